This is an optimization exercise on Yosys and OpenROAD, whose aim is small area, a short achievable clock period and few clock cycles per item, not a production implementation. Only simulation tests tie the RTL to the original design; equivalence was not proved. Runs are listed by start time; runs that overlapped did not see each other's results, and the first one shown may already differ from the original design. Not every run is shown, and edits may drop behaviour that the tests do not exercise.

==> flow/design.v <==
module lle_round (
    input                    s,
    input  signed [12:0]     e,
    input         [63:0]     m,
    output reg    [31:0]     f
);
    integer i;
    reg        [6:0]   k;        
    reg signed [13:0]  ex;       
    reg signed [13:0]  sh;       
    reg signed [13:0]  nsh;
    reg        [127:0] w;
    reg        [63:0]  mant;
    reg                g, st;
    reg        [7:0]   ef;
    reg        [30:0]  pk;
    always @* begin
        w   = 128'b0;
        nsh = 14'sd0;
        k   = 7'd0;
        for (i = 0; i < 64; i = i + 1)
            if (m[i]) k = i[6:0];
        ex = e + $signed({7'b0, k});
        if (ex >= -126) begin
            sh = $signed({7'b0, k}) - 14'sd23;
            ef = ex[7:0] + 8'd127;
        end else begin
            sh = -14'sd149 - e;
            ef = 8'd0;
        end
        if (sh > 0) begin
            w    = {m, 64'b0} >> ((sh > 127) ? 7'd127 : sh[6:0]);
            mant = w[127:64];
            g    = w[63];
            st   = |w[62:0];
        end else begin
            nsh  = -sh;
            mant = m << ((nsh > 63) ? 6'd63 : nsh[5:0]);
            g    = 1'b0;
            st   = 1'b0;
        end
        pk = {ef, mant[22:0]} + {30'b0, g & (st | mant[0])};
        if (m == 64'b0)
            f = {s, 31'b0};
        else if (ex >= 128)
            f = {s, 8'hFF, 23'b0};
        else
            f = {s, pk};
    end
endmodule
module lle_fadd (
    input  [31:0] a,
    input  [31:0] b,
    output [31:0] y
);
    wire a_nan = (a[30:23] == 8'hFF) && (a[22:0] != 0);
    wire b_nan = (b[30:23] == 8'hFF) && (b[22:0] != 0);
    wire a_inf = (a[30:23] == 8'hFF) && (a[22:0] == 0);
    wire b_inf = (b[30:23] == 8'hFF) && (b[22:0] == 0);
    wire        swap = b[30:0] > a[30:0];
    wire [31:0] x    = swap ? b : a;
    wire [31:0] z    = swap ? a : b;
    wire [7:0]  xe   = (x[30:23] == 0) ? 8'd1 : x[30:23];
    wire [7:0]  ze   = (z[30:23] == 0) ? 8'd1 : z[30:23];
    wire [23:0] xm   = {x[30:23] != 0, x[22:0]};
    wire [23:0] zm   = {z[30:23] != 0, z[22:0]};
    wire [7:0]  d    = xe - ze;
    wire        sub  = x[31] ^ z[31];
    wire [99:0] zw    = {zm, 76'b0} >> ((d > 99) ? 7'd99 : d[6:0]);
    wire [49:0] za    = {zw[99:51], zw[50] | (|zw[49:0])};
    wire [50:0] sum   = sub ? ({1'b0, xm, 26'b0} - {1'b0, za}) : ({1'b0, xm, 26'b0} + {1'b0, za});
    wire        zsign = sub ? 1'b0 : x[31];
    wire        rs    = (sum == 0) ? zsign : x[31];
    wire [31:0] r;
    lle_round u_round (
        .s (rs),
        .e ($signed({5'b0, xe}) - 13'sd176),
        .m ({13'b0, sum}),
        .f (r)
    );
    assign y = (a_nan || b_nan || (a_inf && b_inf && (a[31] != b[31]))) ? 32'h7FC00000 :
               a_inf ? a :
               b_inf ? b :
               r;
endmodule
module lle_fmul (
    input  [31:0] a,
    input  [31:0] b,
    output [31:0] y
);
    wire a_nan  = (a[30:23] == 8'hFF) && (a[22:0] != 0);
    wire b_nan  = (b[30:23] == 8'hFF) && (b[22:0] != 0);
    wire a_inf  = (a[30:23] == 8'hFF) && (a[22:0] == 0);
    wire b_inf  = (b[30:23] == 8'hFF) && (b[22:0] == 0);
    wire a_zero = a[30:0] == 0;
    wire b_zero = b[30:0] == 0;
    wire s      = a[31] ^ b[31];
    wire [23:0] am = {a[30:23] != 0, a[22:0]};
    wire [23:0] bm = {b[30:23] != 0, b[22:0]};
    wire signed [12:0] ae = (a[30:23] == 0) ? -13'sd149 : $signed({5'b0, a[30:23]}) - 13'sd150;
    wire signed [12:0] be = (b[30:23] == 0) ? -13'sd149 : $signed({5'b0, b[30:23]}) - 13'sd150;
    wire [47:0] pm = am * bm;
    wire [31:0] r;
    lle_round u_round (
        .s (s),
        .e (ae + be),
        .m ({16'b0, pm}),
        .f (r)
    );
    assign y = (a_nan || b_nan || (a_inf && b_zero) || (b_inf && a_zero)) ? 32'h7FC00000 :
               (a_inf || b_inf) ? {s, 8'hFF, 23'b0} :
               r;
endmodule
module lle_fdiv (
    input             clk,
    input             rst,
    input             start,
    input      [31:0] a,
    input      [31:0] b,
    output reg        done,
    output reg [31:0] y
);
    localparam IDLE = 2'd0, ITER = 2'd1, FIN = 2'd2;
    integer i;
    reg [1:0]  state;
    reg [24:0] rem;
    reg [23:0] dv;
    reg [26:0] q;
    reg [4:0]  cnt;
    reg        sgn;
    reg signed [12:0] qe;
    wire a_nan  = (a[30:23] == 8'hFF) && (a[22:0] != 0);
    wire b_nan  = (b[30:23] == 8'hFF) && (b[22:0] != 0);
    wire a_inf  = (a[30:23] == 8'hFF) && (a[22:0] == 0);
    wire b_inf  = (b[30:23] == 8'hFF) && (b[22:0] == 0);
    wire a_zero = a[30:0] == 0;
    wire b_zero = b[30:0] == 0;
    wire s      = a[31] ^ b[31];
    reg [23:0] am, bm;
    reg [4:0]  al, bl;
    always @* begin
        al = 5'd0;
        bl = 5'd0;
        for (i = 0; i < 24; i = i + 1) begin
            if ({a[30:23] != 0, a[22:0]} >> i != 0) al = 5'd23 - i[4:0];
            if ({b[30:23] != 0, b[22:0]} >> i != 0) bl = 5'd23 - i[4:0];
        end
        am = {a[30:23] != 0, a[22:0]} << al;
        bm = {b[30:23] != 0, b[22:0]} << bl;
    end
    wire signed [12:0] ae = ((a[30:23] == 0) ? -13'sd149 : $signed({5'b0, a[30:23]}) - 13'sd150) - $signed({8'b0, al});
    wire signed [12:0] be = ((b[30:23] == 0) ? -13'sd149 : $signed({5'b0, b[30:23]}) - 13'sd150) - $signed({8'b0, bl});
    wire [31:0] r;
    lle_round u_round (
        .s (sgn),
        .e (qe),
        .m ({36'b0, q, rem != 0}),
        .f (r)
    );
    always @(posedge clk) begin
        done <= 1'b0;
        if (rst) begin
            state <= IDLE;
        end else begin
            case (state)
                IDLE: if (start) begin
                    if (a_nan || b_nan || (a_inf && b_inf) || (a_zero && b_zero)) begin
                        y     <= 32'h7FC00000;
                        done  <= 1'b1;
                    end else if (a_inf || b_zero) begin
                        y     <= {s, 8'hFF, 23'b0};
                        done  <= 1'b1;
                    end else if (a_zero || b_inf) begin
                        y     <= {s, 31'b0};
                        done  <= 1'b1;
                    end else begin
                        rem   <= {1'b0, am};
                        dv    <= bm;
                        q     <= 27'b0;
                        cnt   <= 5'd26;
                        sgn   <= s;
                        qe    <= ae - be - 13'sd27;
                        state <= ITER;
                    end
                end
                ITER: begin
                    if (rem >= {1'b0, dv}) begin
                        q   <= {q[25:0], 1'b1};
                        rem <= (rem - {1'b0, dv}) << 1;
                    end else begin
                        q   <= {q[25:0], 1'b0};
                        rem <= rem << 1;
                    end
                    cnt <= cnt - 5'd1;
                    if (cnt == 0) state <= FIN;
                end
                FIN: begin
                    y     <= r;
                    done  <= 1'b1;
                    state <= IDLE;
                end
                default: state <= IDLE;
            endcase
        end
    end
endmodule
module loop_law (
    input             clk,
    input             rst,
    input             start,
    output            ready,
    output reg        done,
    input             en,           
    input             sign,         
    input             track,        
    input             bank,         
    input             rec_ecc,      
    input             rights_ok,    
    input      [15:0] age_max,
    input      [15:0] period,
    input      [31:0] out_min,
    input      [31:0] out_max,
    input      [31:0] rate,
    input      [31:0] kp_a,
    input      [31:0] ki_a,
    input      [31:0] kd_a,
    input      [31:0] kp_b,
    input      [31:0] ki_b,
    input      [31:0] kd_b,
    input      [31:0] shape,
    input      [31:0] pv_value,
    input      [31:0] pv_status,
    input      [31:0] sp_value,
    input      [31:0] sp_status,
    input      [31:0] out_value,
    input      [31:0] out_status,
    input      [31:0] iprev_i,
    input      [31:0] dprev_i,
    input      [31:0] yprev_i,
    input      [31:0] uprev_i,
    input      [31:0] flags_i,
    output reg [3:0]  code,         
    output reg        wr,           
    output reg [31:0] iprev_o,
    output reg [31:0] dprev_o,
    output reg [31:0] yprev_o,
    output reg [31:0] uprev_o,
    output reg [31:0] flags_o,
    output reg [31:0] fe_o          
);
    function f_lt;   
        input [31:0] a, b;
        begin
            if ((a[30:23] == 8'hFF && a[22:0] != 0) || (b[30:23] == 8'hFF && b[22:0] != 0))
                f_lt = 1'b0;
            else if (a[30:0] == 0 && b[30:0] == 0)
                f_lt = 1'b0;
            else if (a[31] != b[31])
                f_lt = a[31];
            else if (a[31])
                f_lt = a[30:0] > b[30:0];
            else
                f_lt = a[30:0] < b[30:0];
        end
    endfunction
    function f_eq;
        input [31:0] a, b;
        f_eq = (a == b) || (a[30:0] == 0 && b[30:0] == 0);
    endfunction
    function [31:0] f_min;   
        input [31:0] x, y;
        f_min = f_lt(y, x) ? y : x;
    endfunction
    function [31:0] f_max;
        input [31:0] x, y;
        f_max = f_lt(x, y) ? y : x;
    endfunction
    function finite;
        input [31:0] a;
        finite = a[30:23] != 8'hFF;
    endfunction
    function [31:0] plus0;   
        input [31:0] a;
        plus0 = (a[30:0] == 0) ? 32'h0 : a;
    endfunction
    function [31:0] u2f;
        input [15:0] v;
        input [7:0]  sc;
        integer j;
        reg [4:0] msb;
        reg [23:0] mm;
        begin
            msb = 5'd0;
            for (j = 0; j < 16; j = j + 1)
                if (v[j]) msb = j[4:0];
            mm = {8'b0, v} << (5'd23 - msb);
            if (v == 0)
                u2f = 32'h0;
            else
                u2f = {1'b0, 8'd127 + {3'b0, msb} - sc, mm[22:0]};
        end
    endfunction
    localparam [31:0] F_100 = 32'h42C80000;
    localparam [31:0] F_255 = 32'h437F0000;
    wire [31:0] kp = bank ? kp_b : kp_a;
    wire [31:0] ki = bank ? ki_b : ki_a;
    wire [31:0] kd = bank ? kd_b : kd_a;
    wire [7:0]  bw = bank ? shape[23:16] : shape[7:0];
    wire [7:0]  df = bank ? shape[31:24] : shape[15:8];
    wire [31:0] y = pv_value;
    wire [31:0] r = sp_value;
    wire init_f    = flags_i[0];
    wire restart_f = flags_i[1];
    wire bump_f    = flags_i[2];
    wire pv_ok  = (pv_status[2:0] == 3'd1) || (pv_status[2:0] == 3'd3);
    wire sp_ok  = (sp_status[2:0] == 3'd1) || (sp_status[2:0] == 3'd3);
    wire out_ok = (out_status[2:0] == 3'd1) || (out_status[2:0] == 3'd3);
    wire age_bad = (age_max != 0) && (pv_status[31:16] > age_max);
    reg [3:0] pre_code;
    always @* begin
        if (!en)              pre_code = 4'h9;
        else if (rec_ecc)     pre_code = 4'h8;
        else if (!rights_ok)  pre_code = 4'h6;
        else if (!pv_ok)      pre_code = 4'h3;
        else if (age_bad)     pre_code = 4'h4;
        else if (!sp_ok)      pre_code = 4'h5;
        else                  pre_code = 4'hF;
    end
    localparam M_EVAL = 2'd0, M_INIT = 2'd1, M_TRACK = 2'd2;
    wire [1:0] mode = (track && out_status[7:4] != 4'hF && out_ok) ? M_TRACK :
                      init_f ? M_INIT : M_EVAL;
    wire [31:0] a_f  = u2f({8'b0, df}, 8'd8);
    wire [31:0] ca_f = u2f(16'd256 - {8'b0, df}, 8'd8);
    wire [31:0] v0    = f_min(f_max(out_value, out_min), out_max);
    wire [31:0] u0    = out_ok ? v0 : out_min;
    wire [31:0] vsel  = (mode == M_INIT) ? u0 : v0;
    localparam [4:0]
        S_H    = 5'd0,    
        S_B    = 5'd1,    
        S_RMY  = 5'd2,    
        S_BR   = 5'd3,    
        S_EP   = 5'd4,    
        S_P    = 5'd5,    
        S_DIN  = 5'd6,    
        S_KDD  = 5'd7,    
        S_DRAW = 5'd8,    
        S_AD   = 5'd9,    
        S_CAD  = 5'd10,   
        S_D    = 5'd11,   
        S_UMP  = 5'd12,   
        S_IB   = 5'd13,   
        S_KIH  = 5'd14,   
        S_INC  = 5'd15,   
        S_IC   = 5'd16,   
        S_DEL  = 5'd17,   
        S_UPD  = 5'd18,   
        S_UMD  = 5'd19,   
        S_T1   = 5'd20,   
        S_UR1  = 5'd21,   
        S_T2   = 5'd22,   
        S_UR2  = 5'd23,   
        S_X    = 5'd24,   
        S_IT   = 5'd25,   
        S_FIN  = 5'd26,
        S_IDLE = 5'd31;
    reg [4:0] step;
    reg       div_busy;
    reg [31:0] h, b, rmy, br, ep, p, din, kdd, draw, ad, cad, d, ump, ib;
    reg [31:0] kih, inc, icand, delta, upd, umd, t1, uraw1, t2, uraw2, x, itr;
    wire [31:0] e     = {rmy[31] ^ sign, rmy[30:0]};
    wire [31:0] iprev = bump_f ? ib : iprev_i;
    wire [31:0] dsel  = (mode == M_INIT) ? 32'h0 : d;
    wire [31:0] hi    = f_min(out_max, upd);
    wire [31:0] lo    = f_max(out_min, umd);
    function [4:0] next_step;
        input [4:0] s;
        input [1:0] md;
        begin
            next_step = s + 5'd1;
            case (md)
                M_INIT: case (s)
                    S_H:   next_step = S_B;
                    S_P:   next_step = S_X;
                    default: ;
                endcase
                M_TRACK: if (s == S_D) next_step = S_X;
                default: if (s == S_UR2) next_step = S_FIN;
            endcase
        end
    endfunction
    reg  [31:0] add_a, add_b, mul_a, mul_b, div_a, div_b;
    wire [31:0] add_y, mul_y, div_y;
    wire        div_done;
    always @* begin
        add_a = 32'h0; add_b = 32'h0;
        mul_a = 32'h0; mul_b = 32'h0;
        div_a = 32'h0; div_b = 32'h0;
        case (step)
            S_H:    begin div_a = u2f(period, 8'd0);        div_b = F_100; end
            S_B:    begin div_a = u2f({8'b0, bw}, 8'd0);    div_b = F_255; end
            S_RMY:  begin add_a = r;       add_b = {~y[31], y[30:0]}; end
            S_BR:   begin mul_a = b;       mul_b = r; end
            S_EP:   begin add_a = br;      add_b = {~y[31], y[30:0]}; end
            S_P:    begin mul_a = kp;      mul_b = ep; end
            S_DIN:  begin add_a = yprev_i; add_b = {~y[31], y[30:0]}; end
            S_KDD:  begin mul_a = kd;      mul_b = din; end
            S_DRAW: begin div_a = kdd;     div_b = h; end
            S_AD:   begin mul_a = a_f;     mul_b = dprev_i; end
            S_CAD:  begin mul_a = ca_f;    mul_b = draw; end
            S_D:    begin add_a = ad;      add_b = cad; end
            S_UMP:  begin add_a = uprev_i; add_b = {~p[31], p[30:0]}; end
            S_IB:   begin add_a = ump;     add_b = {~d[31], d[30:0]}; end
            S_KIH:  begin mul_a = ki;      mul_b = h; end
            S_INC:  begin mul_a = kih;     mul_b = e; end
            S_IC:   begin add_a = iprev;   add_b = inc; end
            S_DEL:  begin mul_a = rate;    mul_b = h; end
            S_UPD:  begin add_a = uprev_i; add_b = delta; end
            S_UMD:  begin add_a = uprev_i; add_b = {~delta[31], delta[30:0]}; end
            S_T1:   begin add_a = p;       add_b = icand; end
            S_UR1:  begin add_a = t1;      add_b = d; end
            S_T2:   begin add_a = p;       add_b = iprev; end
            S_UR2:  begin add_a = t2;      add_b = d; end
            S_X:    begin add_a = vsel;    add_b = {~p[31], p[30:0]}; end
            S_IT:   begin add_a = x;       add_b = {~dsel[31], dsel[30:0]}; end
            default: ;
        endcase
    end
    wire div_go = !div_busy && (step == S_H || step == S_B || step == S_DRAW);
    lle_fadd u_add (.a(add_a), .b(add_b), .y(add_y));
    lle_fmul u_mul (.a(mul_a), .b(mul_b), .y(mul_y));
    lle_fdiv u_div (.clk(clk), .rst(rst), .start(div_go), .a(div_a), .b(div_b),
                    .done(div_done), .y(div_y));
    wire crossed  = f_lt(hi, lo);
    wire up_above = f_lt(out_max, uprev_i);
    wire up_below = f_lt(uprev_i, out_min);
    wire inc_nz   = inc[30:0] != 0;
    wire held     = crossed ||
                    (f_lt(hi, uraw1) && f_lt(32'h0, inc)) ||
                    (f_lt(uraw1, lo) && f_lt(inc, 32'h0));
    wire [31:0] inew_e  = held ? iprev : icand;
    wire [31:0] uraw_f  = (held && !crossed) ? uraw2 : uraw1;
    wire [31:0] u_e     = plus0(crossed ? (up_above ? umd : upd) : f_min(f_max(uraw_f, lo), hi));
    wire lim_hi   = crossed ? up_above : f_lt(hi, uraw_f);
    wire lim_lo   = crossed ? up_below : f_lt(uraw_f, lo);
    wire rate_lim = (f_eq(u_e, upd) || f_eq(u_e, umd)) &&
                    (crossed || (f_lt(out_min, u_e) && f_lt(u_e, out_max)));
    wire frozen   = held && inc_nz;
    wire [31:0] u_i = plus0(u0);
    reg        num_ok;
    always @* begin
        case (mode)
            M_EVAL:  num_ok = finite(p) && finite(d) && finite(inew_e) && finite(uraw_f) && finite(u_e);
            M_INIT:  num_ok = finite(p) && finite(itr) && finite(u_i);
            default: num_ok = finite(p) && finite(d) && finite(itr);
        endcase
    end
    wire [15:0] holds_inc = (flags_i[31:16] == 16'hFFFF) ? 16'hFFFF : flags_i[31:16] + 16'd1;
    assign ready = (step == S_IDLE);
    always @(posedge clk) begin
        done <= 1'b0;
        if (rst) begin
            step     <= S_IDLE;
            div_busy <= 1'b0;
        end else if (step == S_IDLE) begin
            if (start) begin
                if (pre_code != 4'hF) begin
                    code    <= pre_code;
                    wr      <= 1'b0;
                    iprev_o <= iprev_i;
                    dprev_o <= dprev_i;
                    yprev_o <= yprev_i;
                    uprev_o <= uprev_i;
                    fe_o    <= 32'h0;
                    if (pre_code == 4'h9)
                        flags_o <= {flags_i[31:12], 4'h9, flags_i[7:0]};
                    else
                        flags_o <= {holds_inc, flags_i[15:12], pre_code, flags_i[7:2],
                                    flags_i[1] | !init_f, flags_i[0]};
                    done <= 1'b1;
                end else begin
                    step <= (mode == M_INIT) ? S_B : S_H;
                end
            end
        end else if (step == S_FIN) begin
            wr      <= 1'b0;
            iprev_o <= iprev_i;
            dprev_o <= dprev_i;
            yprev_o <= yprev_i;
            uprev_o <= uprev_i;
            fe_o    <= {1'b0, rmy[30:0]};
            if (!num_ok) begin
                code    <= 4'h7;
                flags_o <= {holds_inc, flags_i[15:12], 4'h7, flags_i[7:2],
                            flags_i[1] | !init_f, flags_i[0]};
            end else begin
                code    <= {2'b0, mode};
                yprev_o <= y;
                flags_o[31:16] <= init_f ? 16'h0 : flags_i[31:16];
                flags_o[15:12] <= flags_i[15:12];
                flags_o[11:8]  <= {2'b0, mode};
                flags_o[7:4]   <= (mode == M_EVAL) ? {rate_lim, lim_lo, lim_hi, frozen} : 4'h0;
                flags_o[3]     <= bank;
                flags_o[2:0]   <= 3'b0;
                case (mode)
                    M_EVAL: begin
                        wr      <= 1'b1;
                        iprev_o <= inew_e;
                        dprev_o <= d;
                        uprev_o <= u_e;
                    end
                    M_INIT: begin
                        wr      <= 1'b1;
                        iprev_o <= itr;
                        dprev_o <= 32'h0;
                        uprev_o <= u_i;
                    end
                    default: begin
                        iprev_o <= itr;
                        dprev_o <= d;
                        uprev_o <= v0;
                    end
                endcase
            end
            done <= 1'b1;
            step <= S_IDLE;
        end else if (step == S_H || step == S_B || step == S_DRAW) begin
            if (div_go) begin
                div_busy <= 1'b1;
            end else if (div_done) begin
                div_busy <= 1'b0;
                case (step)
                    S_H:     h    <= div_y;
                    S_B:     b    <= div_y;
                    default: draw <= div_y;
                endcase
                step <= next_step(step, mode);
            end
        end else begin
            case (step)
                S_RMY:  rmy   <= add_y;
                S_BR:   br    <= mul_y;
                S_EP:   ep    <= {add_y[31] ^ sign, add_y[30:0]};
                S_P:    p     <= mul_y;
                S_DIN:  din   <= restart_f ? 32'h0 : {add_y[31] ^ sign, add_y[30:0]};
                S_KDD:  kdd   <= mul_y;
                S_AD:   ad    <= mul_y;
                S_CAD:  cad   <= mul_y;
                S_D:    d     <= add_y;
                S_UMP:  ump   <= add_y;
                S_IB:   ib    <= add_y;
                S_KIH:  kih   <= mul_y;
                S_INC:  inc   <= mul_y;
                S_IC:   icand <= add_y;
                S_DEL:  delta <= mul_y;
                S_UPD:  upd   <= add_y;
                S_UMD:  umd   <= add_y;
                S_T1:   t1    <= add_y;
                S_UR1:  uraw1 <= add_y;
                S_T2:   t2    <= add_y;
                S_UR2:  uraw2 <= add_y;
                S_X:    x     <= add_y;
                S_IT:   itr   <= add_y;
                default: ;
            endcase
            step <= (step == S_IT) ? S_FIN : next_step(step, mode);
        end
    end
endmodule
==> flow/run.sh <==
#!/bin/bash
# synth_recipe.tcl (not shown) runs the flow's synth.tcl, then flattens the netlist and writes it again
# the make line also repeats each setting of config.mk as NAME=value (left out here)
make -C /OpenROAD-flow-scripts/flow DESIGN_CONFIG=/design/flow/config.mk WORK_HOME=/design/flow/orfs CLKGATE_MAP_FILE= SYNTH_SCRIPT=/design/flow/synth_recipe.tcl finish
==> flow/config.mk <==
export PLATFORM = sky130hd
export DESIGN_NAME = loop_law
export DESIGN_NICKNAME = loop_law
export VERILOG_FILES = /design/flow/design.v
export SDC_FILE = /design/flow/constraint.sdc
export NUM_CORES = 4
export LEC_CHECK = 0
export CAP_MARGIN = 20
export CORE_MARGIN = 2
export CORE_UTILIZATION = 40
export PLACE_DENSITY = 0.6
export SLEW_MARGIN = 20
==> flow/constraint.sdc <==
create_clock -name core_clock -period 35.0 [get_ports {clk}]
set_input_delay 7.0000 -clock core_clock [delete_from_list [all_inputs] [get_ports {clk}]]
set_output_delay 7.0000 -clock core_clock [all_outputs]
set_load 0.01 [all_outputs]
==> reports/summary.md, run 1 <==
The path with the worst hold slack has its endpoint at b[13]. The placed instances occupy a cell area of 146300 µm². The slew of the pin with the lowest slew margin was 1.340 ns. The final clock period utilization by the worst path is 0.9618. At the end of the flow, the number of nets in the layout was 17930. The biggest area contributor in the post-synthesis netlist is edfxtp_1. The path class of the tightest hold or removal check is reg2reg.

The run gives 0.3968 as the combined global-route utilization of all metal layers. After routing the design area is 151500 µm². For this run, the slowest stage of the critical path takes 0.68 ns. For this run the aggregate overflow at the end of global routing stands at 0. The startpoint-to-endpoint class of the critical path is in2reg.

The headroom to the max-slew limit was 0.1058; the final max-slew violation count was 0. After legalization and detailed placement, the total HPWL measured 513300 µm. The clock input transition at the sequential cells of the worst setup and hold paths is 0.06 ns. The remaining antenna violation count was 0. The share of async-settable or async-resettable flops after synthesis works out to 0.

The average wire per cell in the routed design was 31.98 µm; the total of endpoints with negative setup slack in the final report was 0. 912 I/O pins were placed. In the post-synthesis netlist, the biggest area contributors are edfxtp_1 28%, ha_1 8.4%, fa_1 8.1%, mux2i_1 5.9%, nand2_1 5.1%.

The fraction of the core area covered by cells at the end of the flow was 0.4916. The count of buffer and inverter cells on the critical path came out at 18. The main flop type after synthesis was edfxtp_1. The tool flagged a number of max-cap violations equal to 0. At the later pin of the worst-skew pair, clock insertion delay measures 0.88 ns. In the layout the commonest cells are 1679 x nand2_1, 1359 x buf_4, 1154 x edfxtp_1, 1088 x inv_1, 1012 x nor2_1. The run gives 0 as the number of buffers inserted for hold repair after clock tree synthesis.

The endpoint identified for the worst register-to-register timing path is br[23]. Entering global routing, the biggest net connects 158 pins. TritonCTS built the clock tree.

Leaving out fill and tap cells, the most frequent cell in the layout is nand2_1. The time the final worst path needs with I/O delays and setup works out to 33.66 ns. Worst endpoint required time: 35.58 ns.

A synthesized cell averages 8.655 µm². The cell family contributing the most delay on the critical path is compound AO/OA/AOI/OAI gates. The area growth from synthesis to layout is 22.63%. The tools report the final-report hold violation count as 0.

The number of nets in the synthesized netlist is 16310. The routed via count is 128600, and the area of the core is 308100 µm². The initial antenna violation count was 87. The ratio of cells with drive above 1 in the final layout works out to 0.1395.

Counting cells, the worst reg-to-reg path comes to 75. The startpoint kind of the worst setup timing path is a primary input. Synthesis produced 14270 cells. After routing, the total negative slack on setup checks comes to 0 ns. H-tree depth: 4.

Counting flops and latches in the post-synthesis netlist gives 1164. Setup repair after global routing left no endpoint under its margin. Post-synthesis sequential area ratio: 0.2822. Wires add up to 646000 µm.

For the netlist area before placement, the log shows 123500 µm². The critical-path cell with the highest stage delay is nor4_2. The pre-antenna-repair detailed-routing pass consisted of 10 iterations. The weighted congestion reported at the end of routability-driven placement is 1.075, and the count of input and output buffers is 836. The run gives 121000 as the via count of the first global-routing pass. The first global-routing pass estimated 901200 µm of wire. Registers take 34850 µm². The flow ran to the end and the layout has no timing, DRC or antenna violations.

The worst hold path passes through 0 cells. Data arrives at the worst endpoint at 34.25 ns. The tools report the die area as 313200 µm².

The clock net in this run drives a total of 1164 sinks. After floorplanning, the core was divided into 204 placement rows. The longest clock path from root to sink contains 4 buffers. After the first detailed-routing iteration, the DRC count stood at 18440.

Yosys mapped the design onto 140 distinct sky130hd cell types. The highest clock rate is 0.02971 GHz. The synthesis warning total came out at 3. Startpoint of the worst hold path: u_div.y[13]. The minimum setup slack among reg-to-reg paths came out at 9.14 ns. The area share of the leading cell type in the synthesized netlist is 0.2806, and the initial cell density of the core is 0.4009.

From left edge to right edge, the die measures 559.7 µm. The filler cells instantiated in the layout total 29750. The total CTS buffers is 143. The number of synthesized flops with an enable pin came out at 1154.

Largest clock skew in the final design: 0.08718 ns. The tools report the CTS root buffer as clkbuf_16. The peak fanout along the critical path is 13, and the multi-input combinational cell area is 82540 µm².

The startpoint of the worst-slack reg-to-reg timing path is step[0]. The ratio of routed vias to standard cells works out to 6.367. STA classifies the critical path endpoint as a flop. In the routed design, unresolved DRC markers number 0. The die extent in y works out to 559.7 µm.
[worst max path at each step]
| stage | startpoint | to | slack [ns] | depth (start not counted) |
|---|---|---|---|---|
| floorplan | out_min[23] | d[27] | 2.95 | 128 |
| global placement | out_min[28] | upd[21] | 1.08 | 119 |
| detailed placement | out_min[28] | upd[21] | 1.06 | 122 |
| CTS | out_min[28] | upd[21] | 1.75 | 122 |
| global route | out_min[16] | upd[21] | 0.05 | 123 |
| finish | out_min[16] | upd[21] | 1.34 | 123 |
[Yosys cell counts, types with 166 or more instances]
library cell,instances
a21o_1,190
a21oi_1,917
a22oi_1,229
and2_1,166
clkbuf_1,613
edfxtp_1,1154
fa_1,499
ha_1,826
inv_1,1088
mux2_2,186
mux2i_1,734
nand2_1,1684
nand3_1,382
nand4_1,262
nor2_1,1092
nor2b_1,181
nor3_1,316
nor4_1,189
o21ai_0,794
xnor2_1,260
[metrics by stage]
stage / worst slack, ns / std cells / hold WS, ns
finish: 1.337 / 20200 / 0.5020
global route: 0.04752 / 20140 / 0.5187
CTS: 1.751 / 20120 / 0.5155
detailed placement: 1.061 / 19860 / 0.5041
global placement: 1.084 / 19860 / 0.4931
floorplan: 2.947 / 14270 / 0.4401
[repair_timing]
item                                    CTS  global route
gates resized for setup                   0             3
setup buffers                             0             1
endpoints found under the setup margin    0           172
[logic make-up after synthesis]
logic type	after synthesis	synth area share
AND/OR/NAND/NOR	4895	0.1885
AO/OA/AOI/OAI	3681	0.1989
adder cells (fa/ha/maj)	1325	0.1646
XOR/XNOR	384	0.02740
multiplexers	938	0.07938
buffers and inverters	1882	0.05902
flip-flops	1164	0.2822
other	1	0.00003036
[layer usage]
| metal | track usage | part of all wire | vias to the layer above |
|---|---|---|---|
| li1 | - | - | 55860 |
| met2 | 0.5952 | 0.43 | 8743 |
| met5 | 0 | 0.0010 | - |
| met1 | 0.4732 | 0.36 | 61940 |
| met4 | 0.3094 | 0.093 | 42 |
| met3 | 0.1209 | 0.12 | 1989 |
[area by class of cell]
cell class	instances	share of cell area
flip-flops and latches	1164	0.2301
clock buffers	162	0.02438
clock inverters	96	0.007253
repair buffers	2259	0.1307
multi-input cells	11220	0.5450
inverters	1100	0.02727
diodes	71	0.001173
well taps	4120	0.03404
Testbench counts, summed over its fixed seeds: cycles 228,759, evals 2,400.
Power of run 1 is not shown: default switching activity piles up to over one toggle a cycle in this logic, so the estimate is an artifact.
==> run 2, diff against run 1 <==
==> flow/design.v (replaced) <==
module ll_fmul (
    input  [31:0] a,
    input  [31:0] b,
    output [31:0] y
);
    wire [7:0] ea = a[30:23], eb = b[30:23];
    wire a_nan  = (&ea) && (|a[22:0]);
    wire b_nan  = (&eb) && (|b[22:0]);
    wire a_inf  = (&ea) && !(|a[22:0]);
    wire b_inf  = (&eb) && !(|b[22:0]);
    wire a_zero = !(|a[30:0]);
    wire b_zero = !(|b[30:0]);
    wire s      = a[31] ^ b[31];
    wire [23:0] ma = {|ea, a[22:0]};
    wire [23:0] mb = {|eb, b[22:0]};
    wire [47:0] pm;
    ll_umul24 u_pm (.a(ma), .b(mb), .p(pm));
    function [4:0] lz24;
        input [23:0] m;
        integer i;
        begin
            lz24 = 5'd0;
            for (i = 0; i < 24; i = i + 1)
                if (m[i]) lz24 = 5'd23 - i[4:0];
        end
    endfunction
    function [4:0] tz24;
        input [23:0] m;
        integer i;
        begin
            tz24 = 5'd0;
            for (i = 23; i >= 0; i = i - 1)
                if (m[i]) tz24 = i[4:0];
        end
    endfunction
    wire [4:0] za = lz24(ma), zb = lz24(mb);
    wire [5:0] z  = {1'b0, za} + {1'b0, zb};
    wire [5:0] tzp = {1'b0, tz24(ma)} + {1'b0, tz24(mb)};
    wire signed [10:0] T = $signed({3'b0, (|ea) ? ea : 8'd1}) + $signed({3'b0, (|eb) ? eb : 8'd1}) - 11'sd127;
    wire norm = T >= $signed({5'b0, z});
    wire rgt  = T < 11'sd0;
    wire [4:0] sl = norm ? z[4:0] : T[4:0];
    wire [10:0] nT = -T;
    wire [4:0] sr = (nT > 11'd31) ? 5'd31 : nT[4:0];
    wire [47:0] pl = pm << sl;
    wire [25:0] wl = pl[47:22];
    wire [25:0] wr = pm[47:22] >> sr;
    wire [25:0] w  = rgt ? wr : wl;
    wire stk = rgt ? ({1'b0, tzp} < 7'd22 + {2'b0, sr}) : ({1'b0, tzp} + {2'b0, sl} < 7'd22);
    wire signed [10:0] e0 = norm ? (T + 11'sd1 - $signed({5'b0, z})) : 11'sd1;
    wire adj = !w[25] && norm && (e0 > 11'sd1);
    wire [23:0] mant = adj ? w[24:1] : w[25:2];
    wire        g    = adj ? w[0] : w[1];
    wire        st   = adj ? stk : (stk | w[0]);
    wire signed [10:0] e1 = adj ? e0 - 11'sd1 : e0;
    wire [9:0]  ef  = e1[9:0] - 10'd1 + {9'b0, mant[23]};
    wire [32:0] pk  = {ef, mant[22:0]} + {32'b0, g & (st | mant[0])};
    wire ovf = (e1 > 11'sd254) || (pk[30:23] == 8'hFF);
    assign y = (a_nan || b_nan || (a_inf && b_zero) || (b_inf && a_zero)) ? 32'h7FC00000 :
               (a_inf || b_inf) ? {s, 8'hFF, 23'b0} :
               (a_zero || b_zero) ? {s, 31'b0} :
               ovf ? {s, 8'hFF, 23'b0} :
               {s, pk[30:0]};
endmodule
module ll_umul24 (
    input  [23:0] a,
    input  [23:0] b,
    output [47:0] p
);
    wire [26:0] bx = {2'b0, b, 1'b0};
    reg  [47:0] rows [0:12];
    reg  [47:0] negs;
    integer i;
    reg neg, one, two;
    reg [24:0] mag, pp;
    always @* begin
        negs = 48'b0;
        for (i = 0; i < 13; i = i + 1) begin
            neg = bx[2*i+2];
            one = bx[2*i+1] ^ bx[2*i];
            two = (bx[2*i+2] & ~bx[2*i+1] & ~bx[2*i]) | (~bx[2*i+2] & bx[2*i+1] & bx[2*i]);
            mag = ({25{one}} & {1'b0, a}) | ({25{two}} & {a, 1'b0});
            pp  = mag ^ {25{neg}};
            rows[i] = {22'b0, ~neg, pp} << (2*i);
            negs[2*i] = neg;
        end
    end
    function [47:0] corr;
        input dummy;
        integer j;
        reg [63:0] c;
        begin
            c = 64'b0;
            for (j = 0; j < 13; j = j + 1)
                c = c + (64'b1 << (25 + 2*j));
            corr = -c[47:0];
        end
    endfunction
    assign p = rows[0] + rows[1] + rows[2] + rows[3] + rows[4] + rows[5] + rows[6] +
               rows[7] + rows[8] + rows[9] + rows[10] + rows[11] + rows[12] + negs + corr(1'b0);
endmodule
module ll_fadd (
    input  [31:0] a,
    input  [31:0] b,
    output [31:0] y
);
    wire a_nan = (&a[30:23]) && (|a[22:0]);
    wire b_nan = (&b[30:23]) && (|b[22:0]);
    wire a_inf = (&a[30:23]) && !(|a[22:0]);
    wire b_inf = (&b[30:23]) && !(|b[22:0]);
    wire        swap = b[30:0] > a[30:0];
    wire [31:0] x    = swap ? b : a;
    wire [31:0] z    = swap ? a : b;
    wire [7:0]  xe   = (|x[30:23]) ? x[30:23] : 8'd1;
    wire [7:0]  ze   = (|z[30:23]) ? z[30:23] : 8'd1;
    wire [23:0] xm   = {|x[30:23], x[22:0]};
    wire [23:0] zm   = {|z[30:23], z[22:0]};
    wire [7:0]  d    = xe - ze;
    wire        sub  = x[31] ^ z[31];
    wire [4:0]  ds   = (d > 8'd26) ? 5'd26 : d[4:0];
    wire [49:0] zsh  = {zm, 26'b0} >> ds;
    wire [26:0] za   = {zsh[49:24], |zsh[23:0]};
    wire [27:0] xa   = {1'b0, xm, 3'b0};
    wire [27:0] S    = sub ? (xa - {1'b0, za}) : (xa + {1'b0, za});
    function [4:0] lz28;
        input [27:0] m;
        integer i;
        begin
            lz28 = 5'd28;
            for (i = 0; i < 28; i = i + 1)
                if (m[i]) lz28 = 5'd27 - i[4:0];
        end
    endfunction
    wire [4:0] lz  = lz28(S);
    wire       nrm = {4'b0, lz} <= {1'b0, xe};    
    wire [4:0] sh  = nrm ? lz : xe[4:0];
    wire [27:0] Sn = S << sh;
    wire [8:0] e1  = nrm ? ({1'b0, xe} + 9'd1 - {4'b0, lz}) : 9'd1;
    wire [23:0] mant = Sn[27:4];
    wire g  = Sn[3];
    wire st = |Sn[2:0];
    wire [8:0]  ef = e1 - 9'd1 + {8'b0, mant[23]};
    wire [31:0] pk = {ef[7:0], mant[22:0]} + {30'b0, g & (st | mant[0])};
    wire ovf = (ef[8]) || (ef[7:0] == 8'hFF) || (pk[30:23] == 8'hFF);
    wire zero = (S == 28'b0);
    wire rs = zero ? (sub ? 1'b0 : x[31]) : x[31];
    assign y = (a_nan || b_nan || (a_inf && b_inf && (a[31] != b[31]))) ? 32'h7FC00000 :
               a_inf ? a :
               b_inf ? b :
               zero ? {rs, 31'b0} :
               ovf ? {rs, 8'hFF, 23'b0} :
               {rs, pk[30:0]};
endmodule
module ll_fdiv #(parameter KS = 8) (
    input             clk,
    input             rst,
    input             go,       
    input      [31:0] k,
    input      [23:0] mh,       
    input      [7:0]  eh,       
    output            valid,
    output     [31:0] y
);
    localparam S_IDLE = 2'd0, S_NORM = 2'd1, S_ITER = 2'd2, S_DONE = 2'd3;
    reg [1:0]  st;
    reg [24:0] rem;
    reg [24:0] q;
    reg [4:0]  cnt;
    reg signed [10:0] er;      
    reg signed [10:0] en;      
    reg        sg;
    reg        spec;
    reg [31:0] specv;
    wire k_nan = (&k[30:23]) && (|k[22:0]);
    wire k_inf = (&k[30:23]) && !(|k[22:0]);
    wire [23:0] mk = {|k[30:23], k[22:0]};
    wire        from_k = (st != S_NORM);
    wire [23:0] m0 = from_k ? mk : rem[23:0];
    wire signed [10:0] e0 = from_k ? $signed({3'b0, k[30:23]}) : en;
    wire        ge = m0 >= mh;
    wire [24:0] t  = ge ? {1'b0, m0} : {m0, 1'b0};
    wire [24:0] r1 = {t[23:0] - mh, 1'b0};
    wire signed [10:0] eres = e0 - $signed({3'b0, eh}) + 11'sd127 - (ge ? 11'sd0 : 11'sd1);
    wire signed [10:0] nb   = (eres >= 11'sd1) ? 11'sd25 : eres + 11'sd24;
    reg [24:0] rs [0:KS];
    reg [24:0] qs [0:KS];
    reg [25:0] df;
    integer i;
    always @* begin
        rs[0] = rem;
        qs[0] = q;
        for (i = 0; i < KS; i = i + 1) begin
            df = {1'b0, rs[i]} - {2'b0, mh};
            if (i < cnt) begin
                rs[i+1] = df[25] ? {rs[i][23:0], 1'b0} : {df[23:0], 1'b0};
                qs[i+1] = {qs[i][23:0], !df[25]};
            end else begin
                rs[i+1] = rs[i];
                qs[i+1] = qs[i];
            end
        end
    end
    wire [4:0] cnt_n = (cnt > KS) ? cnt - KS : 5'd0;
    always @(posedge clk) begin
        if (rst) begin
            st <= S_IDLE;
        end else if (go) begin
            sg   <= k[31];
            spec <= 1'b0;
            if (k_nan) begin
                spec  <= 1'b1;
                specv <= 32'h7FC00000;
                st    <= S_DONE;
            end else if (k_inf) begin
                spec  <= 1'b1;
                specv <= {k[31], 8'hFF, 23'b0};
                st    <= S_DONE;
            end else if (!(|k[30:0])) begin
                spec  <= 1'b1;
                specv <= {k[31], 31'b0};
                st    <= S_DONE;
            end else if (!mk[23]) begin
                rem <= {1'b0, mk};
                en  <= 11'sd1;
                st  <= S_NORM;
            end else begin
                er <= eres;
                if (nb <= 11'sd0) begin
                    q   <= 25'b0;
                    rem <= 25'b0;
                    cnt <= 5'd0;
                    st  <= S_DONE;
                end else begin
                    q   <= 25'b1;
                    rem <= r1;
                    cnt <= nb[4:0] - 5'd1;
                    st  <= (nb == 11'sd1) ? S_DONE : S_ITER;
                end
            end
        end else begin
            case (st)
                S_NORM: begin
                    if (rem[23]) begin
                        er <= eres;
                        if (nb <= 11'sd0) begin
                            q   <= 25'b0;
                            rem <= 25'b0;
                            cnt <= 5'd0;
                            st  <= S_DONE;
                        end else begin
                            q   <= 25'b1;
                            rem <= r1;
                            cnt <= nb[4:0] - 5'd1;
                            st  <= (nb == 11'sd1) ? S_DONE : S_ITER;
                        end
                    end else begin
                        rem <= {rem[23:0], 1'b0};
                        en  <= en - 11'sd1;
                    end
                end
                S_ITER: begin
                    rem <= rs[KS];
                    q   <= qs[KS];
                    cnt <= cnt_n;
                    if (cnt_n == 5'd0) st <= S_DONE;
                end
                default: ;
            endcase
        end
    end
    wire        stk = |rem;
    wire [7:0]  ef0 = (er >= 11'sd1) ? er[7:0] - 8'd1 : 8'd0;
    wire [31:0] pk  = {1'b0, ef0 + {7'b0, q[24]}, q[23:1]} + {31'b0, q[0] & (stk | q[1])};
    wire        ovf = (er >= 11'sd255) || (pk[30:23] == 8'hFF);
    assign valid = (st == S_DONE);
    assign y = spec ? specv : ovf ? {sg, 8'hFF, 23'b0} : {sg, pk[30:0]};
endmodule
module ll_hcalc (
    input  [15:0] n,
    input  [11:0] q,
    output [31:0] h
);
    wire [4:0]  rm  = n[4:0] - (q[4:0] + {q[1:0], 3'b0} + {q[0], 4'b0});
    reg  [19:0] rp;
    always @* begin
        case (rm)
            5'd0:  rp = 20'd0;       5'd1:  rp = 20'd41943;   5'd2:  rp = 20'd83886;
            5'd3:  rp = 20'd125829;  5'd4:  rp = 20'd167772;  5'd5:  rp = 20'd209715;
            5'd6:  rp = 20'd251658;  5'd7:  rp = 20'd293601;  5'd8:  rp = 20'd335544;
            5'd9:  rp = 20'd377487;  5'd10: rp = 20'd419430;  5'd11: rp = 20'd461373;
            5'd12: rp = 20'd503316;  5'd13: rp = 20'd545259;  5'd14: rp = 20'd587202;
            5'd15: rp = 20'd629145;  5'd16: rp = 20'd671088;  5'd17: rp = 20'd713031;
            5'd18: rp = 20'd754974;  5'd19: rp = 20'd796917;  5'd20: rp = 20'd838860;
            5'd21: rp = 20'd880803;  5'd22: rp = 20'd922746;  5'd23: rp = 20'd964689;
            default: rp = 20'd1006632;
        endcase
    end
    wire [51:0] x   = {q, rp, rp};
    function [4:0] lz17;
        input [16:0] v;
        integer i;
        begin
            lz17 = 5'd16;
            for (i = 0; i < 17; i = i + 1)
                if (v[i]) lz17 = 5'd16 - i[4:0];
        end
    endfunction
    wire [4:0]  l   = lz17(x[51:35]);
    wire [51:0] xs  = x << l;
    wire [23:0] mt  = xs[51:28];
    wire        g   = xs[27];
    wire        st  = rm != 5'd0;
    wire [7:0]  ex  = 8'd136 - {3'b0, l};
    wire [30:0] pk  = {ex - 8'd1 + {7'b0, mt[23]}, mt[22:0]} + {30'b0, g & (st | mt[0])};
    assign h = {1'b0, pk};
endmodule
module loop_law (
    input             clk,
    input             rst,
    input             start,
    output            ready,
    output reg        done,
    input             en,           
    input             sign,         
    input             track,        
    input             bank,         
    input             rec_ecc,      
    input             rights_ok,    
    input      [15:0] age_max,
    input      [15:0] period,
    input      [31:0] out_min,
    input      [31:0] out_max,
    input      [31:0] rate,
    input      [31:0] kp_a,
    input      [31:0] ki_a,
    input      [31:0] kd_a,
    input      [31:0] kp_b,
    input      [31:0] ki_b,
    input      [31:0] kd_b,
    input      [31:0] shape,
    input      [31:0] pv_value,
    input      [31:0] pv_status,
    input      [31:0] sp_value,
    input      [31:0] sp_status,
    input      [31:0] out_value,
    input      [31:0] out_status,
    input      [31:0] iprev_i,
    input      [31:0] dprev_i,
    input      [31:0] yprev_i,
    input      [31:0] uprev_i,
    input      [31:0] flags_i,
    output reg [3:0]  code,         
    output reg        wr,           
    output reg [31:0] iprev_o,
    output reg [31:0] dprev_o,
    output reg [31:0] yprev_o,
    output reg [31:0] uprev_o,
    output reg [31:0] flags_o,
    output reg [31:0] fe_o          
);
    function f_lt;   
        input [31:0] a, b;
        begin
            if ((a[30:23] == 8'hFF && a[22:0] != 0) || (b[30:23] == 8'hFF && b[22:0] != 0))
                f_lt = 1'b0;
            else if (a[30:0] == 0 && b[30:0] == 0)
                f_lt = 1'b0;
            else if (a[31] != b[31])
                f_lt = a[31];
            else if (a[31])
                f_lt = !(a[30:0] < b[30:0]) && (a[30:0] != b[30:0]);
            else
                f_lt = a[30:0] < b[30:0];
        end
    endfunction
    function f_eq;
        input [31:0] a, b;
        f_eq = (a == b) || (a[30:0] == 0 && b[30:0] == 0);
    endfunction
    function [31:0] f_min;   
        input [31:0] x, y;
        f_min = f_lt(y, x) ? y : x;
    endfunction
    function [31:0] f_max;
        input [31:0] x, y;
        f_max = f_lt(x, y) ? y : x;
    endfunction
    function finite;
        input [31:0] a;
        finite = a[30:23] != 8'hFF;
    endfunction
    function [31:0] plus0;   
        input [31:0] a;
        plus0 = (a[30:0] == 0) ? 32'h0 : a;
    endfunction
    function [31:0] frac256;
        input [8:0] v;
        reg [2:0] l;
        reg [7:0] m;
        integer j;
        begin
            l = 3'd0;
            for (j = 0; j < 8; j = j + 1)
                if (v[j]) l = 3'd7 - j[2:0];
            m = v[7:0] << l;
            if (v[8])
                frac256 = 32'h3F800000;
            else if (v[7:0] == 8'd0)
                frac256 = 32'h0;
            else
                frac256 = {1'b0, 8'd126 - {5'b0, l}, m[6:0], 16'b0};
        end
    endfunction
    function [31:0] frac255;
        input [7:0] v;
        reg [2:0] l;
        reg [7:0] m;
        reg [23:0] mm;
        integer j;
        begin
            l = 3'd0;
            for (j = 0; j < 8; j = j + 1)
                if (v[j]) l = 3'd7 - j[2:0];
            m  = (v << l) | (v >> (4'd8 - {1'b0, l}));
            mm = {m, m, m} + 24'd1;
            if (v == 8'hFF)
                frac255 = 32'h3F800000;
            else if (v == 8'd0)
                frac255 = 32'h0;
            else
                frac255 = {1'b0, 8'd126 - {5'b0, l}, mm[22:0]};
        end
    endfunction
    wire [31:0] kp = bank ? kp_b : kp_a;
    wire [31:0] ki = bank ? ki_b : ki_a;
    wire [31:0] kd = bank ? kd_b : kd_a;
    wire [7:0]  bw = bank ? shape[23:16] : shape[7:0];
    wire [7:0]  df = bank ? shape[31:24] : shape[15:8];
    wire [31:0] y = pv_value;
    wire [31:0] r = sp_value;
    wire [31:0] ny = {~y[31], y[30:0]};
    wire init_f    = flags_i[0];
    wire restart_f = flags_i[1];
    wire bump_f    = flags_i[2];
    wire pv_ok  = (pv_status[2:0] == 3'd1) || (pv_status[2:0] == 3'd3);
    wire sp_ok  = (sp_status[2:0] == 3'd1) || (sp_status[2:0] == 3'd3);
    wire out_ok = (out_status[2:0] == 3'd1) || (out_status[2:0] == 3'd3);
    wire age_bad = (age_max != 0) && (pv_status[31:16] > age_max);
    reg [3:0] pre_code;
    always @* begin
        if (!en)              pre_code = 4'h9;
        else if (rec_ecc)     pre_code = 4'h8;
        else if (!rights_ok)  pre_code = 4'h6;
        else if (!pv_ok)      pre_code = 4'h3;
        else if (age_bad)     pre_code = 4'h4;
        else if (!sp_ok)      pre_code = 4'h5;
        else                  pre_code = 4'hF;
    end
    localparam M_EVAL = 2'd0, M_INIT = 2'd1, M_TRACK = 2'd2;
    wire [1:0] mode_in = (track && out_status[7:4] != 4'hF && out_ok) ? M_TRACK :
                         init_f ? M_INIT : M_EVAL;
    wire [31:0] v0   = f_min(f_max(out_value, out_min), out_max);
    wire [31:0] u0   = out_ok ? v0 : out_min;
    wire rate_inf    = rate[30:0] == 31'h7F800000;
    localparam DIVKS = 6;
    reg        busy;
    reg [1:0]  mode;
    reg        kz, ks;         
    reg [7:0]  dfr;            
    reg        rs;             
    reg        held2;          
    reg        pf_ur1, pf_ur2, pf_itr, pf_x;    
    localparam NOP = 23;
    localparam O_RMY = 0, O_EP = 1, O_P = 2, O_KDDM = 3, O_KDD = 4, O_AD = 5,
               O_CAD = 6, O_D = 7, O_DEL = 8, O_UPD = 9, O_UMD = 10, O_KIH = 11,
               O_INC = 12, O_UMP = 13, O_IB = 14, O_IC = 15, O_T1 = 16, O_T2 = 17,
               O_UR1 = 18, O_X = 19, O_ITR = 20, O_BR = 21, O_H = 22;
    reg [NOP-1:0] dn;
    reg [31:0] r1, r2, r3, r4, hh;
    wire [31:0] ip = bump_f ? r2 : iprev_i;    
    wire [31:0] e  = {rs ^ sign, fe_o[30:0]};
    wire        div_valid;
    wire [31:0] draw;
    wire        kdd_zero = r1[30:0] == 31'b0;
    wire        div_go   = busy && dn[O_KDDM] && dn[O_H] && !dn[O_KDD] && !kdd_zero;
    ll_fdiv #(.KS(DIVKS)) u_div (
        .clk(clk), .rst(rst), .go(div_go), .k(r1), .mh({1'b1, hh[22:0]}), .eh(hh[30:23]),
        .valid(div_valid), .y(draw)
    );
    wire a_ep   = dn[O_BR] && !dn[O_EP];
    wire a_d    = dn[O_CAD] && dn[O_AD] && !kz && !dn[O_D];
    wire a_ump  = dn[O_P] && !dn[O_UMP];
    wire a_ib   = dn[O_UMP] && dn[O_D] && !dn[O_IB];
    wire a_ic   = dn[O_INC] && dn[O_IB] && !dn[O_IC];
    wire a_t1   = dn[O_IC] && dn[O_P] && dn[O_KDD] && !dn[O_T1];
    wire a_upd  = dn[O_DEL] && !dn[O_UPD];
    wire a_umd  = dn[O_UPD] && !dn[O_UMD];
    wire a_ur1  = dn[O_T1] && dn[O_D] && dn[O_UMD] && !dn[O_UR1];
    wire a_ur2  = held2 && dn[O_T2] && !pf_ur2;
    wire a_x    = dn[O_P] && !dn[O_X];
    wire a_itr  = dn[O_X] && dn[O_D] && !dn[O_ITR];
    wire a_t2   = dn[O_P] && dn[O_IB] && !dn[O_T2];
    wire a_rmy  = !dn[O_RMY];
    localparam A_NONE = 4'd0, A_RMY = 4'd1, A_EP = 4'd2, A_D = 4'd3, A_UMP = 4'd4,
               A_IB = 4'd5, A_IC = 4'd6, A_T1 = 4'd7, A_UPD = 4'd8, A_UMD = 4'd9,
               A_UR1 = 4'd10, A_X = 4'd11, A_ITR = 4'd12, A_UR2 = 4'd13, A_T2 = 4'd14,
               A_DIN = 4'd15;
    reg [3:0] aop;
    always @* begin
        if (!busy)       aop = A_DIN;
        else if (a_rmy)  aop = A_RMY;
        else if (a_ep)   aop = A_EP;
        else if (a_d)    aop = A_D;
        else if (a_ump)  aop = A_UMP;
        else if (a_ib)   aop = A_IB;
        else if (a_ic)   aop = A_IC;
        else if (a_t1)   aop = A_T1;
        else if (a_upd)  aop = A_UPD;
        else if (a_umd)  aop = A_UMD;
        else if (a_ur1)  aop = A_UR1;
        else if (a_x)    aop = A_X;
        else if (a_itr)  aop = A_ITR;
        else if (a_ur2)  aop = A_UR2;
        else if (a_t2)   aop = A_T2;
        else             aop = A_NONE;
    end
    wire m_cad  = div_valid && dn[O_KDD] && !kz && dn[O_KIH] && dn[O_DEL] && !dn[O_CAD];
    wire m_kdd  = !dn[O_KDDM];
    wire m_br   = !dn[O_BR];
    wire m_p    = dn[O_EP] && !dn[O_P];
    wire m_del  = dn[O_H] && !dn[O_DEL];
    wire m_kih  = dn[O_H] && !dn[O_KIH];
    wire m_inc  = dn[O_KIH] && dn[O_RMY] && !dn[O_INC];
    wire m_ad   = !dn[O_AD];
    localparam M_NONE = 4'd0, M_CAD = 4'd1, M_KDD = 4'd2, M_P = 4'd3, M_DEL = 4'd4,
               M_KIH = 4'd5, M_INC = 4'd6, M_AD = 4'd7, M_BR = 4'd8;
    reg [3:0] mop;
    always @* begin
        if (!busy)       mop = M_BR;
        else if (m_cad)  mop = M_CAD;
        else if (m_kdd)  mop = M_KDD;
        else if (m_br)   mop = M_BR;
        else if (m_p)    mop = M_P;
        else if (m_del)  mop = M_DEL;
        else if (m_kih)  mop = M_KIH;
        else if (m_inc)  mop = M_INC;
        else if (m_ad)   mop = M_AD;
        else             mop = M_NONE;
    end
    reg [31:0] add_a, add_b, mul_a, mul_b;
    always @* begin
        case (aop)
            A_DIN:   begin add_a = yprev_i; add_b = ny; end
            A_RMY:   begin add_a = r;       add_b = ny; end
            A_EP:    begin add_a = r2;      add_b = ny; end
            A_D:     begin add_a = dprev_o; add_b = hh; end
            A_UMP:   begin add_a = uprev_i; add_b = {~flags_o[31], flags_o[30:0]}; end
            A_IB:    begin add_a = r2;      add_b = {~dprev_o[31], dprev_o[30:0]}; end
            A_IC:    begin add_a = ip;      add_b = r3; end
            A_T1:    begin add_a = flags_o; add_b = iprev_o; end
            A_UPD:   begin add_a = uprev_i; add_b = yprev_o; end
            A_UMD:   begin add_a = uprev_i; add_b = {~yprev_o[31], yprev_o[30:0]}; end
            A_UR1:   begin add_a = r1;      add_b = dprev_o; end
            A_X:     begin add_a = (mode == M_INIT) ? u0 : v0; add_b = {~flags_o[31], flags_o[30:0]}; end
            A_ITR:   begin add_a = r2;      add_b = {~dprev_o[31], dprev_o[30:0]}; end
            A_UR2:   begin add_a = r4;      add_b = dprev_o; end
            A_T2:    begin add_a = flags_o; add_b = ip; end
            default: begin add_a = 32'h0;   add_b = 32'h0; end
        endcase
        case (mop)
            M_BR:    begin mul_a = frac255(bw); mul_b = r; end
            M_CAD:   begin mul_a = frac256(9'd256 - {1'b0, dfr}); mul_b = draw; end
            M_KDD:   begin mul_a = kd;      mul_b = r1; end
            M_P:     begin mul_a = kp;      mul_b = r2; end
            M_DEL:   begin mul_a = rate;    mul_b = hh; end
            M_KIH:   begin mul_a = ki;      mul_b = hh; end
            M_INC:   begin mul_a = r3;      mul_b = e; end
            M_AD:    begin mul_a = frac256({1'b0, dfr}); mul_b = dprev_i; end
            default: begin mul_a = 32'h0;   mul_b = 32'h0; end
        endcase
    end
    wire [31:0] add_y, mul_y;
    ll_fadd u_add (.a(add_a), .b(add_b), .y(add_y));
    ll_fmul u_mul (.a(mul_a), .b(mul_b), .y(mul_y));
    wire [31:0] add_sg = {add_y[31] ^ sign, add_y[30:0]};
    wire [32:0] n33 = {17'b0, period};
    wire [32:0] qm  = (n33 << 16) + (n33 << 14) + (n33 << 11) - (n33 << 6) - (n33 << 4) - n33;
    wire [31:0] h_in;
    ll_hcalc u_h (.n(period), .q(qm[32:21]), .h(h_in));
    wire [31:0] upd = uprev_o;
    wire [31:0] umd = yprev_o;
    wire [31:0] inc = r3;
    wire [31:0] hi  = f_min(out_max, upd);
    wire [31:0] lo  = f_max(out_min, umd);
    wire crossed  = f_lt(hi, lo);
    wire up_above = f_lt(out_max, uprev_i);
    wire up_below = f_lt(uprev_i, out_min);
    wire inc_nz   = inc[30:0] != 0;
    wire inc_pos  = f_lt(32'h0, inc);
    wire inc_neg  = f_lt(inc, 32'h0);
    wire [31:0] ur      = pf_ur2 ? r4 : r1;
    wire ur_hi    = f_lt(hi, ur);
    wire ur_lo    = f_lt(ur, lo);
    wire held1    = crossed || (ur_hi && inc_pos) || (ur_lo && inc_neg);
    wire is2      = pf_ur2;
    wire held     = is2 || held1;
    wire crs      = !is2 && crossed;
    wire [31:0] inew_e  = held ? ip : iprev_o;
    wire [31:0] clampd  = ur_lo ? lo : (ur_hi ? hi : ur);
    wire [31:0] u_e     = plus0(crs ? (up_above ? umd : upd) : clampd);
    wire lim_hi   = crs ? up_above : ur_hi;
    wire lim_lo   = crs ? up_below : ur_lo;
    wire rate_lim = (f_eq(u_e, upd) || f_eq(u_e, umd)) &&
                    (crs || (f_lt(out_min, u_e) && f_lt(u_e, out_max)));
    wire frozen   = held && inc_nz;
    wire [31:0] u_i = plus0(u0);
    wire fin_eval = pf_ur2 || (pf_ur1 && !(held1 && !crossed));
    wire fin_trk  = pf_itr;
    wire fin_init = pf_x;
    wire fin      = busy && (fin_eval || fin_trk || fin_init);
    reg num_ok;
    always @* begin
        case (mode)
            M_EVAL:  num_ok = finite(flags_o) && finite(dprev_o) && finite(inew_e) && finite(ur) && finite(u_e);
            M_INIT:  num_ok = finite(flags_o) && finite(r2) && finite(u_i);
            default: num_ok = finite(flags_o) && finite(dprev_o) && finite(r2);
        endcase
    end
    wire [15:0] holds_inc = (flags_i[31:16] == 16'hFFFF) ? 16'hFFFF : flags_i[31:16] + 16'd1;
    assign ready = !busy;
    reg [NOP-1:0] dn0;
    always @* begin
        dn0 = {NOP{1'b0}};
        case (mode_in)
            M_INIT: begin
                dn0 = {NOP{1'b1}};
                dn0[O_RMY] = 1'b0; dn0[O_EP] = 1'b0; dn0[O_P] = 1'b0; dn0[O_X] = 1'b0;
                dn0[O_BR] = 1'b0;
            end
            M_TRACK: begin
                dn0[O_DEL] = 1'b1; dn0[O_UPD] = 1'b1; dn0[O_UMD] = 1'b1; dn0[O_KIH] = 1'b1;
                dn0[O_INC] = 1'b1; dn0[O_UMP] = 1'b1; dn0[O_IB] = 1'b1; dn0[O_IC] = 1'b1;
                dn0[O_T1] = 1'b1; dn0[O_T2] = 1'b1; dn0[O_UR1] = 1'b1;
            end
            default: begin
                dn0[O_X] = 1'b1; dn0[O_ITR] = 1'b1;
                if (!bump_f) begin dn0[O_UMP] = 1'b1; dn0[O_IB] = 1'b1; end
                if (rate_inf) begin dn0[O_DEL] = 1'b1; dn0[O_UPD] = 1'b1; dn0[O_UMD] = 1'b1; end
            end
        endcase
        dn0[O_H] = 1'b1; dn0[O_BR] = 1'b1;
        if (restart_f) begin dn0[O_KDDM] = 1'b1; dn0[O_KDD] = 1'b1; dn0[O_CAD] = 1'b1; end
    end
    always @(posedge clk) begin
        done <= 1'b0;
        if (rst) begin
            busy <= 1'b0;
        end else if (!busy) begin
            if (start) begin
                if (pre_code != 4'hF) begin
                    code    <= pre_code;
                    wr      <= 1'b0;
                    iprev_o <= iprev_i;
                    dprev_o <= dprev_i;
                    yprev_o <= yprev_i;
                    uprev_o <= uprev_i;
                    fe_o    <= 32'h0;
                    if (pre_code == 4'h9)
                        flags_o <= {flags_i[31:12], 4'h9, flags_i[7:0]};
                    else
                        flags_o <= {holds_inc, flags_i[15:12], pre_code, flags_i[7:2],
                                    flags_i[1] | !init_f, flags_i[0]};
                    done <= 1'b1;
                end else begin
                    busy  <= 1'b1;
                    mode  <= mode_in;
                    dn    <= dn0;
                    kz    <= restart_f;
                    ks    <= 1'b0;
                    held2 <= 1'b0;
                    pf_ur1 <= 1'b0; pf_ur2 <= 1'b0; pf_itr <= 1'b0; pf_x <= 1'b0;
                    dfr   <= df;
                    hh    <= h_in;
                    r2    <= mul_y;                              
                    r1    <= {add_y[31] ^ sign, add_y[30:0]};    
                    if (rate_inf) begin
                        uprev_o <= 32'h7F800000;
                        yprev_o <= 32'hFF800000;
                    end
                end
            end
        end else begin
            if (dn[O_KDDM] && !dn[O_KDD]) begin
                dn[O_KDD] <= 1'b1;
                if (kdd_zero) begin
                    kz <= 1'b1;
                    ks <= r1[31];
                    dn[O_CAD] <= 1'b1;
                end
            end
            if (kz && dn[O_AD] && !dn[O_D]) begin
                dn[O_D] <= 1'b1;
                if (dprev_o[30:0] == 31'b0)
                    dprev_o <= {dprev_o[31] & ks, 31'b0};
            end
            case (mop)
                M_CAD: begin hh <= mul_y;      dn[O_CAD] <= 1'b1; end
                M_BR:  begin r2 <= mul_y;      dn[O_BR] <= 1'b1; end
                M_KDD: begin r1 <= mul_y;      dn[O_KDDM] <= 1'b1; end
                M_P:   begin flags_o <= mul_y; dn[O_P] <= 1'b1; end
                M_DEL: begin yprev_o <= mul_y; dn[O_DEL] <= 1'b1; end
                M_KIH: begin r3 <= mul_y;      dn[O_KIH] <= 1'b1; end
                M_INC: begin r3 <= mul_y;      dn[O_INC] <= 1'b1; end
                M_AD:  begin dprev_o <= mul_y; dn[O_AD] <= 1'b1; end
                default: ;
            endcase
            case (aop)
                A_RMY: begin fe_o <= {1'b0, add_y[30:0]}; rs <= add_y[31]; dn[O_RMY] <= 1'b1; end
                A_EP:  begin r2 <= add_sg;       dn[O_EP] <= 1'b1; end
                A_D:   begin dprev_o <= add_y;   dn[O_D] <= 1'b1; end
                A_UMP: begin r2 <= add_y;        dn[O_UMP] <= 1'b1; end
                A_IB:  begin r2 <= add_y;        dn[O_IB] <= 1'b1; end
                A_IC:  begin iprev_o <= add_y;   dn[O_IC] <= 1'b1; end
                A_T1:  begin r1 <= add_y;        dn[O_T1] <= 1'b1; end
                A_UPD: begin uprev_o <= add_y;   dn[O_UPD] <= 1'b1; end
                A_UMD: begin yprev_o <= add_y;   dn[O_UMD] <= 1'b1; end
                A_UR1: begin r1 <= add_y;        dn[O_UR1] <= 1'b1; pf_ur1 <= 1'b1; end
                A_UR2: begin r4 <= add_y;        pf_ur2 <= 1'b1; end
                A_ITR: begin r2 <= add_y;        dn[O_ITR] <= 1'b1; pf_itr <= 1'b1; end
                A_X:   begin r2 <= add_y;        dn[O_X] <= 1'b1; pf_x <= (mode == M_INIT); end
                A_T2:  begin r4 <= add_y;        dn[O_T2] <= 1'b1; end
                default: ;
            endcase
            if (pf_ur1) begin
                pf_ur1 <= 1'b0;
                held2  <= 1'b1;
            end
            if (fin) begin
                busy <= 1'b0;
                done <= 1'b1;
                wr      <= 1'b0;
                iprev_o <= iprev_i;
                dprev_o <= dprev_i;
                yprev_o <= yprev_i;
                uprev_o <= uprev_i;
                if (!num_ok) begin
                    code    <= 4'h7;
                    flags_o <= {holds_inc, flags_i[15:12], 4'h7, flags_i[7:2],
                                flags_i[1] | !init_f, flags_i[0]};
                end else begin
                    code    <= {2'b0, mode};
                    yprev_o <= y;
                    flags_o[31:16] <= init_f ? 16'h0 : flags_i[31:16];
                    flags_o[15:12] <= flags_i[15:12];
                    flags_o[11:8]  <= {2'b0, mode};
                    flags_o[7:4]   <= (mode == M_EVAL) ? {rate_lim, lim_lo, lim_hi, frozen} : 4'h0;
                    flags_o[3]     <= bank;
                    flags_o[2:0]   <= 3'b0;
                    case (mode)
                        M_EVAL: begin
                            wr      <= 1'b1;
                            iprev_o <= inew_e;
                            dprev_o <= dprev_o;
                            uprev_o <= u_e;
                        end
                        M_INIT: begin
                            wr      <= 1'b1;
                            iprev_o <= r2;
                            dprev_o <= 32'h0;
                            uprev_o <= u_i;
                        end
                        default: begin
                            iprev_o <= r2;
                            dprev_o <= dprev_o;
                            uprev_o <= v0;
                        end
                    endcase
                end
            end
        end
    end
endmodule
--- a/flow/config.mk
+++ b/flow/config.mk
@@ -5,6 +5,7 @@
 export SDC_FILE = /design/flow/constraint.sdc
 export NUM_CORES = 4
 export LEC_CHECK = 0
+export ABC_AREA = 1
 export CAP_MARGIN = 20
 export CORE_MARGIN = 2
 export CORE_UTILIZATION = 40
==> run 2 against run 1 <==
Effect of this change: die area is 19% lower; fmax rose by 1.4%; register-to-register slack worse by 2.3 ns; utilization is 2.1 points lower; wire length increased by 3.4%; clock-buffer cell count shrank 84; sequential share of layout area shrank 11 points; sequential cell count shrank 683; synthesized cell count is 8.8% higher; clock skew fell by 0.043 ns; highest routed layer unchanged.
==> reports/summary.md, run 2 <==
The flow ran to the end and the layout has no timing, DRC or antenna violations. Clock tree synthesis found a total of 481 sinks. Area share of the leading cell type in the synthesized netlist: 0.1436. edfxtp_1 takes more of the synthesized area than any other cell. When the netlist entered floorplanning its net count stood at 17530. The headroom to the max-slew limit was 0.08946. The endpoint of the worst-slack reg-to-reg timing path was u_div.rem[6]. Buffers inserted during clock tree synthesis total 67. The clock arrives with 0.04415 ns of skew.

The initial antenna violation count was 138; the reported max-cap violation count was 0. Setup repair after global routing left no endpoint under its margin. After synthesis, the most frequently instantiated cells are 3615 x nand2_1, 2063 x inv_1, 1323 x o21ai_0, 1058 x nor2_1, 996 x ha_1. The tools report the final-report hold violation count as 0. From bottom edge to top edge, the die measures 503.4 µm.

The remaining antenna violation count is 0. The library cells used most frequently in the layout, excluding fill and tap cells, are 3608 x nand2_1, 2052 x inv_1, 1314 x o21ai_0, 1033 x nor2_1, 996 x ha_1. The tools report the first-pass GRT wire length as 894000 µm. The final max-slew violation count is 0, and the minimum setup slack among reg-to-reg paths is 6.86 ns.

The final clock period utilization by the worst path is 0.9481. Synthesis inferred 481 register bits. The first TritonRoute pass finished after 10 iterations. Setup violations remaining at the end of the flow were counted as 0.

The clock latency on the worst-skew pair came out at 0.74 ns. Initial cell density of the core: 0.4019. STA classifies the critical path endpoint as a flop.

The maximum number of pins on one net before global-route repair is 106, and the largest incremental delay on the critical path is 0.89 ns. In this run the worst path has a maximum fanout of 61. In this run the worst hold path is classified as reg2reg. For the die area, the log shows 253400 µm². Total instance count after detailed placement: 19560. The startpoint kind of the worst setup timing path is a primary input. The commonest non-fill, non-tap cell in the layout is nand2_1.

The area added between synthesis and finish was 17.19%; the total routed wirelength was 668000 µm. After clock tree synthesis, the clock-pin slew on the worst setup and hold paths is 0.07 ns. The share of async-settable or async-resettable flops after synthesis is 0, and the ratio of cells with drive above 1 in the final layout is 0.06362. The H-tree generated during clock tree synthesis spans 3 levels. The CTS root buffer is clkbuf_16. In the synthesized netlist, the number of instances is 15530. The number of DRC violations after detailed-routing iteration 0 came out at 20400.

The startpoint of the worst-slack reg-to-reg timing path is hh[1]. In this run the worst setup path begins at out_min[3]. The tools report the combined global-route utilization of all metal layers as 0.5057. TritonCTS built the clock tree. Yosys attributes the largest share of cell area to edfxtp_1 14%, nand2_1 14%, ha_1 12%, inv_1 7.8%, o21ai_0 6.6%. In this run the deepest clock path goes through 3 buffers. The horizontal die dimension works out to 503.4 µm. The setup total negative slack was 0 ns. STA puts the critical path data required time at 35.48 ns. The arrival time at the worst endpoint was 33.67 ns; the number of synthesized flops with an enable pin was 477. Critical-path cell with the highest stage delay: o21ai_0. Row generation in the floorplan step produced 183 rows. For this run, design rule violations remaining after detail routing come to 0. Summing over every cut layer, the via total after detailed routing is 125900. The netlist area before placement is 99750 µm².

A synthesized cell averages 6.422 µm². Count of non-filler cells in the finished layout: 19770. For the pin with the worst max-slew slack, the measured transition is 1.353 ns.

The via count of the first global-routing pass is 110900, and the area of the core is 248200 µm². Dividing the detail-routed wire length by the instance count gives 33.79 µm. The highest clock rate was 0.03013 GHz.

For the post-synthesis sequential area ratio, the log shows 0.1444. Once the clock tree was built, the setup fixing pass inserted 0 buffers. At the end of routability-driven placement, the weighted congestion stood at 1.168.

The synthesis warning total is 9, and the net count of the finished layout is 18290. nand2_1 is the most common cell in the netlist. The worst setup path endpoint is uprev_o[17].

The most frequent cell on the critical path was nand2_1. The startpoint-to-endpoint class of the critical path was in2reg. The tools report the number of unique standard cell types used by synthesis as 90. The worst path needs 33.19 ns of the cycle, external delays included.

The worst reg2reg path depth was 173; the global-route congestion overflow total was 0. The count of input and output buffers is 836. The logs give 0 for the number of buffers inserted for hold repair after clock tree synthesis and 0 for the count of cells resized by post-cts repair. Using the TritonRoute via totals, the vias-per-cell ratio works out to 6.370. The main flop type after synthesis is edfxtp_1. Detailed placement ended at an HPWL of 545600 µm.

The run gives 912 as the top-level I/O count.
run 2: cell types whose count changed after synthesis, moves of 405 or more:
cell	delta
mux2i_1	-712
edfxtp_1	-677
xor2_1	+405
nand3_1	+473
nand2_1	+1931
o21ai_0	+529
inv_1	+975
run 2: metal layers:
layer | vias up | routed length, µm | share of wire | GRT usage
li1 | 54790 | - | - | -
met1 | 59580 | 256200 | 0.38 | 0.6403
met2 | 9416 | 248700 | 0.37 | 0.6600
met3 | 2061 | 107900 | 0.16 | 0.2536
met4 | 90 | 53840 | 0.081 | 0.3357
met5 | - | 1408 | 0.0021 | 0.01941
run 2: cells by family (layout without fill, tap and decap cells):
kind of cell,Yosys count,count (layout),synth area share
and+or+nand+nor,6315,6315,0.2696
DFF,481,481,0.1444
buffers and inverters,2893,3709,0.1110
muxes,23,23,0.002321
AOI/OAI and AO/OA,3888,3888,0.2331
adders and majority gates,1284,1284,0.1827
other,1,94,0.00003760
xor gates and xnor gates,647,647,0.05681
run 2: cell type report:
type	count	area (µm²)
fill	26770	131300
multi-input combinational	12160	74780
sequential	481	14410
timing repair buffer	1427	13000
inverter	2161	8127
tap	3330	4167
clock buffer	78	1718
clock inverter	43	459.2
antenna	93	232.7
run 2: how the worst min path moves through the flow:
stage          depth (start not counted)    from        to
2_1_floorplan                          0  r1[31]  u_div.sg
3_3_place_gp                           0  r1[31]  u_div.sg
3_5_place_dp                           0  r1[31]  u_div.sg
4_1_cts                                0  r1[31]  u_div.sg
5_1_grt                                0  r1[31]  u_div.sg
6_report                               0  r1[31]  u_div.sg
run 2: per-stage QoR:
step           hold WS, ns  worst slack, ns  area, µm²  utilization
2_1_floorplan       0.4503            10.23      99750            -
3_3_place_gp        0.4922            3.036     114400       0.4608
3_5_place_dp        0.4936            2.944     114400       0.4609
4_1_cts             0.5089            3.640     116600       0.4697
5_1_grt             0.5402           0.9011     116700       0.4703
6_report            0.5266            1.815     116900       0.4709
run 2: critical path: cells and delay by family:
family	cells	cell delay (ns)
compound gates	23	7.37
fa+ha+maj	9	2.83
buf+inv	21	3.58
simple gates	84	12.69
Testbench counts for the RTL of run 2, summed over its fixed seeds: cycles 24,981, evals 2,400.
Power of run 2 is left out for the same reason.
==> run 3, diff against run 2 <==
--- a/flow/design.v
+++ b/flow/design.v
@@ -108,31 +108,35 @@
     wire b_nan = (&b[30:23]) && (|b[22:0]);
     wire a_inf = (&a[30:23]) && !(|a[22:0]);
     wire b_inf = (&b[30:23]) && !(|b[22:0]);
+    wire [7:0]  ae   = (|a[30:23]) ? a[30:23] : 8'd1;
+    wire [7:0]  be   = (|b[30:23]) ? b[30:23] : 8'd1;
+    wire [8:0]  dab  = {1'b0, ae} - {1'b0, be};
+    wire [8:0]  dba  = {1'b0, be} - {1'b0, ae};
     wire        swap = b[30:0] > a[30:0];
     wire [31:0] x    = swap ? b : a;
     wire [31:0] z    = swap ? a : b;
-    wire [7:0]  xe   = (|x[30:23]) ? x[30:23] : 8'd1;
-    wire [7:0]  ze   = (|z[30:23]) ? z[30:23] : 8'd1;
+    wire [7:0]  xe   = swap ? be : ae;
     wire [23:0] xm   = {|x[30:23], x[22:0]};
     wire [23:0] zm   = {|z[30:23], z[22:0]};
-    wire [7:0]  d    = xe - ze;
+    wire [7:0]  d    = swap ? dba[7:0] : dab[7:0];
     wire        sub  = x[31] ^ z[31];
     wire [4:0]  ds   = (d > 8'd26) ? 5'd26 : d[4:0];
     wire [49:0] zsh  = {zm, 26'b0} >> ds;
     wire [26:0] za   = {zsh[49:24], |zsh[23:0]};
     wire [27:0] xa   = {1'b0, xm, 3'b0};
-    wire [27:0] S    = sub ? (xa - {1'b0, za}) : (xa + {1'b0, za});
-    function [4:0] lz28;
-        input [27:0] m;
-        integer i;
-        begin
-            lz28 = 5'd28;
-            for (i = 0; i < 28; i = i + 1)
-                if (m[i]) lz28 = 5'd27 - i[4:0];
-        end
-    endfunction
-    wire [4:0] lz  = lz28(S);
-    wire       nrm = {4'b0, lz} <= {1'b0, xe};    
+    wire [27:0] S    = xa + ({1'b0, za} ^ {28{sub}}) + {27'b0, sub};
+    wire [31:0] s32  = {S, 4'b1111};
+    wire        z16  = ~|s32[31:16];
+    wire [15:0] t16  = z16 ? s32[15:0] : s32[31:16];
+    wire        z8   = ~|t16[15:8];
+    wire [7:0]  t8   = z8 ? t16[7:0] : t16[15:8];
+    wire        z4   = ~|t8[7:4];
+    wire [3:0]  t4   = z4 ? t8[3:0] : t8[7:4];
+    wire        z2   = ~|t4[3:2];
+    wire [1:0]  t2   = z2 ? t4[1:0] : t4[3:2];
+    wire        z1   = ~t2[1];
+    wire [4:0]  lz   = {z16, z8, z4, z2, z1};
+    wire       nrm = {4'b0, lz} <= {1'b0, xe};
     wire [4:0] sh  = nrm ? lz : xe[4:0];
     wire [27:0] Sn = S << sh;
     wire [8:0] e1  = nrm ? ({1'b0, xe} + 9'd1 - {4'b0, lz}) : 9'd1;
--- a/flow/config.mk
+++ b/flow/config.mk
@@ -10,4 +10,5 @@
 export CORE_MARGIN = 2
 export CORE_UTILIZATION = 40
 export PLACE_DENSITY = 0.6
+export SETUP_SLACK_MARGIN = 5
 export SLEW_MARGIN = 20
==> run 3 against run 2 <==
Effect of this change: still clean; clock skew is 0.013 ns higher; non-clock buffer count decreased by 179; fmax up 14%; sequential cell count stayed put; worst setup slack improved by 4.1 ns; synthesized cell count increased by 1.4%; design area shrank 0.41%; cell count about the same; clock-buffer cell count rose by 4.
==> reports/summary.md, run 3 <==
The flow ran to the end and the layout has no timing, DRC or antenna violations. The logs give 124600 for the routed via count and 0.5171 ns for the worst hold margin. The area share of the leading cell type in the synthesized netlist was 0.1427. The area of the core is 249100 µm², and the total CTS buffers is 69. The synthesis warning total came out at 8. The logs give 111000 for the via count of the first global-routing pass and 0 for the final max-slew violation count. Before antenna repair, the detailed router went through 12 iterations.

After detailed routing, the number of vias per cell comes to 6.307. The mux contribution to synthesized area is 0.002193, and the largest incremental delay on the critical path is 0.91 ns. Summing every instance area after synthesis gives 100400 µm². Synthesis handed over a netlist of 15750 instances.

The run gives 660700 µm as the total routed wirelength. The worst setup path is of the in2reg kind. Among all cell types in the netlist, the one instantiated most often is nand2_1.

The initial cell density of the core came out at 0.4030. The area added between synthesis and finish was 15.94%; the combined global-route utilization of all metal layers was 0.4938. In the synthesized netlist, the cells that appear most often are 3598 x nand2_1, 2139 x inv_1, 1295 x o21ai_0, 1096 x nor2_1, 983 x ha_1. The commonest non-fill, non-tap cell in the layout was nand2_1. The final clock period utilization by the worst path was 0.8319; the die area was 255000 µm². For the final-report hold violation count, the log shows 0.

The maximum number of pins on one net before global-route repair is 93. The initial antenna violation count was 101. The logs give 84 for the number of unique standard cell types used by synthesis and 0 for the remaining antenna violation count. The fraction of the mapped netlist area in simple logic gates works out to 0.2717. Setup repair after global routing left no endpoint under its margin. 912 I/O pins were placed. The area fraction in compound gates after synthesis is 0.2288. Summed over all instances, the cell type with the most area after synthesis is edfxtp_1. The slowest stage of the critical path belongs to the cell clkdlybuf4s50_1.

The tools report the startpoint kind of the worst setup timing path as a primary input. Leaving out fill and tap cells, the most frequent cells in the layout are 3586 x nand2_1, 2126 x inv_1, 1273 x o21ai_0, 1059 x nor2_1, 982 x ha_1. The number of synthesized flops with an enable pin came out at 477. Of all nets on the critical path, the largest fanout is 51. At the worst endpoint, the arrival time is 29.72 ns. The mean instance size in the synthesized netlist came out at 6.376 µm².

STA classifies the critical path endpoint as a flop. The maximum clock insertion buffer count was 3. The dominant combinational cell family by area after synthesis was simple AND/OR/NAND/NOR gates. In this run the horizontal extent of the chip is 505.0 µm. The congestion estimate from routability-driven global placement came to 1.135. The setup total negative slack came out at 0 ns. The clock input transition at the sequential cells of the worst setup and hold paths was 0.08 ns. Based on the critical path, the design can be clocked at up to 0.03435 GHz. In this run the core area contains 183 standard-cell rows. Data on the critical path is required at its endpoint by 35.60 ns. The tools report the net count of the mapped netlist as 17730. The average wire per cell in the routed design was 33.43 µm; the final design instance area without fill was 116400 µm². After detailed placement, the total cell area comes to 113500 µm². Clock latency on the worst-skew pair, taken at its later pin, is 0.76 ns. The tools report the met2 global-route usage as 0.6658. The run gives 19330 as the number of DRC violations after detailed-routing iteration 0.

H-tree depth: 3. TritonCTS built the clock tree. The post-synthesis sequential area ratio is 0.1435.

The global-route congestion overflow total was 0; the largest clock skew in the final design was 0.05679 ns. Summed over all nets, the half-perimeter wirelength after detailed placement is 542700 µm. The headroom to the max-slew limit came out at 0.05110. The fraction of the core area covered by cells at the end of the flow was 0.4673. Yosys attributes the largest share of cell area to edfxtp_1 14%, nand2_1 13%, ha_1 12%, inv_1 8.0%, o21ai_0 6.5%. For the met1 track utilization from global routing, the log shows 0.6409. For this design, the sink count on the clock tree is 481. At the pin with the least slew margin, the transition time is 1.408 ns. The main flop type after synthesis was edfxtp_1. Number of storage elements in the synthesis netlist: 481. The adder-cell share of the synthesized area works out to 0.1799. The run gives 0.2089 as the met3 track demand over resource in global routing. The ratio of cells with drive above 1 in the final layout came out at 0.05736. The number of buffers inserted for hold repair after clock tree synthesis is 0. For the total of endpoints with negative setup slack in the final report, the log shows 0. The share of async-settable or async-resettable flops after synthesis came out at 0. The tightest min-delay check is of the reg2reg type.

The smallest clock period supported by the final layout is computed as 29.12 ns. The xor/xnor cell area share of the yosys netlist works out to 0.05984. Measured along the y axis, the die boundary spans 505.0 µm. Buffers placed on the I/O ports in this run total 836. Reported max-cap violation count: 0. In the final design database the tool counted 18300 nets.

The cell that appears most often on the critical path is nand2_1. The first-pass GRT wire length is 891200 µm. CTS root buffer: clkbuf_16. For this run, design rule violations remaining after detail routing come to 0. The global-route layer with the greatest usage is met2.
run 3: cell types whose count changed after synthesis, moves of 38 or more:
| cell | change |
|---|---|
| inv_1 | +76 |
| nor2_1 | +38 |
| xor2_1 | +46 |
| nand3_1 | +91 |
| o211ai_1 | -72 |
| o21ai_1 | +51 |
run 3: logic make-up (layout without fill, tap and decap cells):
| logic type | count (synthesis) | in the layout |
|---|---|---|
| other cells | 1 | 62 |
| buf+inv | 3008 | 3630 |
| simple gates | 6415 | 6416 |
| mux | 22 | 22 |
| fa+ha+maj | 1271 | 1271 |
| xor+xnor | 686 | 686 |
| flops | 481 | 481 |
| compound gates | 3863 | 3863 |
run 3: cell type report:
type                    count  area (µm²)
well taps                3330        4167
flip-flops and latches    481       14410
multi-input cells       12260       75280
fillers                 26860      132700
inverters                2253        8497
repair inverters            3       20.02
clock buffers              82        1797
diodes                     61       152.6
clock inverters            44       564.3
repair buffers           1248       11520
run 3: metrics by stage:
step	instances	worst slack, ns
3_5_place_dp	19560	2.851
4_1_cts	19690	5.035
2_1_floorplan	15750	11.32
3_3_place_gp	19560	2.848
5_1_grt	19710	4.972
6_report	19760	5.885
run 3: final timing paths:
check	from	endpoint	slack, ns	depth (start not counted)
worst max-delay path	out_min[15]	yprev_o[5]	5.88	133
worst min-delay path	r1[31]	u_div.sg	0.52	0
worst max register to register	hh[2]	u_div.rem[24]	8.38	186
worst min register to register	r1[31]	u_div.sg	0.52	0
run 3: routing by layer:
layer | vias up | share of wire
li1 | 54890 | -
met1 | 59270 | 0.39
met2 | 8785 | 0.38
met3 | 1616 | 0.15
met4 | 67 | 0.076
met5 | - | 0.0015
run 3: worst max-delay path, delay by kind of cell:
| kind | cells | cell delay [ns] |
|---|---|---|
| compound gates | 18 | 3.30 |
| xor+xnor | 3 | 1.09 |
| fa+ha+maj | 8 | 2.36 |
| buf+inv | 18 | 3.80 |
| simple gates | 86 | 11.87 |
run 3: what timing repair did:
item | 4_1_cts | 5_1_grt
pin swaps | 0 | 5
cloned | 0 | 4
setup buffers | 0 | 11
hold endpoints to repair | 0 | 0
setup endpoints to repair | 248 | 280
resized for setup | 18 | 63
Testbench counts for the RTL of run 3, summed over its fixed seeds: cycles 24,981, evals 2,400.
Power of run 3 is left out for the same reason.
==> run 4, diff against run 3 <==
--- a/flow/design.v
+++ b/flow/design.v
@@ -155,7 +155,7 @@
                ovf ? {rs, 8'hFF, 23'b0} :
                {rs, pk[30:0]};
 endmodule
-module ll_fdiv #(parameter KS = 8) (
+module ll_fdiv #(parameter KS = 6) (
     input             clk,
     input             rst,
     input             go,       
@@ -165,119 +165,113 @@
     output            valid,
     output     [31:0] y
 );
+    localparam QW = 25 + KS - 1;         
     localparam S_IDLE = 2'd0, S_NORM = 2'd1, S_ITER = 2'd2, S_DONE = 2'd3;
     reg [1:0]  st;
     reg [24:0] rem;
-    reg [24:0] q;
-    reg [4:0]  cnt;
-    reg signed [10:0] er;      
-    reg signed [10:0] en;      
+    reg [QW-1:0] qa;                     
+    reg [4:0]  cnt;                      
+    reg [3:0]  ex;                       
+    reg signed [10:0] er;                
     reg        sg;
-    reg        spec;
-    reg [31:0] specv;
+    reg [1:0]  spec;                     
     wire k_nan = (&k[30:23]) && (|k[22:0]);
     wire k_inf = (&k[30:23]) && !(|k[22:0]);
     wire [23:0] mk = {|k[30:23], k[22:0]};
     wire        from_k = (st != S_NORM);
     wire [23:0] m0 = from_k ? mk : rem[23:0];
-    wire signed [10:0] e0 = from_k ? $signed({3'b0, k[30:23]}) : en;
+    wire signed [10:0] e0 = from_k ? $signed({3'b0, k[30:23]}) : er;
     wire        ge = m0 >= mh;
     wire [24:0] t  = ge ? {1'b0, m0} : {m0, 1'b0};
     wire [24:0] r1 = {t[23:0] - mh, 1'b0};
     wire signed [10:0] eres = e0 - $signed({3'b0, eh}) + 11'sd127 - (ge ? 11'sd0 : 11'sd1);
     wire signed [10:0] nb   = (eres >= 11'sd1) ? 11'sd25 : eres + 11'sd24;
+    wire [5:0]  nr   = nb[5:0] - 6'd1;
+    wire [5:0]  nrc  = (nr + KS - 1) / KS * KS;
     reg [24:0] rs [0:KS];
-    reg [24:0] qs [0:KS];
+    reg [KS-1:0] qb;
     reg [25:0] df;
     integer i;
     always @* begin
         rs[0] = rem;
-        qs[0] = q;
         for (i = 0; i < KS; i = i + 1) begin
             df = {1'b0, rs[i]} - {2'b0, mh};
-            if (i < cnt) begin
-                rs[i+1] = df[25] ? {rs[i][23:0], 1'b0} : {df[23:0], 1'b0};
-                qs[i+1] = {qs[i][23:0], !df[25]};
-            end else begin
-                rs[i+1] = rs[i];
-                qs[i+1] = qs[i];
-            end
+            qb[KS-1-i] = !df[25];
+            rs[i+1] = df[25] ? {rs[i][23:0], 1'b0} : {df[23:0], 1'b0};
         end
     end
-    wire [4:0] cnt_n = (cnt > KS) ? cnt - KS : 5'd0;
+    wire [QW-1:0] qsh  = qa >> ex;
+    wire          lost = |(qa & ~({QW{1'b1}} << ex));
     always @(posedge clk) begin
         if (rst) begin
             st <= S_IDLE;
         end else if (go) begin
             sg   <= k[31];
-            spec <= 1'b0;
+            spec <= 2'd0;
             if (k_nan) begin
-                spec  <= 1'b1;
-                specv <= 32'h7FC00000;
-                st    <= S_DONE;
+                spec <= 2'd3;
+                st   <= S_DONE;
             end else if (k_inf) begin
-                spec  <= 1'b1;
-                specv <= {k[31], 8'hFF, 23'b0};
-                st    <= S_DONE;
+                spec <= 2'd2;
+                st   <= S_DONE;
             end else if (!(|k[30:0])) begin
-                spec  <= 1'b1;
-                specv <= {k[31], 31'b0};
-                st    <= S_DONE;
+                spec <= 2'd1;
+                st   <= S_DONE;
             end else if (!mk[23]) begin
                 rem <= {1'b0, mk};
-                en  <= 11'sd1;
+                er  <= 11'sd1;
                 st  <= S_NORM;
             end else begin
-                er <= eres;
+                er  <= eres;
+                rem <= r1;
+                qa  <= {{(QW-1){1'b0}}, 1'b1};
+                cnt <= nrc[4:0];
+                ex  <= nrc[3:0] - nr[3:0];
                 if (nb <= 11'sd0) begin
-                    q   <= 25'b0;
-                    rem <= 25'b0;
-                    cnt <= 5'd0;
-                    st  <= S_DONE;
-                end else begin
-                    q   <= 25'b1;
-                    rem <= r1;
-                    cnt <= nb[4:0] - 5'd1;
-                    st  <= (nb == 11'sd1) ? S_DONE : S_ITER;
-                end
+                    spec <= 2'd1;
+                    st   <= S_DONE;
+                end else
+                    st   <= (nr == 6'd0) ? S_DONE : S_ITER;
             end
         end else begin
             case (st)
                 S_NORM: begin
                     if (rem[23]) begin
-                        er <= eres;
+                        er  <= eres;
+                        rem <= r1;
+                        qa  <= {{(QW-1){1'b0}}, 1'b1};
+                        cnt <= nrc[4:0];
+                        ex  <= nrc[3:0] - nr[3:0];
                         if (nb <= 11'sd0) begin
-                            q   <= 25'b0;
-                            rem <= 25'b0;
-                            cnt <= 5'd0;
-                            st  <= S_DONE;
-                        end else begin
-                            q   <= 25'b1;
-                            rem <= r1;
-                            cnt <= nb[4:0] - 5'd1;
-                            st  <= (nb == 11'sd1) ? S_DONE : S_ITER;
-                        end
+                            spec <= 2'd1;
+                            st   <= S_DONE;
+                        end else
+                            st   <= (nr == 6'd0) ? S_DONE : S_ITER;
                     end else begin
                         rem <= {rem[23:0], 1'b0};
-                        en  <= en - 11'sd1;
+                        er  <= er - 11'sd1;
                     end
                 end
                 S_ITER: begin
                     rem <= rs[KS];
-                    q   <= qs[KS];
-                    cnt <= cnt_n;
-                    if (cnt_n == 5'd0) st <= S_DONE;
+                    qa  <= {qa[QW-1-KS:0], qb};
+                    cnt <= cnt - KS;
+                    if (cnt == KS) st <= S_DONE;
                 end
                 default: ;
             endcase
         end
     end
-    wire        stk = |rem;
+    wire [24:0] q   = qsh[24:0];
+    wire        stk = (|rem) || lost;
     wire [7:0]  ef0 = (er >= 11'sd1) ? er[7:0] - 8'd1 : 8'd0;
     wire [31:0] pk  = {1'b0, ef0 + {7'b0, q[24]}, q[23:1]} + {31'b0, q[0] & (stk | q[1])};
     wire        ovf = (er >= 11'sd255) || (pk[30:23] == 8'hFF);
     assign valid = (st == S_DONE);
-    assign y = spec ? specv : ovf ? {sg, 8'hFF, 23'b0} : {sg, pk[30:0]};
+    assign y = (spec == 2'd3) ? 32'h7FC00000 :
+               (spec == 2'd2) ? {sg, 8'hFF, 23'b0} :
+               (spec == 2'd1) ? {sg, 31'b0} :
+               ovf ? {sg, 8'hFF, 23'b0} : {sg, pk[30:0]};
 endmodule
 module ll_hcalc (
     input  [15:0] n,
@@ -426,7 +420,7 @@
             for (j = 0; j < 8; j = j + 1)
                 if (v[j]) l = 3'd7 - j[2:0];
             m  = (v << l) | (v >> (4'd8 - {1'b0, l}));
-            mm = {m, m, m} + 24'd1;
+            mm = {m, m, m + 8'd1};    
             if (v == 8'hFF)
                 frac255 = 32'h3F800000;
             else if (v == 8'd0)
@@ -551,25 +545,28 @@
         else if (m_ad)   mop = M_AD;
         else             mop = M_NONE;
     end
-    reg [31:0] add_a, add_b, mul_a, mul_b;
+    reg [31:0] add_a, bsrc, mul_a, mul_b;
+    reg        negb;
+    wire [31:0] add_b = {bsrc[31] ^ negb, bsrc[30:0]};
     always @* begin
+        negb = 1'b0;
         case (aop)
-            A_DIN:   begin add_a = yprev_i; add_b = ny; end
-            A_RMY:   begin add_a = r;       add_b = ny; end
-            A_EP:    begin add_a = r2;      add_b = ny; end
-            A_D:     begin add_a = dprev_o; add_b = hh; end
-            A_UMP:   begin add_a = uprev_i; add_b = {~flags_o[31], flags_o[30:0]}; end
-            A_IB:    begin add_a = r2;      add_b = {~dprev_o[31], dprev_o[30:0]}; end
-            A_IC:    begin add_a = ip;      add_b = r3; end
-            A_T1:    begin add_a = flags_o; add_b = iprev_o; end
-            A_UPD:   begin add_a = uprev_i; add_b = yprev_o; end
-            A_UMD:   begin add_a = uprev_i; add_b = {~yprev_o[31], yprev_o[30:0]}; end
-            A_UR1:   begin add_a = r1;      add_b = dprev_o; end
-            A_X:     begin add_a = (mode == M_INIT) ? u0 : v0; add_b = {~flags_o[31], flags_o[30:0]}; end
-            A_ITR:   begin add_a = r2;      add_b = {~dprev_o[31], dprev_o[30:0]}; end
-            A_UR2:   begin add_a = r4;      add_b = dprev_o; end
-            A_T2:    begin add_a = flags_o; add_b = ip; end
-            default: begin add_a = 32'h0;   add_b = 32'h0; end
+            A_DIN:   begin add_a = yprev_i; bsrc = y;       negb = 1'b1; end
+            A_RMY:   begin add_a = r;       bsrc = y;       negb = 1'b1; end
+            A_EP:    begin add_a = r2;      bsrc = y;       negb = 1'b1; end
+            A_D:     begin add_a = dprev_o; bsrc = hh;      end
+            A_UMP:   begin add_a = uprev_i; bsrc = flags_o; negb = 1'b1; end
+            A_IB:    begin add_a = r2;      bsrc = dprev_o; negb = 1'b1; end
+            A_IC:    begin add_a = ip;      bsrc = r3;      end
+            A_T1:    begin add_a = flags_o; bsrc = iprev_o; end
+            A_UPD:   begin add_a = uprev_i; bsrc = yprev_o; end
+            A_UMD:   begin add_a = uprev_i; bsrc = yprev_o; negb = 1'b1; end
+            A_UR1:   begin add_a = r1;      bsrc = dprev_o; end
+            A_X:     begin add_a = r4;      bsrc = flags_o; negb = 1'b1; end
+            A_ITR:   begin add_a = r2;      bsrc = dprev_o; negb = 1'b1; end
+            A_UR2:   begin add_a = r4;      bsrc = dprev_o; end
+            A_T2:    begin add_a = flags_o; bsrc = ip;      end
+            default: begin add_a = 32'h0;   bsrc = 32'h0;   end
         endcase
         case (mop)
             M_BR:    begin mul_a = frac255(bw); mul_b = r; end
@@ -617,7 +614,7 @@
     wire rate_lim = (f_eq(u_e, upd) || f_eq(u_e, umd)) &&
                     (crs || (f_lt(out_min, u_e) && f_lt(u_e, out_max)));
     wire frozen   = held && inc_nz;
-    wire [31:0] u_i = plus0(u0);
+    wire [31:0] u_i = plus0(r4);
     wire fin_eval = pf_ur2 || (pf_ur1 && !(held1 && !crossed));
     wire fin_trk  = pf_itr;
     wire fin_init = pf_x;
@@ -684,6 +681,7 @@
                     held2 <= 1'b0;
                     pf_ur1 <= 1'b0; pf_ur2 <= 1'b0; pf_itr <= 1'b0; pf_x <= 1'b0;
                     dfr   <= df;
+                    r4    <= (mode_in == M_INIT) ? u0 : v0;    
                     hh    <= h_in;
                     r2    <= mul_y;                              
                     r1    <= {add_y[31] ^ sign, add_y[30:0]};    
@@ -776,7 +774,7 @@
                         default: begin
                             iprev_o <= r2;
                             dprev_o <= dprev_o;
-                            uprev_o <= v0;
+                            uprev_o <= r4;
                         end
                     endcase
                 end
==> run 4 against run 3 <==
Effect of this change: the layout now fails its checks (capacitance limit); synthesized cell count shrank 1.1%; hold slack gained 0.066 ns; design area shrank 1.4%; cell count shrank 0.81%; clock skew grew 0.0037 ns; critical path depth shrank 32; sequential cell count shrank 5; wire length shrank 2.5%; largest cell class unchanged.
==> reports/summary.md, run 4 <==
The number of nets in the synthesized netlist is 17560. The congestion estimate from routability-driven global placement came to 1.173. Setup repair after global routing left no endpoint under its margin.

The main flop type after synthesis is edfxtp_1. The first detailed-routing pass ran for 16 iterations. CTS placed an instance of clkbuf_16 at the clock tree root. Maximum number of pins on one net before global-route repair: 98.

In this run the worst hold path is classified as reg2reg. Clock-pin slew was measured on the worst setup and hold paths at 0.06 ns. The tools report the half-perimeter wire length of the detailed placement result as 522400 µm. Ranked by total cell area, the synthesized netlist is headed by edfxtp_1 14%, nand2_1 14%, ha_1 12%, inv_1 7.5%, o21ai_0 6.5%.

The final-report hold violation count is 0. The worst setup path is launched from a primary input. The run finished, with violations left. The routed length on met2 is 248900 µm.

The commonest cells after synthesis are 3601 x nand2_1, 1976 x inv_1, 1299 x o21ai_0, 1276 x nor2_1, 986 x ha_1. The run gives 3 as the maximum clock insertion buffer count. Via count of the first global-routing pass: 107900. The number of clock sinks was 476.

Along the worst path, the maximum fanout reaches 72. Commonest non-fill, non-tap cell in the layout: nand2_1. In the final routing, the length of wire on met1 measures 246300 µm.

In the final timing run, aggregate negative setup slack is 0 ns. The run gives 865100 µm as the first-pass GRT wire length. In this run the layout check failures are capacitance limit. Library cell occupying the most area in the post-synthesis netlist: edfxtp_1. In the post-synthesis netlist, the cell with the most instances is nand2_1. The DRC violations left came out at 0.

The core region is 248000 µm². The ratio of cells with drive above 1 in the final layout was 0.05246. The critical path endpoint category was a flop.

The final max-slew violation count was 0; the count of input and output buffers was 836. After floorplanning, the core was divided into 183 placement rows. The logs give 1 for the reported max-cap violation count and 0.77 ns for the clock latency on the worst-skew pair. The post-synthesis sequential area ratio was 0.1433. By instance count, the cell type seen most on the critical path is nand2_1. The total overflow left after global routing is 0. The detail route stage leaves a number of antenna-violating nets equal to 0. The logs give 912 for the top-level I/O count and 7.110 ns for the post-place setup slack. The final clock period utilization by the worst path is 0.7949. The number of fill cells was 26720; the net count of the finished layout was 18100. The horizontal die dimension is 502.6 µm, and the time the final worst path needs with I/O delays and setup is 27.82 ns.

The setup path with the least slack is of type in2reg. The share of async-settable or async-resettable flops after synthesis came out at 0. The H-tree generated during clock tree synthesis spans 3 levels. Data on the critical path is required at its endpoint by 35.63 ns. The final layout contains routed wiring with a total length of 644300 µm. The run gives 123000 as the routed via count.

Once the clock tree was built, the resizer swapped 0 gates to a different size. Based on the critical path, the design can be clocked at up to 0.03594 GHz. The logs give 99450 µm² for the netlist area before placement and 91 for the number of unique standard cell types used by synthesis.

Summing all multi-input logic gate instances after layout gives 75030 µm². The die extent in y is 502.6 µm, and the total instance count after detailed placement is 19370. For this block, the initial DRC count from the detailed router was 18730. After layout, the worst setup slack is 7.179 ns. The count of non-filler cells in the finished layout was 19600. The largest incremental delay on the critical path is 0.79 ns. Topmost layer with routed signal wires: met5. Once the clock tree was built, the setup fixing pass inserted 0 buffers. The tools report the headroom to the max-slew limit as 0.01522.

For this design, the slowest cell found on the critical path is nand3_1. TritonCTS built the clock tree. A synthesized cell averages 6.385 µm². The arrival time at the worst endpoint was 28.45 ns; the total of endpoints with negative setup slack in the final report was 0. The Yosys step of the flow raised 7 warnings. For the pin with the worst max-slew slack, the measured transition is 1.459 ns. The synthesized design contains 476 register bits. Area taken by flip-flops and latches: 14260 µm². The die area was 252600 µm². The area share of the leading cell type in the synthesized netlist is 0.1425. The minimum setup slack among reg-to-reg paths is 8.27 ns, and the average wire per cell in the routed design is 32.87 µm. The library cells used most frequently in the layout, excluding fill and tap cells, are 3595 x nand2_1, 1969 x inv_1, 1295 x o21ai_0, 1254 x nor2_1, 986 x ha_1. The worst hold margin was 0.5829 ns; the number of synthesized flops with an enable pin was 472.

The synthesized netlist cell count came out at 15580. In this run, CTS created clock tree buffers numbering 69. The area added between synthesis and finish was 15.39%; the number of buffers inserted for hold repair after clock tree synthesis was 0. The combined global-route utilization of all metal layers is 0.4876, and the largest clock skew in the final design is 0.06051 ns. The routed design uses 93460 µm of met3 wire. The initial cell density of the core was 0.4011; the ratio of routed vias to standard cells was 6.275. The initial antenna violation count was 156.
run 4: changes by cell type after synthesis, sizes merged, moves of 24 or more:
cell    previous run  this run
o21a              49        22
nand4            224       300
a22oi             62        95
nand3            970       926
nor2            1133      1319
inv             2211      2042
clkbuf           610       507
o22ai            484       415
o221ai           100        59
o211ai           199       116
nand2           3643      3667
buf              145       194
xor2             573       597
a221oi           119        64
run 4: metal layers:
layer,global-route usage,vias up
met4,0.3412,72
met2,0.6639,8735
met3,0.1958,1981
met1,0.6199,58020
met5,0,-
li1,-,54180
run 4: logic make-up (layout without fill, tap and decap cells):
family / after synthesis / in the layout / synth area share
other cells: 1 / 105 / 0.00003771
xor+xnor: 706 / 706 / 0.06218
fa+ha+maj: 1271 / 1271 / 0.1814
compound gates: 3635 / 3635 / 0.2132
flops: 476 / 476 / 0.1433
mux: 30 / 30 / 0.003019
simple gates: 6685 / 6685 / 0.2892
buf+inv: 2772 / 3362 / 0.1076
run 4: path summary, 6_finish.rpt:
check	to	from	cells past startpoint
hold reg to reg	u_div.qa[22]	u_div.qa[16]	2
hold / removal	u_div.qa[22]	u_div.qa[16]	2
setup reg to reg	u_div.rem[4]	hh[1]	145
setup / recovery	dprev_o[1]	bank	101
run 4: layout make-up:
type / instances / area share
clock buffers: 85 / 0.01594
inverters: 2071 / 0.06791
multi-input cells: 12330 / 0.6539
diodes: 104 / 0.002268
well taps: 3330 / 0.03631
repair buffers: 1165 / 0.09464
clock inverters: 41 / 0.004830
flip-flops and latches: 476 / 0.1242
run 4: stage by stage:
stage | utilization | cell area (µm²)
2_1_floorplan | - | 99450
3_3_place_gp | 0.4517 | 112000
3_5_place_dp | 0.4517 | 112000
4_1_cts | 0.4613 | 114400
5_1_grt | 0.4623 | 114600
6_report | 0.4628 | 114800
run 4: worst max-delay path, delay by kind of cell:
kind	cells	cell delay, ns
adders and majority gates	11	4.57
xor gates and xnor gates	3	0.58
and+or+nand+nor	37	5.75
AOI/OAI and AO/OA	32	6.57
buffers and inverters	18	3.81
Testbench counts for the RTL of run 4, summed over its fixed seeds: cycles 24,981, evals 2,400.
Power of run 4 is left out for the same reason.

what the ideal ports hide:
No port has a modelled driver above. Below, the same layouts with a new extraction and two added sets of constraints. Step 1: set_driving_cell puts a clkbuf_16 on clk and a buf_2 on each other input, an assumption about the parent block. Step 2 moves the port delays by t, midway between the first and last clock arrival at a register: inputs arrive t later, outputs are due t later. That takes back most of the time a late clock gives input paths. Three values: ideal ports, drivers, drivers and shift; two values: the first two.
| run | t, ns | setup WS [ns] | clock arrival spread, ns | worst register clock-pin slew, ns |
|---|---|---|---|---|
| run 1 | 0.952 | 1.337 / 1.399 / 0.447 | 0.112 / 0.113 | 0.09 / 0.09 |
| run 2 | 0.786 | 1.815 / 1.843 / 1.056 | 0.044 / 0.045 | 0.07 / 0.07 |
| run 3 | 0.835 | 5.885 / 5.963 / 5.128 | 0.057 / 0.057 | 0.08 / 0.08 |
| run 4 | 0.858 | 7.179 / 7.267 / 6.409 | 0.061 / 0.060 | 0.10 / 0.10 |
The setup slack of run 1, which loses most, moves by +0.062 ns with the drivers and by -0.890 ns with both steps.
